From an optimization exercise on the open Yosys and OpenROAD flow, aimed at small area, a short achievable clock period and few clock cycles per item; shortcuts taken in it are not production practice.
The RTL was checked by simulation tests, not by an equivalence proof against the original design.
Runs are listed by start time; runs that overlapped did not see each other's results, and the first one shown may already differ from the original design.
Some runs may be left out. An edit can pass the tests and still lose a function that they never use.
Power figures rest on the tool's default switching activity, not on a simulated workload.

<file path="design.v">
module dispatch_string (
    input  wire         clk,
    input  wire         rst,
    input  wire         ld_en,
    input  wire [4:0]   ld_slot,
    input  wire         ld_usable,
    input  wire [15:0]  ld_soc,
    input  wire [9:0]   ld_wear,
    input  wire [15:0]  ld_temp,
    input  wire         ld_temp_ok,
    input  wire [15:0]  ld_volt,
    input  wire         start,
    input  wire [15:0]  x_ref,
    input  wire [23:0]  i_s,
    input  wire         i_valid,
    input  wire         fresh,
    input  wire         soc_stale,
    input  wire [1:0]   p_plan,
    input  wire [15:0]  ks,
    input  wire [7:0]   kt,
    input  wire [7:0]   kw,
    input  wire [11:0]  offset,
    input  wire [15:0]  t_knee,
    input  wire [7:0]   sticky,
    input  wire [15:0]  dir_db,
    input  wire [20:0]  v_fs,
    input  wire [6:0]   base,
    input  wire [6:0]   rot,
    output wire         ready,
    output reg          done,
    output reg          sgn_neg,
    output reg          dir_chg,
    output reg  [22:0]  v_ref,
    output reg  [4:0]   u_cnt,
    output reg  [15:0]  soc_mean,
    output reg  [4:0]   n_full,
    output reg  [14:0]  f_raw,
    output reg          clipped,
    output reg  [4:0]   swaps,
    output reg  [119:0] rank
);
    localparam NC = 24;
    localparam S_IDLE = 4'd0,
               S_SNAP = 4'd1,
               S_SUM  = 4'd2,
               S_MDIV = 4'd3,
               S_KEY  = 4'd4,
               S_SORT = 4'd5,
               S_LVL  = 4'd6,
               S_FDIV = 4'd7,
               S_FIN  = 4'd8;
    reg [3:0] state;
    assign ready = (state == S_IDLE);
    reg [15:0] c_soc   [0:NC-1];
    reg [9:0]  c_wear  [0:NC-1];
    reg [15:0] c_temp  [0:NC-1];
    reg        c_tok   [0:NC-1];
    reg [15:0] c_volt  [0:NC-1];
    reg [NC-1:0] c_usable;
    reg [NC-1:0] inc;           
    integer i, j, k;
    always @(posedge clk) begin
        if (ready && ld_en && !start && ld_slot < NC) begin
            c_soc[ld_slot]  <= ld_soc;
            c_wear[ld_slot] <= ld_wear;
            c_temp[ld_slot] <= ld_temp;
            c_tok[ld_slot]  <= ld_temp_ok;
            c_volt[ld_slot] <= ld_volt;
        end
    end
    reg signed [15:0] r_x;
    reg signed [23:0] r_i;
    reg        r_ival, r_fresh, r_stale;
    reg [1:0]  r_p;
    reg [15:0] r_ks;
    reg [7:0]  r_kt, r_kw, r_sticky;
    reg [11:0] r_off;
    reg signed [15:0] r_knee;
    reg [15:0] r_db;
    reg [20:0] r_vfs;
    reg [6:0]  r_base, r_rot;
    reg prev_neg;    
    reg prev_chg;    
    reg [NC-1:0] use_m;         
    reg [NC-1:0] inc_e;         
    reg        w_neg, w_chg;
    reg [21:0] a_abs;
    reg [4:0]  idx;
    reg [20:0] soc_sum;
    reg [5:0]  dv_r;            
    reg [15:0] mean;
    reg [24:0] word [0:NC-1];   
    reg [21:0] cum;
    reg [4:0]  nn;
    reg [16:0] fr_r;
    reg [14:0] fr_q;
    reg [15:0] fr_d;
    reg [3:0]  fr_i;
    wire signed [37:0] vr_prod = r_x * $signed({1'b0, r_vfs});
    wire signed [22:0] vr_q    = vr_prod[37:15];
    wire [14:0]        vr_rem  = vr_prod[14:0];
    wire               vr_up   = (vr_rem > 15'h4000) || (vr_rem == 15'h4000 && vr_q[0]);
    wire signed [22:0] vr_val  = vr_q + {22'd0, vr_up};
    wire x_pos = (r_x > 0);
    wire x_neg = (r_x < 0);
    wire s_neg = x_pos ? 1'b0 : (x_neg ? 1'b1 : prev_neg);
    wire signed [24:0] p_cur  = s_neg ? -$signed({r_i[23], r_i}) : $signed({r_i[23], r_i});
    wire signed [24:0] db_s   = $signed({9'd0, r_db});
    wire s_chg = !r_ival ? prev_chg :
                 (p_cur >= db_s)  ? 1'b0 :
                 (p_cur <= -db_s) ? 1'b1 : prev_chg;
    reg [4:0] u_sum;
    reg [NC-1:0] use_now;
    always @(*) begin
        u_sum = 5'd0;
        for (i = 0; i < NC; i = i + 1) begin
            use_now[i] = c_usable[i] && (c_volt[i] != 16'd0);
            u_sum = u_sum + {4'd0, use_now[i]};
        end
    end
    wire signed [17:0] k_d     = r_stale ? 18'sd0 : ($signed({2'b00, c_soc[idx]}) - $signed({2'b00, mean}));
    wire signed [34:0] k_sp    = $signed({1'b0, r_ks}) * k_d;
    wire signed [22:0] k_sq    = k_sp[34:12];
    wire [11:0]        k_sr    = k_sp[11:0];
    wire               k_sup   = (k_sr > 12'h800) || (k_sr == 12'h800 && k_sq[0]);
    wire signed [23:0] k_dv    = $signed({k_sq[22], k_sq}) + $signed({23'd0, k_sup});
    wire signed [25:0] k_dvx   = {{2{k_dv[23]}}, k_dv};
    wire signed [25:0] k_st    = w_chg ? ($signed({14'd0, r_off}) + k_dvx) : ($signed({14'd0, r_off}) - k_dvx);
    wire signed [16:0] k_te    = $signed({c_temp[idx][15], c_temp[idx]}) - $signed({r_knee[15], r_knee});
    wire [16:0]        k_tp    = k_te[16] ? 17'd0 : k_te;
    wire [24:0]        k_tprod = r_kt * k_tp;
    wire [24:0]        k_tq    = k_tprod / 25'd100;
    wire [24:0]        k_tr    = k_tprod - k_tq * 25'd100;
    wire               k_tup   = (k_tr > 25'd50) || (k_tr == 25'd50 && k_tq[0]);
    wire [24:0]        k_tt    = k_tq + {24'd0, k_tup};
    wire [17:0]        k_wprod = r_kw * c_wear[idx];
    wire [9:0]         k_wq    = k_wprod[17:8];
    wire [7:0]         k_wr    = k_wprod[7:0];
    wire               k_wup   = (k_wr > 8'h80) || (k_wr == 8'h80 && k_wq[0]);
    wire [10:0]        k_wt    = {1'b0, k_wq} + {10'd0, k_wup};
    wire signed [27:0] k_sum   = $signed({{2{k_st[25]}}, k_st}) + $signed({3'd0, k_tt}) + $signed({17'd0, k_wt});
    wire [11:0]        k_sat   = (k_sum < 0) ? 12'd0 : (k_sum > 28'sd4095) ? 12'd4095 : k_sum[11:0];
    wire [11:0]        k_key   = c_tok[idx] ? k_sat : 12'd4095;
    wire [11:0]        k_rk    = !inc_e[idx] ? k_key :
                                 (k_key > {4'd0, r_sticky}) ? (k_key - {4'd0, r_sticky}) : 12'd0;
    wire [6:0]         k_rot   = r_base + {2'd0, idx} - r_rot;
    wire [24:0]        k_word  = use_m[idx] ? {1'b0, k_rk, k_rot, idx} : {1'b1, 12'hFFF, k_rot, idx};
    wire [4:0]  lv_slot = word[nn][4:0];
    wire [15:0] lv_v    = c_volt[lv_slot];
    wire [22:0] lv_sum  = {1'b0, cum} + {7'd0, lv_v};
    wire [17:0] fr_r2  = {fr_r, 1'b0};
    wire        fr_ge  = (fr_r2 >= {2'd0, fr_d});
    reg [4:0]  ins_n;
    reg [NC-1:0] ins_slot;
    reg [4:0]  new_cnt, lost_cnt;
    reg [4:0]  p_avail;
    always @(*) begin
        p_avail = u_cnt - nn;
        ins_n = nn + (({3'd0, r_p} < p_avail) ? {3'd0, r_p} : p_avail);
        ins_slot = {NC{1'b0}};
        for (k = 0; k < NC; k = k + 1)
            if (k < ins_n) ins_slot[word[k][4:0]] = 1'b1;
        new_cnt  = 5'd0;
        lost_cnt = 5'd0;
        for (k = 0; k < NC; k = k + 1) begin
            new_cnt  = new_cnt  + {4'd0, ins_slot[k] & ~inc_e[k]};
            lost_cnt = lost_cnt + {4'd0, inc_e[k] & ~ins_slot[k]};
        end
    end
    always @(posedge clk) begin
        if (rst) begin
            state    <= S_IDLE;
            done     <= 1'b0;
            c_usable <= {NC{1'b0}};
            inc      <= {NC{1'b0}};
            prev_neg <= 1'b0;
            prev_chg <= 1'b0;
        end else begin
            done <= 1'b0;
            case (state)
            S_IDLE: begin
                if (ld_en && !start && ld_slot < NC)
                    c_usable[ld_slot] <= ld_usable;
                if (start) begin
                    r_x     <= x_ref;
                    r_i     <= i_s;
                    r_ival  <= i_valid;
                    r_fresh <= fresh;
                    r_stale <= soc_stale;
                    r_p     <= p_plan;
                    r_ks    <= ks;
                    r_kt    <= kt;
                    r_kw    <= kw;
                    r_off   <= offset;
                    r_knee  <= t_knee;
                    r_sticky<= sticky;
                    r_db    <= dir_db;
                    r_vfs   <= v_fs;
                    r_base  <= base;
                    r_rot   <= rot;
                    state   <= S_SNAP;
                end
            end
            S_SNAP: begin
                use_m   <= use_now;
                u_cnt   <= u_sum;
                v_ref   <= vr_val;
                a_abs   <= vr_val[22] ? -vr_val[21:0] : vr_val[21:0];
                w_neg   <= s_neg;
                w_chg   <= s_chg;
                inc_e   <= (r_fresh || (s_neg != prev_neg)) ? {NC{1'b0}} : inc;
                soc_sum <= 21'd0;
                idx     <= 5'd0;
                state   <= S_SUM;
            end
            S_SUM: begin
                if (use_m[idx])
                    soc_sum <= soc_sum + {5'd0, c_soc[idx]};
                if (idx == NC - 1) begin
                    idx   <= 5'd0;
                    dv_r  <= 6'd0;
                    state <= S_MDIV;
                end else begin
                    idx <= idx + 5'd1;
                end
            end
            S_MDIV: begin
                if (u_cnt == 5'd0) begin
                    mean  <= 16'd0;
                    state <= S_KEY;
                end else if (idx == 5'd21) begin
                    if (({dv_r, 1'b0} > {2'd0, u_cnt}) ||
                        ({dv_r, 1'b0} == {2'd0, u_cnt} && soc_sum[0]))
                        mean <= soc_sum[15:0] + 16'd1;
                    else
                        mean <= soc_sum[15:0];
                    idx   <= 5'd0;
                    state <= S_KEY;
                end else begin
                    if ({dv_r[4:0], soc_sum[20]} >= {1'b0, u_cnt}) begin
                        dv_r    <= {dv_r[4:0], soc_sum[20]} - {1'b0, u_cnt};
                        soc_sum <= {soc_sum[19:0], 1'b1};
                    end else begin
                        dv_r    <= {dv_r[4:0], soc_sum[20]};
                        soc_sum <= {soc_sum[19:0], 1'b0};
                    end
                    idx <= idx + 5'd1;
                end
            end
            S_KEY: begin
                word[idx] <= k_word;
                if (idx == NC - 1) begin
                    idx   <= 5'd0;
                    state <= S_SORT;
                end else begin
                    idx <= idx + 5'd1;
                end
            end
            S_SORT: begin
                for (j = 0; j + 1 < NC; j = j + 1) begin
                    if (((j % 2) == 1) == idx[0] && word[j][24:5] > word[j+1][24:5]) begin
                        word[j]   <= word[j+1];
                        word[j+1] <= word[j];
                    end
                end
                if (idx == NC - 1) begin
                    nn    <= 5'd0;
                    cum   <= 22'd0;
                    state <= S_LVL;
                end else begin
                    idx <= idx + 5'd1;
                end
            end
            S_LVL: begin
                if (nn == u_cnt || lv_sum > {1'b0, a_abs}) begin
                    fr_r  <= {1'b0, a_abs[15:0] - cum[15:0]};
                    fr_d  <= lv_v;
                    fr_q  <= 15'd0;
                    fr_i  <= 4'd0;
                    state <= S_FDIV;
                end else begin
                    cum <= lv_sum[21:0];
                    nn  <= nn + 5'd1;
                end
            end
            S_FDIV: begin
                if (nn == u_cnt) begin
                    f_raw   <= 15'd0;
                    clipped <= (a_abs > cum);
                    state   <= S_FIN;
                end else if (fr_i == 4'd15) begin
                    clipped <= 1'b0;
                    if ((fr_r2 > {2'd0, fr_d}) || (fr_r2 == {2'd0, fr_d} && fr_q[0]))
                        f_raw <= (fr_q == 15'h7FFF) ? 15'h7FFF : fr_q + 15'd1;
                    else
                        f_raw <= fr_q;
                    state <= S_FIN;
                end else begin
                    if (fr_ge) begin
                        fr_r <= fr_r2[16:0] - {1'b0, fr_d};
                        fr_q <= {fr_q[13:0], 1'b1};
                    end else begin
                        fr_r <= fr_r2[16:0];
                        fr_q <= {fr_q[13:0], 1'b0};
                    end
                    fr_i <= fr_i + 4'd1;
                end
            end
            S_FIN: begin
                inc      <= ins_slot;
                swaps    <= (new_cnt < lost_cnt) ? new_cnt : lost_cnt;
                prev_neg <= w_neg;
                prev_chg <= w_chg;
                sgn_neg  <= w_neg;
                dir_chg  <= w_chg;
                soc_mean <= mean;
                n_full   <= nn;
                for (j = 0; j < NC; j = j + 1)
                    rank[j*5 +: 5] <= word[j][4:0];
                done  <= 1'b1;
                state <= S_IDLE;
            end
            default: state <= S_IDLE;
            endcase
        end
    end
endmodule
</file>
<file path="run.sh">
#!/bin/bash
# synth_recipe.tcl (not shown) runs the flow's synth.tcl, then flattens the netlist and writes it again
# the make line also repeats each setting of config.mk as NAME=value (left out here)
make -C /OpenROAD-flow-scripts/flow DESIGN_CONFIG=/design/flow/config.mk WORK_HOME=/design/flow/orfs CLKGATE_MAP_FILE= SYNTH_SCRIPT=/design/flow/synth_recipe.tcl finish
</file>
<file path="config.mk">
export PLATFORM = sky130hd
export DESIGN_NAME = dispatch_string
export DESIGN_NICKNAME = dispatch_string
export VERILOG_FILES = /design/flow/design.v
export SDC_FILE = /design/flow/constraint.sdc
export NUM_CORES = 4
export LEC_CHECK = 0
export CAP_MARGIN = 20
export CORE_MARGIN = 2
export CORE_UTILIZATION = 40
export PLACE_DENSITY = 0.6
export SLEW_MARGIN = 20
</file>
<file path="constraint.sdc">
create_clock -name core_clock -period 40.0 [get_ports {clk}]
set_input_delay 8.0000 -clock core_clock [delete_from_list [all_inputs] [get_ports {clk}]]
set_output_delay 8.0000 -clock core_clock [all_outputs]
set_load 0.01 [all_outputs]
</file>
==> results of run 1 <==
-- cells in the final DEF, fill, tap and decap left out, types with 112 or more instances in the layout --
master,Yosys,routed
a21o_1,224,224
mux4_2,395,395
edfxtp_1,2738,2738
fa_1,772,772
ha_1,1191,1191
nor3_1,204,182
nand2_1,1265,1263
and2_1,560,560
nor2b_1,167,166
nor4_1,223,210
xor2_1,161,155
nand3_1,187,187
nand4_1,172,172
o21ai_0,630,609
conb_1,1,130
o21bai_1,120,118
clkdlybuf4s50_1,0,423
a31oi_1,112,112
clkbuf_16,0,320
buf_4,9,356
o22ai_1,302,302
nor2_1,767,748
a21oi_1,906,903
mux2i_1,245,240
xnor2_1,373,369
nand2b_1,165,165
inv_1,1793,1791
a211oi_1,188,181
-- worst reg2reg max path, delay by kind of cell, from the launching register on --
kind	cells	cell delay (ns)
fa+ha+maj	18	6.70
xor+xnor	5	1.77
compound gates	79	18.30
mux	7	2.42
buf+inv	14	1.90
simple gates	29	5.12
flops	1	0.69
-- flip-flops by register name, indices dropped and copies added (netlist names), 17 cells and up, named ones only --
register,flops
fr_r,17
c_soc,384
soc_sum,21
c_tok,24
a_abs,22
inc,24
r_i,24
v_ref,22
r_vfs,21
cum,22
word,640
c_temp,384
c_usable,24
rank,120
use_m,24
c_wear,240
inc_e,24
c_volt,512
-- synth_stat cells (all sizes together), types with 29 or more instances --
master | instances | area [um2]
a21oi | 911 | 4590
and3 | 92 | 576
a211o | 29 | 254
o31ai | 50 | 418
o21a | 81 | 609
a211oi | 194 | 1490
mux4 | 395 | 8900
buf | 107 | 498
xor2 | 161 | 1410
o221ai | 57 | 512
inv | 1803 | 6770
and2 | 566 | 3540
clkbuf | 588 | 2210
nor2b | 167 | 1040
nand4 | 172 | 1080
a31oi | 114 | 743
xnor2 | 378 | 3360
nor4 | 227 | 1450
or2 | 31 | 194
fa | 772 | 15500
nor3 | 206 | 1040
o21ai | 644 | 3230
ha | 1191 | 14900
a22oi | 108 | 830
o22ai | 302 | 1890
nor2 | 770 | 2900
nand2b | 165 | 1030
o21bai | 120 | 901
nand3 | 187 | 936
a22o | 46 | 403
o211ai | 30 | 230
a311oi | 47 | 418
mux2i | 246 | 2470
and4 | 32 | 283
a21o | 224 | 1680
nand2 | 1270 | 4780
dfxtp | 65 | 1300
edfxtp | 2738 | 82200
a32oi | 29 | 292
-- through the flow --
stage	cell area [um2]	setup WS (ns)	instances	hold slack (ns)
2_1_floorplan	181000	6.07	15810	0.424
3_3_place_gp	193000	1.40	21848	0.433
3_5_place_dp	193000	1.37	21848	0.439
4_1_cts	204000	1.13	22408	0.452
5_1_grt	204000	0.0147	22429	0.469
6_report	204000	2.76	22437	0.451
-- repair_timing --
action,in CTS,in global routing
setup endpoints to repair,0,288
resized for setup,0,11
setup buffers,0,4
-- cells by family after synthesis --
group                    share of synthesized area [%]
AND/OR/NAND/NOR                                   10.9
AO/OA/AOI/OAI                                     11.5
flip-flops                                        46.4
buffers and inverters                             5.28
adder cells (fa/ha/maj)                           16.9
multiplexers                                      6.39
XOR/XNOR                                          2.71
other                                          0.00208
-- layer usage --
layer / track usage (%) / part of all wire [%] / vias to the layer above
met2: 40.7 / 45 / 5296
li1: - / - / 57849
met5: 0 / 0.047 / -
met4: 9.71 / 4.3 / 46
met1: 36.0 / 42 / 64608
met3: 4.73 / 8.2 / 1045
-- cell type report --
type,count,share of cell area [%]
diodes,17,0.0208
repair buffers,792,3.50
flip-flops and latches,2803,40.9
well taps,5952,3.65
clock buffers,375,4.08
inverters,1811,3.33
repair inverters,1,0.00368
clock inverters,185,1.07
multi-input cells,10501,43.4
-- path summary, 6_finish.rpt --
kind                                      startpoint                endpoint  cells after the start
worst max-delay path                            flop  word[14][21]$_DFFE_PP_                    152
worst max register to register                  flop  word[14][21]$_DFFE_PP_                    152
worst min register to register  word[2][4]$_DFFE_PP_      rank[14]$_DFFE_PP_                      0
worst min-delay path            word[2][4]$_DFFE_PP_      rank[14]$_DFFE_PP_                      0
==> results by group, run 1 <==
STA
  • RSZ-0062 raised after global routing: no
  • Final setup violation count: 0
  • Fmax: 26.9 MHz
  • Skew final: 0.116 ns
  • Final Hold Viols: 0
  • Crit path time final: 37.24 ns
  • Final Max Slew Viols: 0
  • Worst rel slew slack: 16.1%
  • Period utilization: 93.1%
  • Setup TNS: 0 ns
  • Worst Tran Pin Value: 1.25 ns

Drt
  • TritonRoute pass-1 iters: 7
  • Routed WL: 601 mm
  • Antenna viol nets, final: 0
  • DRC Markers: 0
  • Routed vias/inst: 5.74
  • WL/cell: 26.8 um
  • Vias post-DR: 128,844
  • DRT iter0 DRCs: 13,429

Clocking
  • Clock Path Buffers: 4
  • Reg clk slew, reported paths: 0.06 ns
  • Clk Latency, worst-skew pair: 1.00 ns
  • CTS tree: built
  • Clk root buf: clkbuf_16
  • CTS H-Tree Depth: 5
  • CTS Buf Count: 315
  • CTS Sinks: 2,803
  • Hold buffer count at cts: 0

Final layout
  • Reg area: 83,500 um2
  • Fin nets: 18,421
  • Fillcell total: 41,095
  • Footprint of the multi-input gates: 88,600 um2
  • Util after Layout: 45.5%
  • Area growth from synthesis to layout: 13.3%
  • Share of cells above drive strength 1: 9.01%

Setup path
  • CP arrival: 37.88 ns
  • Crit. End Element: flop
  • R2R Setup Slk: 2.76 ns
  • CP max stage delay: 0.69 ns
  • Worst Path Required: 40.63 ns
  • CP most frequent cell: a21oi_1
  • CP max stage cell: dfxtp_4
  • CP delay by family, top: compound AO/OA/AOI/OAI gates
  • Buf+Inv Stages, Crit Path: 14
  • Crit path launch type: flop
  • Crit Path Category: flop to flop
  • Worst Path Max Fanout: 25

Floorplan
  • Io pins: 427
  • Starting Density: 40.1%
  • Core area: 449,000 um2
  • Die area: 456,000 um2
  • Die span in x: 675 um
  • Num rows: 246
  • Die height: 675 um

Global routing
  • Initial antenna violation count: 57
  • Vias in the first global route: 126,518
  • First-pass GRT wire length: 875 mm
  • Gr ovfl total: 0
  • GR Util All Layers: 26.0%
  • Largest net degree at the start of global routing: 130

Yosys
  • Syn_area_per_cell: 11.5 um2
  • Yosys cell types: 129
  • Ys flop type: edfxtp_1
  • Post-synth EDFFs: 2,738
  • Synth warn: 1
  • Synth async-reset ratio: 0%
  • Post-Syn Area: 180,000 um2
  • Yosys reg bits: 2,803
  • Post-synthesis sequential area ratio: 46.4%
  • Synth Instances: 15,681

Status
  • Status: timing/DRC/antenna clean

Worst hold path
  • Class of the worst hold path: flop to flop

Place
  • IO Port Bufs: 426
  • Detail Placement HPWL: 443 mm
  • Routability congestion estimate: 1.02

Job
  • MaxCap Viol Count: 0
Testbench counts, summed over its fixed seeds: cycles 54,995, items 384.
Power of run 1 is not shown: default switching activity piles up to over one toggle a cycle in this logic, so the estimate is an artifact.
==> run 2: changes to the inputs <==
==> design.v (replaced) <==
module dispatch_string (
    input  wire         clk,
    input  wire         rst,
    input  wire         ld_en,
    input  wire [4:0]   ld_slot,
    input  wire         ld_usable,
    input  wire [15:0]  ld_soc,
    input  wire [9:0]   ld_wear,
    input  wire [15:0]  ld_temp,
    input  wire         ld_temp_ok,
    input  wire [15:0]  ld_volt,
    input  wire         start,
    input  wire [15:0]  x_ref,
    input  wire [23:0]  i_s,
    input  wire         i_valid,
    input  wire         fresh,
    input  wire         soc_stale,
    input  wire [1:0]   p_plan,
    input  wire [15:0]  ks,
    input  wire [7:0]   kt,
    input  wire [7:0]   kw,
    input  wire [11:0]  offset,
    input  wire [15:0]  t_knee,
    input  wire [7:0]   sticky,
    input  wire [15:0]  dir_db,
    input  wire [20:0]  v_fs,
    input  wire [6:0]   base,
    input  wire [6:0]   rot,
    output reg          ready,
    output reg          done,
    output reg          sgn_neg,
    output reg          dir_chg,
    output reg  [22:0]  v_ref,
    output reg  [4:0]   u_cnt,
    output reg  [15:0]  soc_mean,
    output reg  [4:0]   n_full,
    output reg  [14:0]  f_raw,
    output reg          clipped,
    output reg  [4:0]   swaps,
    output reg  [119:0] rank
);
    localparam NC = 24;
    localparam S_IDLE = 3'd0,
               S_MEAN = 3'd1,
               S_KEY  = 3'd2,
               S_WALK = 3'd3,
               S_FDIV = 3'd4;
    reg [2:0] state;
    integer i, j;
    reg          L_en;
    reg [NC-1:0] L_oh;        
    reg          L_usable, L_tok;
    reg [15:0]   L_soc, L_temp, L_volt;
    reg [9:0]    L_wear;
    always @(posedge clk) begin
        L_en <= !rst && ready && ld_en && !start && (ld_slot[4:3] != 2'b11);
        for (i = 0; i < NC; i = i + 1)
            L_oh[i] <= !rst && ready && ld_en && !start && (ld_slot == i);
        L_usable <= ld_usable;
        L_tok    <= ld_temp_ok;
        L_soc    <= ld_soc;
        L_temp   <= ld_temp;
        L_volt   <= ld_volt;
        L_wear   <= ld_wear;
    end
    wire L_use = L_usable && (L_volt != 16'd0);
    reg [15:0] c_soc  [0:NC-1];
    reg [9:0]  c_wear [0:NC-1];
    reg [15:0] c_temp [0:NC-1];
    reg        c_tok  [0:NC-1];
    reg [15:0] c_volt [0:NC-1];
    reg [NC-1:0] c_use;
    always @(posedge clk) begin
        for (i = 0; i < NC; i = i + 1)
            if (L_oh[i]) begin
                c_soc[i]  <= L_soc;
                c_wear[i] <= L_wear;
                c_temp[i] <= L_temp;
                c_tok[i]  <= L_tok;
                c_volt[i] <= L_volt;
            end
    end
    reg  [4:0]    pc;
    reg  [NC-1:0] pc_oh;
    reg           busy;
    wire [NC-1:0] rd_oh = busy ? pc_oh : L_oh;
    reg  [15:0] rd_soc, rd_tmp;
    reg  [9:0]  rd_wr;
    reg         rd_tok, rd_use, rd_inc;
    reg  [NC-1:0] inc_e;      
    always @(*) begin
        rd_soc = 16'd0; rd_tmp = 16'd0; rd_wr = 10'd0;
        rd_tok = 1'b0; rd_use = 1'b0; rd_inc = 1'b0;
        for (i = 0; i < NC; i = i + 1) begin
            rd_soc = rd_soc | (c_soc[i]  & {16{rd_oh[i]}});
            rd_tmp = rd_tmp | (c_temp[i] & {16{rd_oh[i]}});
            rd_wr  = rd_wr  | (c_wear[i] & {10{rd_oh[i]}});
            rd_tok = rd_tok | (c_tok[i]  & rd_oh[i]);
            rd_use = rd_use | (c_use[i]  & rd_oh[i]);
            rd_inc = rd_inc | (inc_e[i]  & rd_oh[i]);
        end
    end
    reg  [20:0] sum;
    reg  [4:0]  ucur;
    wire [20:0] s_a = sum;
    wire [20:0] s_b = L_use ? {5'd0, L_soc} : 21'd0;
    wire [20:0] s_c = ~(rd_use ? {5'd0, rd_soc} : 21'd0);
    wire [20:0] s_s = s_a ^ s_b ^ s_c;
    wire [20:0] s_k = (s_a & s_b) | (s_a & s_c) | (s_b & s_c);
    wire [20:0] sum_nx = s_s + {s_k[19:0], 1'b1};
    always @(posedge clk) begin
        if (rst) begin
            c_use <= {NC{1'b0}};
            sum   <= 21'd0;
            ucur  <= 5'd0;
        end else if (L_en) begin
            for (i = 0; i < NC; i = i + 1)
                if (L_oh[i]) c_use[i] <= L_use;
            sum  <= sum_nx;
            ucur <= ucur + {4'd0, L_use} - {4'd0, rd_use};
        end
    end
    reg [15:0] r_x;
    reg [23:0] r_i;
    reg        r_ival, r_fresh;
    reg [15:0] r_db;
    reg [6:0]  r_base, r_rot;
    reg        r_stale;
    reg [1:0]  r_p;
    reg [15:0] r_ks;
    reg [7:0]  r_kt, r_kw, r_sticky;
    reg [11:0] r_off;
    reg [15:0] r_knee;
    reg [20:0] r_vfs;
    wire go = ready && start;
    always @(posedge clk) begin
        r_x    <= x_ref;
        r_i    <= i_s;
        r_ival <= i_valid;
        r_fresh<= fresh;
        r_db   <= dir_db;
        r_base <= base;
        r_rot  <= rot;
        if (go) begin
            r_stale  <= soc_stale;
            r_p      <= p_plan;
            r_ks     <= ks;
            r_kt     <= kt;
            r_kw     <= kw;
            r_off    <= offset;
            r_knee   <= t_knee;
            r_sticky <= sticky;
            r_vfs    <= v_fs;
        end
    end
    reg prev_neg, prev_chg;
    wire x_zero = (r_x == 16'd0);
    wire s_neg  = x_zero ? prev_neg : r_x[15];
    wire signed [24:0] i_pl  = $signed({r_i[23], r_i}) + $signed({9'd0, r_db});
    wire i_ge = ($signed(r_i) >= $signed({8'd0, r_db}));    
    wire i_le = i_pl[24] || (i_pl == 25'd0);                 
    wire s_chg = !r_ival ? prev_chg :
                 (s_neg ? i_le : i_ge) ? 1'b0 :
                 (s_neg ? i_ge : i_le) ? 1'b1 : prev_chg;
    wire [6:0] o_rot = r_base - r_rot;
    wire [4:0] c0    = (o_rot >= 7'd105) ? (5'd0 - o_rot[4:0]) : 5'd0;
    reg [1:0]  mcyc;
    reg [15:0] dq;
    reg [4:0]  dr;
    reg [15:0] mean;
    wire [6:0] u1 = {2'd0, ucur};
    wire [6:0] u2 = {1'd0, ucur, 1'b0};
    wire [6:0] u3 = u1 + u2;
    reg [15:0] dq_n, dq_2;
    reg [4:0]  dr_n, dr_2;
    reg [6:0]  dt;
    always @(*) begin
        dq_n = (mcyc == 2'd0) ? sum[15:0]  : dq;
        dr_n = (mcyc == 2'd0) ? sum[20:16] : dr;
        dq_2 = dq_n;
        dr_2 = dr_n;
        for (i = 0; i < 3; i = i + 1) begin
            dt = {dr_n, dq_n[15:14]};
            dq_n = {dq_n[13:0], 2'b00};
            if (dt >= u3) begin
                dt = dt - u3;  dq_n[1:0] = 2'd3;
            end else if (dt >= u2) begin
                dt = dt - u2;  dq_n[1:0] = 2'd2;
            end else if (dt >= u1) begin
                dt = dt - u1;  dq_n[1:0] = 2'd1;
            end
            dr_n = dt[4:0];
            if (i == 1) begin
                dq_2 = dq_n;
                dr_2 = dr_n;
            end
        end
    end
    wire [5:0]  dr2    = {dr_2, 1'b0};
    wire        m_up   = (dr2 > {1'b0, ucur}) || (dr2 == {1'b0, ucur} && dq_2[0]);
    wire [15:0] mean_n = (ucur == 5'd0) ? 16'd0 : dq_2 + {15'd0, m_up};
    reg [21:0] mh;
    reg [15:0] mq;
    reg [4:0]  mcnt;
    reg        xneg;
    wire [21:0] m_add = mh + (mq[0] ? {1'b0, r_vfs} : 22'd0);
    wire [37:0] vprod = {mh, mq};
    wire [22:0] vp_q  = vprod[37:15];
    wire        vp_up = vprod[14] && ((vprod[13:0] != 14'd0) || vp_q[0]);
    wire [21:0] a_abs = mh;    
    reg [4:0]    ins_n;       
    reg [4:0]    P [0:NC-1];  
    reg [11:0]   K [0:NC-1];  
    reg [NC-1:0] V;           
    reg [4:0]    kcnt;        
    reg [4:0]    lcnt;        
    reg [4:0]    uu;          
    reg          chg;         
    reg [NC-1:0] inc_nx;
    always @(*) begin
        for (i = 0; i < NC; i = i + 1)
            inc_nx[i] = (ins_n != 5'd0) && (P[i] < ins_n);
    end
    wire vA = (state == S_KEY) && (kcnt < NC);
    wire [16:0] a_dp  = {1'b0, rd_soc} - {1'b0, mean};
    wire [16:0] a_dn  = {1'b0, mean} - {1'b0, rd_soc};
    wire        a_neg = a_dp[16] && !r_stale;
    wire [15:0] a_dab = r_stale ? 16'd0 : (a_dp[16] ? a_dn[15:0] : a_dp[15:0]);
    wire [16:0] a_te  = {rd_tmp[15], rd_tmp} - {r_knee[15], r_knee};
    wire [15:0] a_tp  = a_te[16] ? 16'd0 : a_te[15:0];
    reg        B_neg, B_tok, B_use, B_inc;
    reg [4:0]  B_slot;
    reg [15:0] B_dab, B_tp;
    reg [9:0]  B_wear;
    wire [31:0] b_ps = r_ks * B_dab;
    wire [23:0] b_pt = r_kt * B_tp;
    wire [17:0] b_pw = r_kw * B_wear;
    reg        C_neg, C_tok, C_use, C_inc;
    reg [4:0]  C_slot;
    reg [31:0] C_ps;
    reg [23:0] C_pt;
    reg [17:0] C_pw;
    wire [19:0] c_r   = C_ps[31:12] + {19'd0, C_ps[11] && ((C_ps[10:0] != 11'd0) || C_ps[12])};
    wire [9:0]  c_w   = C_pw[17:8] + {9'd0, C_pw[7] && ((C_pw[6:0] != 7'd0) || C_pw[8])};
    wire [17:0] c_qw  = {6'd0, r_off} + {8'd0, c_w};
    wire        c_plus = chg ^ C_neg;
    wire [21:0] c_a   = C_pt[23:2];
    wire [47:0] c_pr  = ({4'd0, c_a, 22'd0} + {6'd0, c_a, 20'd0} + {9'd0, c_a, 17'd0} + {23'd0, c_a, 3'd0})
                      - ({14'd0, c_a, 12'd0} + {16'd0, c_a, 10'd0} + {19'd0, c_a, 7'd0} + {25'd0, c_a, 1'd0});
    wire [17:0] c_tq  = c_pr[44:27];
    wire [4:0]  c_r25 = c_a[4:0] - (c_tq[4:0] * 5'd25);
    wire [6:0]  c_tr  = {c_r25, C_pt[1:0]};
    wire        c_tup = (c_tr > 7'd50) || (c_tr == 7'd50 && c_tq[0]);
    reg        D_plus, D_tok, D_use, D_inc, D_tup;
    reg [4:0]  D_slot;
    reg [19:0] D_r;
    reg [17:0] D_qw, D_t;
    wire [7:0]  d_s   = D_inc ? r_sticky : 8'd0;
    wire [21:0] d_rx  = D_plus ? {2'd0, D_r} : ~{2'd0, D_r};
    wire [21:0] d_x   = {4'd0, D_qw} + {4'd0, D_t} + d_rx + {20'd0, !D_plus && D_tup, !D_plus ^ D_tup};
    wire [21:0] d_xs  = {4'd0, D_qw} + {4'd0, D_t} + d_rx + {20'd0, !D_plus && D_tup, !D_plus ^ D_tup}
                      + ~{14'd0, d_s} + 22'd1;
    wire        d_hi  = !D_tok || (!d_x[21] && (d_x[20:12] != 9'd0));    
    wire [11:0] d_rk  = d_hi ? (12'd4095 - {4'd0, d_s}) :
                        (d_xs[21] ? 12'd0 : d_xs[11:0]);
    reg        F_use;
    reg [4:0]  F_slot;
    reg [11:0] F_k;
    reg          vG, G_use;
    reg [4:0]    G_slot;
    reg [11:0]   G_k;
    reg [NC-1:0] G_le, G_gt;   
    reg [NC-1:0] f_le, f_gt;
    always @(*) begin
        for (i = 0; i < NC; i = i + 1) begin
            if (vG && G_use && G_slot == i) begin
                f_le[i] = (G_k <= F_k);
                f_gt[i] = !(G_k <= F_k);
            end else begin
                f_le[i] = V[i] && (K[i] <= F_k);
                f_gt[i] = V[i] && !(K[i] <= F_k);
            end
        end
    end
    reg [4:0] g_pos;
    always @(*) begin
        g_pos = 5'd0;
        for (i = 0; i < NC; i = i + 1)
            g_pos = g_pos + {4'd0, G_le[i]};
        if (!G_use) g_pos = lcnt;
    end
    reg [4:0] P_nx [0:NC-1];
    always @(*) begin
        for (i = 0; i < NC; i = i + 1) begin
            P_nx[i] = P[i];
            if (vG) begin
                if (G_use && G_gt[i]) P_nx[i] = P[i] + 5'd1;
                if (G_slot == i)      P_nx[i] = G_use ? g_pos : 5'd31;
            end
        end
    end
    reg [119:0] rank_ins;
    always @(*) begin
        rank_ins = rank;
        for (j = 1; j < NC; j = j + 1)
            if (j > g_pos) rank_ins[j*5 +: 5] = rank[(j-1)*5 +: 5];
        for (j = 0; j < NC; j = j + 1)
            if (j == g_pos) rank_ins[j*5 +: 5] = G_slot;
    end
    reg [4:0]  wn;
    reg [21:0] wrem;
    reg [15:0] wv0, wv1;
    reg [15:0] sv0, sv1;
    wire [4:0] wq0 = (state == S_KEY) ? 5'd0 : wn + 5'd2;
    wire [4:0] wq1 = (state == S_KEY) ? 5'd1 : wn + 5'd3;
    always @(*) begin
        sv0 = 16'd0;
        sv1 = 16'd0;
        for (i = 0; i < NC; i = i + 1) begin
            if (P_nx[i] == wq0) sv0 = sv0 | c_volt[i];
            if (P_nx[i] == wq1) sv1 = sv1 | c_volt[i];
        end
    end
    wire [4:0] pav0  = uu - wn;
    wire [4:0] pav1  = uu - wn - 5'd1;
    wire [4:0] ins0  = wn + ((pav0 > {3'd0, r_p}) ? {3'd0, r_p} : pav0);
    wire [4:0] ins1  = wn + 5'd1 + ((pav1 > {3'd0, r_p}) ? {3'd0, r_p} : pav1);
    wire [16:0] w_s01  = {1'b0, wv0} + {1'b0, wv1};
    wire [21:0] w_r0   = wrem - {6'd0, wv0};
    wire [21:0] w_r01  = wrem - {5'd0, w_s01};
    wire        w_e0   = (wn == uu);
    wire        w_e1   = (wn + 5'd1 == uu);
    wire        w_o0   = {6'd0, wv0} > wrem;
    wire        w_o1   = {5'd0, w_s01} > wrem;
    wire [17:0] w_v0_3 = {2'd0, wv0} + {1'd0, wv0, 1'b0};
    wire [17:0] w_v1_3 = {2'd0, wv1} + {1'd0, wv1, 1'b0};
    reg        fz;            
    reg [15:0] fr;            
    reg [15:0] fd;
    reg [17:0] fd3;           
    reg [15:0] fq;
    reg [1:0]  fcnt;
    reg [15:0] fr_n;
    reg [15:0] fq_n;
    reg [17:0] ft;
    always @(*) begin
        fr_n = fr;
        fq_n = fq;
        for (i = 0; i < 2; i = i + 1) begin
            ft = {fr_n, 2'b00};
            fq_n = {fq_n[13:0], 2'b00};
            if (ft >= fd3) begin
                ft = ft - fd3;                fq_n[1:0] = 2'd3;
            end else if (ft >= {1'b0, fd, 1'b0}) begin
                ft = ft - {1'b0, fd, 1'b0};   fq_n[1:0] = 2'd2;
            end else if (ft >= {2'b00, fd}) begin
                ft = ft - {2'b00, fd};        fq_n[1:0] = 2'd1;
            end
            fr_n = ft[15:0];
        end
    end
    wire        f_up  = fq_n[0] && ((fr_n != 16'd0) || fq_n[1]);
    wire [3:0]  f_lo  = {1'b0, fq_n[3:1]} + {3'd0, f_up};
    wire [12:0] f_hi1 = {1'b0, fq[11:0]} + 13'd1;
    wire [14:0] f_rnd = !f_lo[3] ? {fq[11:0], f_lo[2:0]} :
                        f_hi1[12] ? 15'h7FFF : {f_hi1[11:0], f_lo[2:0]};
    reg [4:0] s_keep, ie_n, ie_cnt, keep;
    always @(*) begin
        s_keep = 5'd0;
        ie_n   = 5'd0;
        for (i = 0; i < NC; i = i + 1) begin
            s_keep = s_keep + {4'd0, inc_nx[i] & inc_e[i]};
            ie_n   = ie_n   + {4'd0, inc_e[i]};
        end
    end
    wire [4:0] s_new  = ins_n  - keep;
    wire [4:0] s_lost = ie_cnt - keep;
    always @(posedge clk) begin
        B_slot <= pc;
        B_neg  <= a_neg;
        B_dab  <= a_dab;
        B_tp   <= a_tp;
        B_wear <= rd_wr;
        B_tok  <= rd_tok;
        B_use  <= rd_use;
        B_inc  <= rd_inc;
        C_slot <= B_slot; C_neg <= B_neg; C_tok <= B_tok; C_use <= B_use; C_inc <= B_inc;
        C_ps   <= b_ps;
        C_pt   <= b_pt;
        C_pw   <= b_pw;
        D_slot <= C_slot; D_plus <= c_plus; D_tok <= C_tok; D_use <= C_use; D_inc <= C_inc;
        D_r    <= c_r;
        D_qw   <= c_qw;
        D_t    <= c_tq;
        D_tup  <= c_tup;
        F_slot <= D_slot; F_use <= D_use;
        F_k    <= d_rk;
        G_slot <= F_slot; G_use <= F_use;
        G_k    <= F_k;
        G_le   <= f_le;
        G_gt   <= f_gt;
        for (i = 0; i < NC; i = i + 1)
            P[i] <= P_nx[i];
        if (vG) begin
            K[G_slot] <= G_k;
            rank      <= rank_ins;
        end
    end
    reg vB, vC, vD, vF;
    always @(posedge clk) begin
        if (rst) begin
            state    <= S_IDLE;
            ready    <= 1'b1;
            busy     <= 1'b0;
            done     <= 1'b0;
            prev_neg <= 1'b0;
            prev_chg <= 1'b0;
            ins_n    <= 5'd0;
            vB <= 1'b0; vC <= 1'b0; vD <= 1'b0; vF <= 1'b0; vG <= 1'b0;
        end else begin
            done <= 1'b0;
            vB <= vA; vC <= vB; vD <= vC; vF <= vD; vG <= vF;
            if (vG) begin
                if (G_use) V[G_slot] <= 1'b1;
                lcnt <= lcnt + 5'd1;
            end
            if (mcnt < 5'd16) begin
                {mh, mq} <= {m_add, mq} >> 1;
                mcnt <= mcnt + 5'd1;
            end else if (mcnt == 5'd16) begin
                mh    <= vp_q[21:0] + {21'd0, vp_up};
                mcnt  <= 5'd17;
            end else if (mcnt == 5'd17) begin
                v_ref <= xneg ? (23'd0 - {1'b0, a_abs}) : {1'b0, a_abs};
                mcnt  <= 5'd18;
            end
            case (state)
            S_IDLE: begin
                mcyc <= 2'd0;
                if (go) begin
                    state <= S_MEAN;
                    ready <= 1'b0;
                    busy  <= 1'b1;
                end
            end
            S_MEAN: begin
                mcyc <= mcyc + 2'd1;
                dq   <= dq_n;
                dr   <= dr_n;
                if (mcyc == 2'd0) begin
                    u_cnt    <= ucur;
                    uu       <= ucur;
                    inc_e    <= (r_fresh || (s_neg != prev_neg)) ? {NC{1'b0}} : inc_nx;
                    prev_neg <= s_neg;
                    prev_chg <= s_chg;
                    sgn_neg  <= s_neg;
                    dir_chg  <= s_chg;
                    chg      <= s_chg;
                    V        <= {NC{1'b0}};
                    lcnt     <= 5'd0;
                    pc       <= c0;
                    for (i = 0; i < NC; i = i + 1) pc_oh[i] <= (c0 == i);
                    xneg     <= r_x[15];
                    mh       <= 22'd0;
                    mq       <= r_x[15] ? (16'd0 - r_x) : r_x;
                    mcnt     <= 5'd0;
                end
                if (mcyc == 2'd1)
                    ie_cnt <= ie_n;
                if (mcyc == 2'd2) begin
                    mean     <= mean_n;
                    soc_mean <= mean_n;
                    kcnt     <= 5'd0;
                    state    <= S_KEY;
                end
            end
            S_KEY: begin
                kcnt <= kcnt + 5'd1;
                if (vA) begin
                    pc    <= (pc == NC - 1) ? 5'd0 : pc + 5'd1;
                    pc_oh <= {pc_oh[NC-2:0], pc_oh[NC-1]};
                end
                if (kcnt == NC + 4) begin
                    wn    <= 5'd0;
                    wrem  <= a_abs;
                    wv0   <= sv0;
                    wv1   <= sv1;
                    state <= S_WALK;
                end
            end
            S_WALK: begin
                fq    <= 16'd0;
                fcnt  <= 2'd0;
                wv0   <= sv0;
                wv1   <= sv1;
                state <= S_FDIV;
                if (w_e0) begin
                    fz      <= 1'b1;
                    ins_n   <= uu;
                end else if (w_o0) begin
                    fz      <= 1'b0;
                    ins_n   <= ins0;
                    fr      <= wrem[15:0];
                    fd      <= wv0;
                    fd3     <= w_v0_3;
                end else if (w_e1) begin
                    wrem    <= w_r0;
                    wn      <= wn + 5'd1;
                    fz      <= 1'b1;
                    ins_n   <= uu;
                end else if (w_o1) begin
                    wrem    <= w_r0;
                    wn      <= wn + 5'd1;
                    fz      <= 1'b0;
                    ins_n   <= ins1;
                    fr      <= w_r0[15:0];
                    fd      <= wv1;
                    fd3     <= w_v1_3;
                end else begin
                    wrem    <= w_r01;
                    wn      <= wn + 5'd2;
                    state   <= S_WALK;
                end
            end
            S_FDIV: begin
                fr    <= fr_n;
                fq    <= fq_n;
                fcnt  <= fcnt + 2'd1;
                if (fcnt == 2'd0)
                    keep <= s_keep;
                if ((fz && fcnt == 2'd1) || fcnt == 2'd3) begin
                    n_full  <= wn;
                    f_raw   <= fz ? 15'd0 : f_rnd;
                    clipped <= fz && (wrem != 22'd0);
                    swaps   <= (s_new < s_lost) ? s_new : s_lost;
                    done    <= 1'b1;
                    ready   <= 1'b1;
                    busy    <= 1'b0;
                    state   <= S_IDLE;
                end
            end
            default: state <= S_IDLE;
            endcase
        end
    end
endmodule
==> run 2 against run 1 <==
Global-route usage shrank 0.75 points; die area decreased by 12%; maximum frequency rose to 3.5 times the previous value; core utilization increased by 0.17 points; first-iteration DRC count is 10% lower; sequential share of layout area grew 3.9 points; register-to-register slack better by 29 ns; setup slack better by 27 ns; synthesized cell count decreased by 13%; critical path type is now flop to output port; critical endpoint is now u_cnt[1]; largest cell class is now registers; highest routed layer unchanged.
==> results by group, run 2 <==
STA
  • Worst Tran Pin Value: 1.18 ns (-0.0705 ns)
  • Setup TNS: 0 ns (unchanged)
  • Worst rel slew slack: 21.3% (+5.2 points)
  • Final Max Slew Viols: 0 (unchanged)
  • Skew final: 0.0843 ns (-0.0319 ns)
  • Final setup violation count: 0 (unchanged)
  • Worst hold margin: 0.312 ns (-0.139 ns)
  • Final WS setup: 29.50 ns (+26.75 ns)
  • RSZ-0062 raised after global routing: no
  • Period utilization: 26.2% (-67 points)
  • Crit path time final: 10.50 ns (-26.75 ns)
  • Final Hold Viols: 0 (unchanged)
  • Fmax: 95.3 MHz (+250%)

Clocking
  • CTS H-Tree Depth: 5 (unchanged)
  • CTS Buf Count: 321 (+1.9%)
  • Clk Latency, worst-skew pair: 0.97 ns (-0.03 ns)
  • CTS tree: built
  • Reg clk slew, reported paths: 0.06 ns (about the same)
  • Clock Path Buffers: 4 (unchanged)
  • Clk root buf: clkbuf_16
  • Resized cells post-CTS: 0 (unchanged)
  • Hold buffer count at cts: 0 (unchanged)
  • CTS Sinks: 2,899 (+3.4%)
  • Post-CTS Setup Bufs: 0 (unchanged)

Floorplan
  • Die height: 634 um (-6.0%)
  • Num rows: 231 (-6.1%)
  • Die span in x: 634 um (-6.0%)
  • Core area: 396,000 um2 (-12%)
  • Io pins: 427 (unchanged)
  • Die area: 402,000 um2 (-12%)
  • Starting Density: 40.2% (about the same)

Final layout
  • Commonest non-fill, non-tap cell in the layout: edfxtp_1
  • Fin nets: 16,206 (-12%)
  • Commonest non-fill, non-tap cells in the layout: edfxtp_1, ha_1, inv_1
  • Area growth from synthesis to layout: 13.7%
  • Fillcell total: 36,144 (-12%)
  • Largest regs: c_soc x384, c_temp x384, c_volt x384
  • Share of cells above drive strength 1: 7.07% (-1.9 points)

Yosys
  • Top-area cell type share of the netlist area: 43.0% (-2.6 points)
  • Synth warn: 8 (+7)
  • Yosys cell types: 98 (-24%)
  • Post-Syn Area: 159,000 um2 (-12%)
  • Synth async-reset ratio: 0% (unchanged)
  • Synth Instances: 13,675 (-13%)
  • Yosys reg bits: 2,899 (+3.4%)
  • Post-synth EDFFs: 2,275 (-17%)
  • Synth cell count leaders: edfxtp_1, ha_1, inv_1
  • Syn_area_per_cell: 11.6 um2 (+1.1%)
  • Area leader, netlist: edfxtp_1
  • Most frequent cell after synthesis: edfxtp_1
  • Post-synthesis sequential area ratio: 50.9% (+4.5 points)
  • Ys flop type: edfxtp_1
  • Synth area leaders: edfxtp_1, ha_1, dfxtp_1

Global routing
  • Global routing's busiest layer: met2
  • Largest net degree at the start of global routing: 75 (-42%)
  • Initial antenna violation count: 28 (-51%)
  • First-pass GRT wire length: 747 mm (-15%)
  • GR Util All Layers: 25.2% (-0.75 points)
  • Gr ovfl total: 0 (unchanged)
  • Met1 usage: 34.4% (-1.6 points)
  • Met3 Use GR: 4.15% (-0.58 points)
  • Vias in the first global route: 108,561 (-14%)
  • Grt met2 use: 40.2% (-0.48 points)

Setup path
  • Worst setup path start: uu[1]$_DFFE_PP_
  • R2R Setup Slk: 31.45 ns (+28.69 ns)
  • Crit. End Element: output port
  • CP delay by family, top: buffers and inverters
  • FF-to-FF End: dr[4]$_DFFE_PP_
  • Crit path launch type: flop
  • Worst Path Max Fanout: 5 (-80%)
  • CP max stage cell: clkdlybuf4s50_1
  • Buf+Inv Stages, Crit Path: 1 (-13)
  • Worst Path Required: 32.00 ns (-8.63 ns)
  • Critical path cell sequence: clkdlybuf4s50_1
  • Crit Path Category: flop to output port
  • Worst reg2reg path startpoint: ucur[1]$_SDFFE_PP0P_
  • CP max stage delay: 0.82 ns (+0.13 ns)
  • FF-to-FF path depth: 28 (-82%)
  • CP arrival: 2.50 ns (-35.38 ns)

Worst hold path
  • Hold Path Sink: D_slot[4]$_DFF_P_
  • Hold_sp: C_slot[4]$_DFF_P_
  • Class of the worst hold path: flop to flop
  • Hold Path Depth: 0 (unchanged)

Place
  • Post-place setup slack: 29.48 ns (+28.11 ns)
  • Detail Placement HPWL: 344 mm (-22%)
  • Routability congestion estimate: 0.902 (-12%)
  • IO Port Bufs: 426 (unchanged)

Drt
  • TritonRoute pass-1 iters: 9 (+2)
  • Vias post-DR: 113,736 (-12%)
  • DRC Markers: 0 (unchanged)
  • DRT iter0 DRCs: 12,086 (-10%)
  • Routed vias/inst: 5.77 (+0.47%)
  • WL/cell: 26.5 um (-1.3%)
  • Routed WL: 521 mm (-13%)
  • Antenna viol nets, final: 0 (unchanged)

Pwr
  • Max VDD drop: 0.998 mV
  • PD cells: 89.5 nW/um2
  • Leak: 0.0697 uW

Job
  • MaxCap Viol Count: 0 (unchanged)

Status
  • Status: timing/DRC/antenna clean
## run 2: cell types whose count changed in the layout (fill, tap and decap cells not counted), sizes merged, moves of 223 or more
cell / before / now
a22oi: 108 / 510
nand2: 1270 / 989
inv: 1813 / 1174
edfxtp: 2738 / 2275
mux4: 395 / 0
a21oi: 911 / 688
fa: 772 / 544
dfxtp: 65 / 624
and2: 566 / 284
## run 2: worst max path at each step
stage,slack [ns],end,depth (start not counted)
final,29.50,u_cnt[1],1
after global routing,29.50,u_cnt[1],1
after CTS,29.46,u_cnt[1],1
after detailed placement,29.48,pc[0]$_DFFE_PP_,5
after global placement,29.48,pc[0]$_DFFE_PP_,5
after floorplan,28.82,fd3[10]$_DFFE_PP_,3
## run 2: per-layer routing
layer	part of all wire [%]	vias to the layer above	wire length [um]
met5	0.0063	-	33
met4	4.3	6	22600
met3	9.1	1062	47400
met2	45	5479	235000
met1	41	56083	216000
li1	-	51106	-
## run 2: final cells by class
type,count,area (um2),share of cell area [%]
diodes,11,27.5,0.0152
clock buffers,441,8870,4.91
clock inverters,152,1430,0.790
inverters,1161,4360,2.41
multi-input cells,9128,72300,40.0
flip-flops and latches,2899,80900,44.8
well taps,5242,6560,3.63
repair buffers,680,6170,3.42
## run 2: power by group
part	internal (uW)	switching, uW
combinational	4130	5350
sequential	3540	210
clock	1660	1280
## run 2: metrics by stage
stage / std cells / total power [uW] / utilization, % / instance area (um2)
2_1_floorplan: 13678 / 10800 / - / 159000
3_3_place_gp: 19109 / 13100 / 43.0 / 170000
3_5_place_dp: 19109 / 13200 / 43.0 / 170000
4_1_cts: 19702 / 16200 / 45.6 / 181000
5_1_grt: 19708 / 17700 / 45.6 / 181000
6_report: 19714 / 16200 / 45.6 / 181000
## run 2: logic make-up after synthesis
family	share of synthesized area, %
xor+xnor	3.96
flops	50.9
buf+inv	3.94
simple gates	10.2
fa+ha+maj	16.6
compound gates	13.0
mux	1.46
other cells	0.00236
Testbench counts for the RTL of run 2, summed over its fixed seeds: cycles 24,719, items 384.
==> run 3: changes to the inputs <==
--- a/design.v
+++ b/design.v
@@ -43,27 +43,24 @@
     localparam S_IDLE = 3'd0,
                S_MEAN = 3'd1,
                S_KEY  = 3'd2,
-               S_WALK = 3'd3,
-               S_FDIV = 3'd4;
+               S_WPRE = 3'd3,
+               S_WALK = 3'd4,
+               S_FDIV = 3'd5;
     reg [2:0] state;
     integer i, j;
     reg          L_en;
     reg [NC-1:0] L_oh;        
-    reg          L_usable, L_tok;
-    reg [15:0]   L_soc, L_temp, L_volt;
-    reg [9:0]    L_wear;
+    reg          L_use;
+    reg [15:0]   L_soc;
+    reg          busy;
+    wire         ld_acc = !busy && ld_en && !start;
     always @(posedge clk) begin
-        L_en <= !rst && ready && ld_en && !start && (ld_slot[4:3] != 2'b11);
+        L_en <= !rst && ld_acc && (ld_slot[4:3] != 2'b11);
         for (i = 0; i < NC; i = i + 1)
-            L_oh[i] <= !rst && ready && ld_en && !start && (ld_slot == i);
-        L_usable <= ld_usable;
-        L_tok    <= ld_temp_ok;
+            L_oh[i] <= !rst && ld_acc && (ld_slot == i);
+        L_use    <= ld_usable && (ld_volt != 16'd0);
         L_soc    <= ld_soc;
-        L_temp   <= ld_temp;
-        L_volt   <= ld_volt;
-        L_wear   <= ld_wear;
     end
-    wire L_use = L_usable && (L_volt != 16'd0);
     reg [15:0] c_soc  [0:NC-1];
     reg [9:0]  c_wear [0:NC-1];
     reg [15:0] c_temp [0:NC-1];
@@ -71,18 +68,19 @@
     reg [15:0] c_volt [0:NC-1];
     reg [NC-1:0] c_use;
     always @(posedge clk) begin
-        for (i = 0; i < NC; i = i + 1)
-            if (L_oh[i]) begin
-                c_soc[i]  <= L_soc;
-                c_wear[i] <= L_wear;
-                c_temp[i] <= L_temp;
-                c_tok[i]  <= L_tok;
-                c_volt[i] <= L_volt;
+        for (i = 0; i < NC; i = i + 1) begin
+            if (ld_acc && ld_slot == i) begin
+                c_wear[i] <= ld_wear;
+                c_temp[i] <= ld_temp;
+                c_tok[i]  <= ld_temp_ok;
+                c_volt[i] <= ld_volt;
             end
+            if (L_oh[i])
+                c_soc[i] <= L_soc;
+        end
     end
     reg  [4:0]    pc;
     reg  [NC-1:0] pc_oh;
-    reg           busy;
     wire [NC-1:0] rd_oh = busy ? pc_oh : L_oh;
     reg  [15:0] rd_soc, rd_tmp;
     reg  [9:0]  rd_wr;
@@ -132,7 +130,7 @@
     reg [11:0] r_off;
     reg [15:0] r_knee;
     reg [20:0] r_vfs;
-    wire go = ready && start;
+    wire go = !busy && start;
     always @(posedge clk) begin
         r_x    <= x_ref;
         r_i    <= i_s;
@@ -209,18 +207,13 @@
     wire        vp_up = vprod[14] && ((vprod[13:0] != 14'd0) || vp_q[0]);
     wire [21:0] a_abs = mh;    
     reg [4:0]    ins_n;       
-    reg [4:0]    P [0:NC-1];  
-    reg [11:0]   K [0:NC-1];  
-    reg [NC-1:0] V;           
+    reg [NC-1:0] inc_nx;      
+    reg [11:0]   Kl [0:NC-1]; 
+    reg [NC-1:0] vu;          
     reg [4:0]    kcnt;        
     reg [4:0]    lcnt;        
     reg [4:0]    uu;          
     reg          chg;         
-    reg [NC-1:0] inc_nx;
-    always @(*) begin
-        for (i = 0; i < NC; i = i + 1)
-            inc_nx[i] = (ins_n != 5'd0) && (P[i] < ins_n);
-    end
     wire vA = (state == S_KEY) && (kcnt < NC);
     wire [16:0] a_dp  = {1'b0, rd_soc} - {1'b0, mean};
     wire [16:0] a_dn  = {1'b0, mean} - {1'b0, rd_soc};
@@ -237,12 +230,11 @@
     wire [17:0] b_pw = r_kw * B_wear;
     reg        C_neg, C_tok, C_use, C_inc;
     reg [4:0]  C_slot;
-    reg [31:0] C_ps;
+    reg [21:0] C_ps;          
     reg [23:0] C_pt;
-    reg [17:0] C_pw;
-    wire [19:0] c_r   = C_ps[31:12] + {19'd0, C_ps[11] && ((C_ps[10:0] != 11'd0) || C_ps[12])};
-    wire [9:0]  c_w   = C_pw[17:8] + {9'd0, C_pw[7] && ((C_pw[6:0] != 7'd0) || C_pw[8])};
-    wire [17:0] c_qw  = {6'd0, r_off} + {8'd0, c_w};
+    reg [9:0]  C_w;
+    wire [19:0] c_r   = C_ps[21:2] + {19'd0, C_ps[1] && (C_ps[0] || C_ps[2])};
+    wire [17:0] c_qw  = {6'd0, r_off} + {8'd0, C_w};
     wire        c_plus = chg ^ C_neg;
     wire [21:0] c_a   = C_pt[23:2];
     wire [47:0] c_pr  = ({4'd0, c_a, 22'd0} + {6'd0, c_a, 20'd0} + {9'd0, c_a, 17'd0} + {23'd0, c_a, 3'd0})
@@ -266,59 +258,32 @@
     reg        F_use;
     reg [4:0]  F_slot;
     reg [11:0] F_k;
-    reg          vG, G_use;
-    reg [4:0]    G_slot;
-    reg [11:0]   G_k;
-    reg [NC-1:0] G_le, G_gt;   
-    reg [NC-1:0] f_le, f_gt;
+    reg vF;
+    reg [NC-1:0] f_le;
+    reg          f_cy;
     always @(*) begin
         for (i = 0; i < NC; i = i + 1) begin
-            if (vG && G_use && G_slot == i) begin
-                f_le[i] = (G_k <= F_k);
-                f_gt[i] = !(G_k <= F_k);
-            end else begin
-                f_le[i] = V[i] && (K[i] <= F_k);
-                f_gt[i] = V[i] && !(K[i] <= F_k);
-            end
+            f_cy = 1'b1;                        
+            for (j = 0; j < 12; j = j + 1)
+                f_cy = (F_k[j] & ~Kl[i][j]) | ((F_k[j] | ~Kl[i][j]) & f_cy);
+            f_le[i] = vu[i] & f_cy;
         end
     end
-    reg [4:0] g_pos;
-    always @(*) begin
-        g_pos = 5'd0;
-        for (i = 0; i < NC; i = i + 1)
-            g_pos = g_pos + {4'd0, G_le[i]};
-        if (!G_use) g_pos = lcnt;
-    end
-    reg [4:0] P_nx [0:NC-1];
-    always @(*) begin
-        for (i = 0; i < NC; i = i + 1) begin
-            P_nx[i] = P[i];
-            if (vG) begin
-                if (G_use && G_gt[i]) P_nx[i] = P[i] + 5'd1;
-                if (G_slot == i)      P_nx[i] = G_use ? g_pos : 5'd31;
-            end
-        end
-    end
-    reg [119:0] rank_ins;
-    always @(*) begin
-        rank_ins = rank;
-        for (j = 1; j < NC; j = j + 1)
-            if (j > g_pos) rank_ins[j*5 +: 5] = rank[(j-1)*5 +: 5];
-        for (j = 0; j < NC; j = j + 1)
-            if (j == g_pos) rank_ins[j*5 +: 5] = G_slot;
-    end
     reg [4:0]  wn;
     reg [21:0] wrem;
     reg [15:0] wv0, wv1;
     reg [15:0] sv0, sv1;
-    wire [4:0] wq0 = (state == S_KEY) ? 5'd0 : wn + 5'd2;
-    wire [4:0] wq1 = (state == S_KEY) ? 5'd1 : wn + 5'd3;
+    reg [4:0]  ws0, ws1;      
+    wire [4:0] wq0 = (state == S_WALK) ? wn + 5'd2 : 5'd0;
+    wire [4:0] wq1 = (state == S_WALK) ? wn + 5'd3 : 5'd1;
+    wire [4:0] sl0 = rank[wq0*5 +: 5];
+    wire [4:0] sl1 = rank[wq1*5 +: 5];
     always @(*) begin
         sv0 = 16'd0;
         sv1 = 16'd0;
         for (i = 0; i < NC; i = i + 1) begin
-            if (P_nx[i] == wq0) sv0 = sv0 | c_volt[i];
-            if (P_nx[i] == wq1) sv1 = sv1 | c_volt[i];
+            if (sl0 == i) sv0 = sv0 | c_volt[i];
+            if (sl1 == i) sv1 = sv1 | c_volt[i];
         end
     end
     wire [4:0] pav0  = uu - wn;
@@ -326,12 +291,15 @@
     wire [4:0] ins0  = wn + ((pav0 > {3'd0, r_p}) ? {3'd0, r_p} : pav0);
     wire [4:0] ins1  = wn + 5'd1 + ((pav1 > {3'd0, r_p}) ? {3'd0, r_p} : pav1);
     wire [16:0] w_s01  = {1'b0, wv0} + {1'b0, wv1};
+    wire        w_e0, w_e1, w_o0, w_o1;
+    wire [4:0]  w_ins  = (w_e0 || w_e1) ? uu : w_o0 ? ins0 : w_o1 ? ins1 : 5'd31;
+    wire        w_stop = w_e0 || w_o0 || w_e1 || w_o1;
     wire [21:0] w_r0   = wrem - {6'd0, wv0};
     wire [21:0] w_r01  = wrem - {5'd0, w_s01};
-    wire        w_e0   = (wn == uu);
-    wire        w_e1   = (wn + 5'd1 == uu);
-    wire        w_o0   = {6'd0, wv0} > wrem;
-    wire        w_o1   = {5'd0, w_s01} > wrem;
+    assign      w_e0   = (wn == uu);
+    assign      w_e1   = (wn + 5'd1 == uu);
+    assign      w_o0   = {6'd0, wv0} > wrem;
+    assign      w_o1   = {5'd0, w_s01} > wrem;
     wire [17:0] w_v0_3 = {2'd0, wv0} + {1'd0, wv0, 1'b0};
     wire [17:0] w_v1_3 = {2'd0, wv1} + {1'd0, wv1, 1'b0};
     reg        fz;            
@@ -385,9 +353,9 @@
         B_use  <= rd_use;
         B_inc  <= rd_inc;
         C_slot <= B_slot; C_neg <= B_neg; C_tok <= B_tok; C_use <= B_use; C_inc <= B_inc;
-        C_ps   <= b_ps;
+        C_ps   <= {b_ps[31:11], b_ps[10:0] != 11'd0};
         C_pt   <= b_pt;
-        C_pw   <= b_pw;
+        C_w    <= b_pw[17:8] + {9'd0, b_pw[7] && ((b_pw[6:0] != 7'd0) || b_pw[8])};
         D_slot <= C_slot; D_plus <= c_plus; D_tok <= C_tok; D_use <= C_use; D_inc <= C_inc;
         D_r    <= c_r;
         D_qw   <= c_qw;
@@ -395,18 +363,25 @@
         D_tup  <= c_tup;
         F_slot <= D_slot; F_use <= D_use;
         F_k    <= d_rk;
-        G_slot <= F_slot; G_use <= F_use;
-        G_k    <= F_k;
-        G_le   <= f_le;
-        G_gt   <= f_gt;
-        for (i = 0; i < NC; i = i + 1)
-            P[i] <= P_nx[i];
-        if (vG) begin
-            K[G_slot] <= G_k;
-            rank      <= rank_ins;
+        if (vF) begin
+            for (j = 0; j < NC; j = j + 1) begin
+                if (F_use) begin
+                    if (!f_le[j]) begin
+                        if (j == 0 || f_le[j-1]) begin
+                            Kl[j] <= F_k;
+                            rank[j*5 +: 5] <= F_slot;
+                        end else begin
+                            Kl[j] <= Kl[j-1];
+                            rank[j*5 +: 5] <= rank[(j-1)*5 +: 5];
+                        end
+                    end
+                end else if (lcnt == j) begin
+                    rank[j*5 +: 5] <= F_slot;
+                end
+            end
         end
     end
-    reg vB, vC, vD, vF;
+    reg vB, vC, vD;
     always @(posedge clk) begin
         if (rst) begin
             state    <= S_IDLE;
@@ -416,12 +391,13 @@
             prev_neg <= 1'b0;
             prev_chg <= 1'b0;
             ins_n    <= 5'd0;
-            vB <= 1'b0; vC <= 1'b0; vD <= 1'b0; vF <= 1'b0; vG <= 1'b0;
+            vB <= 1'b0; vC <= 1'b0; vD <= 1'b0; vF <= 1'b0;
+            inc_nx <= {NC{1'b0}};
         end else begin
             done <= 1'b0;
-            vB <= vA; vC <= vB; vD <= vC; vF <= vD; vG <= vF;
-            if (vG) begin
-                if (G_use) V[G_slot] <= 1'b1;
+            vB <= vA; vC <= vB; vD <= vC; vF <= vD;
+            if (vF) begin
+                if (F_use) vu <= {vu[NC-2:0], 1'b1};
                 lcnt <= lcnt + 5'd1;
             end
             if (mcnt < 5'd16) begin
@@ -448,15 +424,13 @@
                 dq   <= dq_n;
                 dr   <= dr_n;
                 if (mcyc == 2'd0) begin
-                    u_cnt    <= ucur;
                     uu       <= ucur;
                     inc_e    <= (r_fresh || (s_neg != prev_neg)) ? {NC{1'b0}} : inc_nx;
                     prev_neg <= s_neg;
                     prev_chg <= s_chg;
-                    sgn_neg  <= s_neg;
-                    dir_chg  <= s_chg;
                     chg      <= s_chg;
-                    V        <= {NC{1'b0}};
+                    vu       <= {NC{1'b0}};
+                    inc_nx   <= {NC{1'b0}};
                     lcnt     <= 5'd0;
                     pc       <= c0;
                     for (i = 0; i < NC; i = i + 1) pc_oh[i] <= (c0 == i);
@@ -469,7 +443,6 @@
                     ie_cnt <= ie_n;
                 if (mcyc == 2'd2) begin
                     mean     <= mean_n;
-                    soc_mean <= mean_n;
                     kcnt     <= 5'd0;
                     state    <= S_KEY;
                 end
@@ -480,26 +453,36 @@
                     pc    <= (pc == NC - 1) ? 5'd0 : pc + 5'd1;
                     pc_oh <= {pc_oh[NC-2:0], pc_oh[NC-1]};
                 end
-                if (kcnt == NC + 4) begin
+                if (kcnt == NC + 3) begin
                     wn    <= 5'd0;
                     wrem  <= a_abs;
-                    wv0   <= sv0;
-                    wv1   <= sv1;
-                    state <= S_WALK;
+                    state <= S_WPRE;
                 end
             end
+            S_WPRE: begin
+                wv0   <= sv0;
+                wv1   <= sv1;
+                ws0   <= sl0;
+                ws1   <= sl1;
+                state <= S_WALK;
+            end
             S_WALK: begin
                 fq    <= 16'd0;
                 fcnt  <= 2'd0;
                 wv0   <= sv0;
                 wv1   <= sv1;
+                ws0   <= sl0;
+                ws1   <= sl1;
                 state <= S_FDIV;
+                for (i = 0; i < NC; i = i + 1)
+                    if ((ws0 == i && wn < w_ins) || (ws1 == i && wn + 5'd1 < w_ins) ||
+                        (w_stop && sl0 == i && wn + 5'd2 < w_ins) ||
+                        (w_stop && sl1 == i && wn + 5'd3 < w_ins))
+                        inc_nx[i] <= 1'b1;
                 if (w_e0) begin
                     fz      <= 1'b1;
-                    ins_n   <= uu;
                 end else if (w_o0) begin
                     fz      <= 1'b0;
-                    ins_n   <= ins0;
                     fr      <= wrem[15:0];
                     fd      <= wv0;
                     fd3     <= w_v0_3;
@@ -507,12 +490,10 @@
                     wrem    <= w_r0;
                     wn      <= wn + 5'd1;
                     fz      <= 1'b1;
-                    ins_n   <= uu;
                 end else if (w_o1) begin
                     wrem    <= w_r0;
                     wn      <= wn + 5'd1;
                     fz      <= 1'b0;
-                    ins_n   <= ins1;
                     fr      <= w_r0[15:0];
                     fd      <= wv1;
                     fd3     <= w_v1_3;
@@ -521,6 +502,7 @@
                     wn      <= wn + 5'd2;
                     state   <= S_WALK;
                 end
+                ins_n <= w_ins;
             end
             S_FDIV: begin
                 fr    <= fr_n;
@@ -529,7 +511,11 @@
                 if (fcnt == 2'd0)
                     keep <= s_keep;
                 if ((fz && fcnt == 2'd1) || fcnt == 2'd3) begin
-                    n_full  <= wn;
+                    n_full   <= wn;
+                    u_cnt    <= uu;
+                    soc_mean <= mean;
+                    sgn_neg  <= prev_neg;
+                    dir_chg  <= chg;
                     f_raw   <= fz ? 15'd0 : f_rnd;
                     clipped <= fz && (wrem != 22'd0);
                     swaps   <= (s_new < s_lost) ? s_new : s_lost;
==> run 3 against run 2 <==
Still clean; critical path depth is 6 higher; wire length is 3.7% lower; final cell count is 4.0% lower; clock power is 4% lower; synthesized cell count is 3.4% lower; combinational power is 0.7% lower; global-route usage is 0.25 points higher; die area is 4.5% lower; core utilization hardly changed; setup slack worse by 0.52 ns; non-clock buffer count is 16 higher; sequential cell count is 192 lower; largest cell class unchanged; largest power group unchanged.
==> results by group, run 3 <==
Global routing
  • Gr ovfl total: 0 (unchanged)
  • GR Util All Layers: 25.5% (+0.25 points)
  • Grt met2 use: 42.3% (+2.0 points)
  • Global routing's busiest layer: met2
  • Met3 Use GR: 4.33% (+0.18 points)
  • First-pass GRT wire length: 727 mm (-2.7%)
  • Met1 usage: 32.6% (-1.9 points)
  • Initial antenna violation count: 39 (+39%)
  • Vias in the first global route: 106,649 (-1.8%)
  • Largest net degree at the start of global routing: 75 (unchanged)

Drt
  • WL/cell: 26.5 um (+0.32%)
  • Vias post-DR: 110,121 (-3.2%)
  • DRC Markers: 0 (unchanged)
  • Routed WL: 502 mm (-3.7%)
  • Routed vias/inst: 5.82 (+0.91%)
  • DRT iter0 DRCs: 11,538 (-4.5%)
  • TritonRoute pass-1 iters: 8 (-1)
  • Antenna viol nets, final: 0 (unchanged)

Yosys
  • Yosys cell types: 105 (+7.1%)
  • Synth area leaders: edfxtp_1, fa_1, ha_1
  • Most frequent cell after synthesis: edfxtp_1
  • Top-area cell type share of the netlist area: 45.7% (+2.7 points)
  • Post-Syn Area: 152,000 um2 (-4.5%)
  • Area leader, netlist: edfxtp_1
  • Synth Instances: 13,209 (-3.4%)
  • Synth async-reset ratio: 0% (unchanged)
  • Ys flop type: edfxtp_1
  • Post-synth EDFFs: 2,307 (+1.4%)
  • Synth warn: 9 (+1)
  • Post-synthesis sequential area ratio: 51.0% (+0.10 points)
  • Yosys reg bits: 2,707 (-6.6%)
  • Syn_area_per_cell: 11.5 um2 (-1.2%)
  • Synth cell count leaders: edfxtp_1, nand2_1, inv_1

Worst hold path
  • Hold_sp: B_slot[0]$_DFF_P_
  • Class of the worst hold path: flop to flop
  • Hold Path Depth: 0 (unchanged)
  • Hold Path Sink: C_slot[0]$_DFF_P_

Pwr
  • Max VDD drop: 0.601 mV (-40%)
  • Leak: 0.0651 uW (-6.6%)
  • PD cells: 91.2 nW/um2 (+1.8%)
  • Total power: 15,700 uW (-2.7%)

Clocking
  • Reg clk slew, reported paths: 0.06 ns (about the same)
  • Hold buffer count at cts: 0 (unchanged)
  • CTS H-Tree Depth: 5 (unchanged)
  • Post-CTS Setup Bufs: 0 (unchanged)
  • CTS Sinks: 2,707 (-6.6%)
  • Clock Path Buffers: 4 (unchanged)
  • CTS tree: built
  • Clk Latency, worst-skew pair: 0.95 ns (-0.02 ns)
  • Clk root buf: clkbuf_16
  • Resized cells post-CTS: 0 (unchanged)
  • CTS Buf Count: 303 (-5.6%)

Final layout
  • Reg area: 77,300 um2 (-4.5%)
  • Commonest non-fill, non-tap cells in the layout: edfxtp_1, nand2_1, inv_1
  • Commonest non-fill, non-tap cell in the layout: edfxtp_1
  • Footprint of the multi-input gates: 68,300 um2 (-5.5%)
  • Area growth from synthesis to layout: 13.8% (about the same)
  • Share of cells above drive strength 1: 8.17% (+1.1 points)
  • Fin nets: 15,217 (-6.1%)
  • Largest regs: c_soc x384, c_temp x384, c_volt x384
  • Fillcell total: 34,624 (-4.2%)

Setup path
  • Worst setup path start: start
  • FF-to-FF path depth: 22 (-21%)
  • Worst reg2reg path startpoint: fd[0]$_DFFE_PP_
  • Crit Path Category: input port to flop
  • CP arrival: 11.58 ns (+9.08 ns)
  • Worst Path Required: 40.56 ns (+8.56 ns)
  • R2R Setup Slk: 31.39 ns (-0.06 ns)
  • Worst Path Max Fanout: 24 (+19)
  • Crit. End Element: flop
  • FF-to-FF End: f_raw[0]$_SDFFCE_PP0P_
  • Crit path launch type: input port

Place
  • IO Port Bufs: 426 (unchanged)
  • Routability congestion estimate: 0.964 (+6.8%)
  • Post-place setup slack: 28.06 ns (-1.42 ns)
  • Detail Placement HPWL: 343 mm (-0.26%)

STA
  • Period utilization: 27.5% (+1.3 points)
  • Final setup violation count: 0 (unchanged)
  • Worst Tran Pin Value: 1.21 ns (+0.0286 ns)
  • Fmax: 90.8 MHz (-4.7%)
  • Final Max Slew Viols: 0 (unchanged)
  • Setup TNS: 0 ns (unchanged)
  • Skew final: 0.0825 ns (-0.00185 ns)
  • Crit path time final: 11.02 ns (+0.521 ns)
  • Final Hold Viols: 0 (unchanged)
  • RSZ-0062 raised after global routing: no
  • Worst rel slew slack: 19.0% (-2.2 points)
  • Final WS setup: 28.98 ns (-0.521 ns)

Floorplan
  • Io pins: 427 (unchanged)
  • Core area: 378,000 um2 (-4.4%)
  • Num rows: 226 (-2.2%)
  • Die area: 384,000 um2 (-4.5%)
  • Die height: 620 um (-2.3%)
  • Die span in x: 620 um (-2.3%)
  • Starting Density: 40.1% (-0.071 points)

Job
  • MaxCap Viol Count: 0 (unchanged)

Status
  • Status: timing/DRC/antenna clean
-- run 3: changes by cell type after synthesis, sizes merged, moves of 114 or more --
cell,before,now
ha,1238,824
dfxtp,624,400
a21oi,688,509
a22oi,510,679
nand2,989,1156
xor2,292,176
xnor2,427,313
-- run 3: worst max-delay path: stages --
cell and delay (ns):
clkdlybuf4s50_1 0.46, nor2_1 0.72, nand2_1 0.23, nor2_1 0.20
nand3_1 0.44, nor2_4 0.88, buf_4 0.61
-- run 3: logic make-up after synthesis --
kind of cell	Yosys count	share of synthesized area [%]
other cells	1	0.00247
mux	389	2.81
buf+inv	1730	4.34
compound gates	3024	13.8
simple gates	3445	11.0
fa+ha+maj	1424	14.2
xor+xnor	489	2.83
flops	2707	51.0
-- run 3: layout make-up --
class | count | area share (%)
sequential | 2707 | 44.8
tap | 5016 | 3.64
timing repair buffer | 696 | 3.67
inverter | 1150 | 2.50
clock buffer | 411 | 4.87
clock inverter | 141 | 0.879
antenna | 20 | 0.0290
multi-input combinational | 8775 | 39.6
-- run 3: worst max-delay path by stage --
stage	to	slack [ns]	cells after the start
2_1_floorplan	ready$_SDFFE_PP1P_	27.12	3
3_3_place_gp	c_temp[11][14]$_DFFE_PP_	28.14	7
3_5_place_dp	c_temp[11][5]$_DFFE_PP_	28.06	7
4_1_cts	c_temp[11][5]$_DFFE_PP_	29.09	7
5_1_grt	c_temp[11][5]$_DFFE_PP_	28.94	7
6_report	c_temp[11][5]$_DFFE_PP_	28.98	7
-- run 3: report_power, final --
group	internal [uW]	total [uW]	switching (uW)	leakage (uW)
logic	4090	9410	5310	0.0360
clock network	1620	2820	1210	0.00483
registers	3320	3500	184	0.0242
-- run 3: per-stage QoR --
stage	area, um2	instances	hold slack [ns]	util [%]
final	173000	18916	0.325	45.6
after global routing	173000	18906	0.329	45.6
after CTS	172000	18894	0.327	45.6
after detailed placement	163000	18342	0.313	43.0
after global placement	162000	18341	0.310	42.9
after floorplan	152000	13212	0.310	-
-- run 3: routing by layer --
layer / share of wire (%) / vias to the layer above / wire [um]
met3: 7.9 / 1185 / 39900
met2: 47 / 4866 / 237000
met5: 0.011 / - / 57
li1: - / 49360 / -
met1: 40 / 54700 / 199000
met4: 5.3 / 10 / 26500
Testbench counts for the RTL of run 3, summed over its fixed seeds: cycles 24,719, items 384.

==> port drivers added, routing unchanged <==
Ports are ideal in the flow. The routed layouts listed here were re-timed in OpenROAD. Step 1 assumes that a clkbuf_16 drives the clock port and a buf_2 every other input. Step 2, shift: input delay + t, output delay - t, t = (earliest + latest rising clock arrival at the registers) / 2. This alone moves slack from input paths to output paths. Slacks: ideal / step 1 / step 2; pairs: ideal / step 1.
| run | t (ns) | setup WS [ns] | worst setup path after step 2 | latest minus earliest clock arrival (ns) | worst data-port slew with drivers (ns) |
|---|---|---|---|---|---|
| run 1 | 1.064 | 2.756 / 2.756 / 2.756 | register to register | 0.120 / 0.120 | 0.22 |
| run 2 | 1.054 | 29.504 / 29.381 / 29.294 | input to register | 0.095 / 0.096 | 0.19 |
| run 3 | 1.022 | 28.983 / 28.978 / 27.956 | input to register | 0.092 / 0.092 | 0.23 |
After both steps every run listed still meets setup and hold. The setup slack of run 3, which loses most, moves by -0.005 ns with the drivers and by -1.027 ns with both steps.
